What follows belongs to an exercise in optimizing a design on an open flow for small area, a short achievable clock period and few clock cycles; a production flow would make more cautious choices. In this exercise RTL edits were held to simulation tests only and were not proved equivalent to the original. Runs are listed by start time; runs that overlapped did not see each other's results, and the first one shown may already differ from the original design. The series may have gaps, and a smaller design here may also do less where the tests do not look. No activity file was given, so power comes from the tool's default toggle rates.

<file path="design.v">
module fold_enc_lane (
    input  wire        kind,      
    input  wire [7:0]  max_e,     
    input  wire        special,   
    input  wire [15:0] v,         
    output wire [11:0] f          
);
    wire       sign = v[15];
    wire [7:0] e    = v[14:7];
    wire [6:0] frac = v[6:0];
    wire [7:0] sig = (e == 8'd0) ? {1'b0, frac} : {1'b1, frac};
    wire [7:0] ee  = (e == 8'd0) ? 8'd1 : e;
    wire [7:0] add = kind ? 8'd1 : 8'd3;
    wire [7:0] d   = max_e - ee;
    reg [10:0] m;
    reg [7:0]  n;
    reg [16:0] ext;
    reg [7:0]  q;
    reg        g, st;
    always @* begin
        n   = 8'd0;
        ext = 17'd0;
        q   = 8'd0;
        g   = 1'b0;
        st  = 1'b0;
        if (d <= add) begin
            m = {3'b000, sig} << (add - d);
        end else begin
            n   = d - add;
            if (n > 8'd9) n = 8'd9;
            ext = {sig, 9'b0} >> n;
            q   = ext[16:9];
            g   = ext[8];
            st  = |ext[7:0];
            m   = {3'b000, q} + {10'd0, g & (st | q[0])};
        end
    end
    wire is_inf = (e == 8'hFF) && (frac == 7'd0);
    wire [10:0] ones = kind ? 11'h1FF : 11'h7FF;
    wire [10:0] mag  = special ? (is_inf ? ones : 11'd0) : m;
    assign f = kind ? {2'b00, sign, mag[8:0]} : {sign, mag};
endmodule
module fold_dec_lane (
    input  wire        kind,      
    input  wire [7:0]  big_e,     
    input  wire [11:0] f,         
    output reg  [15:0] v          
);
    wire        sign = kind ? f[9] : f[11];
    wire [10:0] m    = kind ? {2'b00, f[8:0]} : f[10:0];
    wire [10:0] ones = kind ? 11'h1FF : 11'h7FF;
    reg [3:0] p;
    integer k;
    always @* begin
        p = 4'd0;
        for (k = 0; k < 11; k = k + 1)
            if (m[k]) p = k[3:0];
    end
    wire signed [10:0] be_raw = $signed({7'd0, p}) + $signed({3'd0, big_e})
                                - (kind ? 11'sd8 : 11'sd10);
    wire [10:0] mn     = m << (4'd10 - p);
    wire [7:0]  sig8   = mn[10:3];
    wire        n_rnd  = mn[2] & ((|mn[1:0]) | sig8[0]);
    wire [15:0] n_word = {1'b0, be_raw[7:0], sig8[6:0]} + {15'd0, n_rnd};
    wire [7:0]  sh_r   = (kind ? 8'd2 : 8'd4) - big_e;   
    wire [7:0]  sh_l   = big_e - (kind ? 8'd2 : 8'd4);   
    wire        right  = big_e < (kind ? 8'd2 : 8'd4);
    wire [14:0] ext    = {m, 4'b0} >> sh_r[2:0];
    wire [10:0] s_q    = ext[14:4];
    wire        s_rnd  = ext[3] & ((|ext[2:0]) | s_q[0]);
    wire [15:0] s_word = right ? ({5'd0, s_q} + {15'd0, s_rnd})
                               : ({5'd0, m} << sh_l[2:0]);
    always @* begin
        if (big_e == 8'hFF)
            v = (m == ones) ? {sign, 15'h7F80} : 16'h7FC0;
        else if (m == 11'd0)
            v = {sign, 15'd0};
        else if (be_raw >= 11'sd255)
            v = {sign, 15'h7F80};
        else if (be_raw >= 11'sd1)
            v = {sign, n_word[14:0]};
        else
            v = {sign, s_word[14:0]};
    end
endmodule
module fold_encoder (
    input  wire         kind,      
    input  wire [255:0] blk,       
    output wire [7:0]   big_e,
    output wire [191:0] field,     
    output wire         special    
);
    reg [7:0] max_e;
    reg       any_ff;
    reg       all_zero;
    integer i;
    always @* begin
        max_e    = 8'd1;
        any_ff   = 1'b0;
        all_zero = 1'b1;
        for (i = 0; i < 16; i = i + 1) begin
            if (blk[16*i+14 -: 8] > max_e) max_e = blk[16*i+14 -: 8];
            if (blk[16*i+14 -: 8] == 8'hFF) any_ff = 1'b1;
            if (blk[16*i+14 -: 15] != 15'd0) all_zero = 1'b0;
        end
    end
    assign special = any_ff;
    assign big_e   = any_ff ? 8'hFF : (all_zero ? 8'd0 : max_e);
    wire [11:0] f [0:15];
    genvar g;
    generate
        for (g = 0; g < 16; g = g + 1) begin : lane
            fold_enc_lane u_lane (
                .kind    (kind),
                .max_e   (max_e),
                .special (any_ff),
                .v       (blk[16*g+15 -: 16]),
                .f       (f[g])
            );
        end
    endgenerate
    reg [191:0] packed_f;
    integer j;
    always @* begin
        packed_f = 192'd0;
        for (j = 0; j < 16; j = j + 1) begin
            if (kind) packed_f[10*j +: 10] = f[j][9:0];
            else      packed_f[12*j +: 12] = f[j];
        end
    end
    assign field = packed_f;
endmodule
module fold_decoder (
    input  wire         kind,      
    input  wire [7:0]   big_e,
    input  wire [191:0] field,
    output wire [255:0] blk        
);
    genvar g;
    generate
        for (g = 0; g < 16; g = g + 1) begin : lane
            wire [11:0] f = kind ? {2'b00, field[10*g +: 10]} : field[12*g +: 12];
            fold_dec_lane u_lane (
                .kind  (kind),
                .big_e (big_e),
                .f     (f),
                .v     (blk[16*g+15 -: 16])
            );
        end
    endgenerate
endmodule
module fold_codec (
    input  wire         clk,
    input  wire         rst,         
    input  wire         in_valid,
    output wire         in_ready,
    input  wire         in_dir,      
    input  wire         in_kind,     
    input  wire [255:0] in_data,
    output reg          out_valid,
    output reg  [255:0] out_data,
    output reg          out_special
);
    assign in_ready = 1'b1;
    wire [7:0]   enc_e;
    wire [191:0] enc_field;
    wire         enc_special;
    wire [255:0] dec_blk;
    fold_encoder u_enc (
        .kind    (in_kind),
        .blk     (in_data),
        .big_e   (enc_e),
        .field   (enc_field),
        .special (enc_special)
    );
    fold_decoder u_dec (
        .kind  (in_kind),
        .big_e (in_data[7:0]),
        .field (in_data[199:8]),
        .blk   (dec_blk)
    );
    always @(posedge clk) begin
        if (rst) begin
            out_valid <= 1'b0;
        end else begin
            out_valid <= in_valid;
        end
        if (in_valid) begin
            if (in_dir) begin
                out_data    <= dec_blk;
                out_special <= 1'b0;
            end else begin
                out_data    <= {56'd0, enc_field, enc_e};
                out_special <= enc_special;
            end
        end
    end
endmodule
</file>
<file path="constraint.sdc">
create_clock -name core_clock -period 45.0 [get_ports {clk}]
set_input_delay 9.0000 -clock core_clock [delete_from_list [all_inputs] [get_ports {clk}]]
set_output_delay 9.0000 -clock core_clock [all_outputs]
set_load 0.01 [all_outputs]
</file>
<file path="run.sh">
#!/bin/bash
# synth_recipe.tcl (not shown) runs the flow's synth.tcl, then flattens the netlist and writes it again
# the make line also repeats each setting of config.mk as NAME=value (left out here)
make -C /OpenROAD-flow-scripts/flow DESIGN_CONFIG=/design/flow/config.mk WORK_HOME=/design/flow/orfs CLKGATE_MAP_FILE= SYNTH_SCRIPT=/design/flow/synth_recipe.tcl finish
</file>
<file path="config.mk">
export PLATFORM = sky130hd
export DESIGN_NAME = fold_codec
export DESIGN_NICKNAME = fold_codec
export VERILOG_FILES = /design/flow/design.v
export SDC_FILE = /design/flow/constraint.sdc
export NUM_CORES = 4
export LEC_CHECK = 0
export CAP_MARGIN = 20
export CORE_MARGIN = 2
export CORE_UTILIZATION = 40
export PLACE_DENSITY = 0.6
export SLEW_MARGIN = 20
</file>
==> flow_metrics.tcl, run 1 <==
set metrics [dict create \
    grt_max_degree 185 \
    slowest_delay_ps 540 \
    cp_common_cell "ha_1" \
    yosysWarnings 4 \
    nFillCells 21600 \
    synth_nets 13400 \
    syn_area_sq_um 83300 \
    grt_pass1_vias 97400 \
    setup.worst_path.end_class "flip-flop" \
    dr.pass1.iters 7 \
    ys_seq_area_share_pct 9.29 \
    slew_headroom_pct 10.8 \
    drc_errors 0 \
    ys.flop_type "edfxtp_1" \
    worstMarginPinSlew_ps 1330 \
    synthCells 12700 \
    synth-edff-count 257 \
    drt_iter0_markers 15200 \
    antenna_found_initial 43 \
    place_hpwl_um 394000 \
    area_growth_pct 15.4 \
    core_sq_um 207000 \
    num_rows 167 \
    ant_nets 0 \
    cp_max_fo 14 \
    synth.distinct_cells 137 \
    routed_wl_um 513000 \
    num_vias 108000 \
    path_class "in -> reg" \
    chipHeight_um 460 \
    ys_ff_latch 258 \
    routedWlPerCell_um 32.4 \
    layout.nets 13800 \
    ys_top_cells_by_area "edfxtp_1 (9.3%), ha_1 (7.0%), a21oi_1 (7.0%)" \
    cts_sinks 258 \
    htree_levels 2 \
    timing.critical_path.arrival_ps 43920 \
    syn_area_per_cell_sq_um 6.57 \
    period_needed_ps 43530 \
    clockBufferDepth 3 \
    cp-start-kind "primary input" \
    multi_input_area_sq_um 71600 \
    maxCapViolCount 0 \
    seqCellArea_sq_um 7740 \
    cts_tree "done" \
    initial_core_util_pct 40.2 \
    ioPinCount 520 \
    clk_pin_slew_worst_paths_ps 60 \
    slowest_stage "clkdlybuf4s50_1" \
    place_congestion 1.11 \
    grt_pass1_wl_um 711000 \
    status "timing/DRC/antenna clean" \
    overflow 0 \
    root_buffer "clkbuf_16" \
    cts_hold_buf 0 \
    die_w_um 460 \
    timing.fmax_mhz 23.0 \
    post_route_cells_drive_above_1_share_pct 9.50 \
    final-max-slew-violation-count 0 \
    fin_crit_sh_pct 96.7 \
    grt_usage_pct 45.6 \
    port_buffers 518 \
    setup_violations 0 \
    viasPerCell 6.80 \
    required_ps 45390 \
    cts_made_buffers 41 \
    holdWs_ps 8790 \
    dieArea_sq_um 212000 \
    async_flop_share_pct 0 \
    hold_viol 0 \
    holdCritPathClass "in -> reg" \
    synth_top_area_cell "edfxtp_1" \
    synth_top_area_share_pct 9.26 \
    finalCoreUtilization_pct 46.5 \
]
[through the flow]
step | setup WS, ps | setup TNS [ps] | cell area [sq um] | cells
2_1_floorplan | 106 | 0 | 83300 | 12700
3_3_place_gp | -1580 | -100000 | 93200 | 15700
3_5_place_dp | -2030 | -215430 | 93200 | 15700
4_1_cts | 17.8 | 0 | 94800 | 15800
5_1_grt | -310 | -17770 | 96100 | 15800
6_report | 1470 | 0 | 96200 | 15800
[synth_stat cells (all sizes together), types with 39 or more instances]
master  number
o21bai      62
nand3      404
o31ai       59
a211oi     239
inv        525
buf        136
o21a        67
a221oi      97
xor2       275
a21boi      86
o211ai     153
mux2       150
or2         64
a211o       50
a22oi       75
nor3       284
and3       136
nor4       165
clkbuf     699
o21ai     1110
fa          49
or3         71
xnor2      478
nand2b     107
nor2      1533
nand2     1521
mux2i      510
a21o       182
o22ai      155
and2       159
a31oi      153
nand3b      39
nor2b      105
o221ai     112
nor3b       54
a21oi     1164
edfxtp     257
ha         465
nand4      129
[flip-flops by register name, summed over array words and instances, names as in the netlist]
signal,flops
out_data,256
out_special,1
out_valid,1
[metal layers]
metal	GRT usage [%]	vias up	share of wire, %	routed length, um
met1	56.9	51200	38	196000
met5	0	-	0.052	267
li1	-	47200	-	-
met4	33.7	32	8.9	45800
met3	12.1	1781	12	61200
met2	67.0	7538	41	210000
[layout by cell type (no fill, tap or decap), types with 52 or more instances in the layout]
cell type	n
mux2_2	147
and3_1	135
nand2b_1	106
a31oi_1	144
edfxtp_1	257
a221oi_1	88
o21a_1	66
nor4_1	151
mux2i_1	485
a211oi_1	227
xnor2_1	473
o21bai_1	62
ha_1	462
nor2_1	1498
or2_2	57
and2_1	152
o31ai_1	52
o211ai_1	153
nand2_1	1506
xor2_1	268
o221ai_1	109
clkdlybuf4s50_1	512
buf_4	559
o21ai_1	77
o22ai_1	150
nand4_1	125
inv_1	517
a21oi_1	1128
a21boi_0	57
a21o_1	179
nand3_1	396
o21ai_0	1006
nor3_1	277
a22oi_1	72
nor2b_1	103
or3_1	71
[logic make-up (layout without fill, tap and decap cells)]
logic type / after synthesis / after routing / share of synthesized area (%)
adders and majority gates: 525 / 525 / 8.29
buffers and inverters: 1374 / 1713 / 6.33
and+or+nand+nor: 4890 / 4891 / 27.3
muxes: 685 / 685 / 8.86
xor gates and xnor gates: 753 / 753 / 7.91
AOI/OAI and AO/OA: 4188 / 4191 / 32.0
other: 1 / 32 / 0.00450
DFF: 258 / 258 / 9.29
[area by class of cell]
type | count | area share, %
multi-input combinational | 11000 | 74.5
timing repair buffer | 1100 | 10.2
sequential | 258 | 8.04
tap | 2788 | 3.63
inverter | 539 | 2.12
clock buffer | 47 | 1.11
clock inverter | 27 | 0.368
antenna | 31 | 0.0807
[path summary, 6_finish.rpt]
check | start | end | depth (start not counted)
worst min-delay path | in_valid | out_data[2] | 1
worst max-delay path | in_data[10] | out_data[52] | 176
[worst max-delay path, delay by kind of cell]
family,cells,cell delay (ps)
and+or+nand+nor,42,6980
xor gates and xnor gates,1,260
muxes,10,2880
adders and majority gates,19,5430
buffers and inverters,28,4130
AOI/OAI and AO/OA,76,15120
[what timing repair did]
| action | CTS | global route |
|---|---|---|
| gates cloned | 0 | 6 |
| setup buffers | 6 | 40 |
| gates resized for setup | 15 | 240 |
| pin swaps | 2 | 33 |
| endpoints found under the setup margin | 169 | 187 |
Testbench counts, summed over its fixed seeds: cycles 6,000.
Power of run 1 is left out: the tool's default activity adds up to more than one toggle a clock period on the data nets, which glitch-free logic cannot reach.
==> inputs of run 2 (changes only) <==
==> design.v (replaced) <==
module fold_enc_lane (
    input  wire        kind,      
    input  wire [8:0]  max_k,     
    input  wire        special,   
    input  wire [15:0] v,         
    output wire [11:0] f          
);
    wire       sign = v[15];
    wire [7:0] e    = v[14:7];
    wire [6:0] frac = v[6:0];
    wire       ez   = (e == 8'd0);
    wire [7:0] sig = {~ez, frac};
    wire [7:0] ee  = {e[7:1], e[0] | ez};
    wire [8:0]  t    = max_k - {1'b0, ee};
    wire        big  = (|t[8:4]) | (t[3] & t[2]);       
    wire [21:0] ext  = {sig, 3'b000, 11'd0} >> t[3:0];
    wire [10:0] q    = ext[21:11];
    wire        g    = ext[10];
    wire        st   = |ext[9:0];
    wire [10:0] m    = big ? 11'd0 : q + {10'd0, g & (st | q[0])};
    wire is_inf = (&e) & (frac == 7'd0);
    wire [10:0] mag = special ? {11{is_inf}} : m;
    assign f = kind ? {2'b00, sign, mag[8:0]} : {sign, mag};
endmodule
module fold_dec_lane (
    input  wire        kind,      
    input  wire [7:0]  big_e,     
    input  wire        e_ff,      
    input  wire        e_z,       
    input  wire [11:0] f,         
    output wire [15:0] v          
);
    wire        sign = kind ? f[9] : f[11];
    wire [10:0] mm   = kind ? {f[8:0], 2'b00} : f[10:0];
    wire        ones = kind ? (&f[8:0]) : (&f[10:0]);
    wire        nz   = |mm;
    reg [3:0] lz;
    integer k;
    always @* begin
        lz = 4'd11;
        for (k = 0; k < 11; k = k + 1)
            if (mm[k]) lz = 4'd10 - k[3:0];
    end
    wire        normal = nz & ({4'd0, lz} < big_e);
    wire [7:0]  em1    = big_e - 8'd1;
    wire [3:0]  sh     = normal ? lz : em1[3:0];      
    wire [11:0] x      = e_z ? {1'b0, mm} : ({mm, 1'b0} << sh);
    wire [7:0]  expo   = normal ? big_e - {4'd0, lz} : 8'd0;
    wire        rnd    = x[3] & (x[2] | x[1] | x[0] | x[4]);
    wire [14:0] word   = {expo, x[10:4]} + {14'd0, rnd};
    assign v = e_ff ? (ones ? {sign, 15'h7F80} : 16'h7FC0)
                    : {sign, nz ? word : 15'd0};
endmodule
module fold_encoder (
    input  wire         kind,      
    input  wire [255:0] blk,       
    output wire [7:0]   big_e,
    output wire [191:0] field,     
    output wire         special    
);
    wire [7:0] lv0 [0:15];
    wire [7:0] lv1 [0:7];
    wire [7:0] lv2 [0:3];
    wire [7:0] lv3 [0:1];
    wire [15:0] nzv;
    genvar a;
    generate
        for (a = 0; a < 16; a = a + 1) begin : ex
            assign lv0[a] = blk[16*a+14 -: 8];
            assign nzv[a] = |blk[16*a+14 -: 15];
        end
        for (a = 0; a < 8; a = a + 1) begin : m1
            assign lv1[a] = (lv0[2*a] > lv0[2*a+1]) ? lv0[2*a] : lv0[2*a+1];
        end
        for (a = 0; a < 4; a = a + 1) begin : m2
            assign lv2[a] = (lv1[2*a] > lv1[2*a+1]) ? lv1[2*a] : lv1[2*a+1];
        end
        for (a = 0; a < 2; a = a + 1) begin : m3
            assign lv3[a] = (lv2[2*a] > lv2[2*a+1]) ? lv2[2*a] : lv2[2*a+1];
        end
    endgenerate
    wire [7:0] mx       = (lv3[0] > lv3[1]) ? lv3[0] : lv3[1];
    wire       all_zero = ~(|nzv);
    wire [7:0] max_e = {mx[7:1], mx[0] | ~(|mx[7:1])};
    wire [8:0] max_k = {1'b0, max_e} + {7'd0, kind, 1'b0};
    assign special = &mx;
    assign big_e   = all_zero ? 8'd0 : max_e;
    wire [11:0] f [0:15];
    genvar g;
    generate
        for (g = 0; g < 16; g = g + 1) begin : lane
            fold_enc_lane u_lane (
                .kind    (kind),
                .max_k   (max_k),
                .special (special),
                .v       (blk[16*g+15 -: 16]),
                .f       (f[g])
            );
        end
    endgenerate
    reg [191:0] packed_f;
    integer j;
    always @* begin
        packed_f = 192'd0;
        for (j = 0; j < 16; j = j + 1) begin
            if (kind) packed_f[10*j +: 10] = f[j][9:0];
            else      packed_f[12*j +: 12] = f[j];
        end
    end
    assign field = packed_f;
endmodule
module fold_decoder (
    input  wire         kind,      
    input  wire [7:0]   big_e,
    input  wire [191:0] field,
    output wire [255:0] blk        
);
    wire e_ff = &big_e;
    wire e_z  = ~(|big_e);
    genvar g;
    generate
        for (g = 0; g < 16; g = g + 1) begin : lane
            wire [11:0] f = kind ? {2'b00, field[10*g +: 10]} : field[12*g +: 12];
            fold_dec_lane u_lane (
                .kind  (kind),
                .big_e (big_e),
                .e_ff  (e_ff),
                .e_z   (e_z),
                .f     (f),
                .v     (blk[16*g+15 -: 16])
            );
        end
    endgenerate
endmodule
module fold_codec (
    input  wire         clk,
    input  wire         rst,         
    input  wire         in_valid,
    output wire         in_ready,
    input  wire         in_dir,      
    input  wire         in_kind,     
    input  wire [255:0] in_data,
    output reg          out_valid,
    output reg  [255:0] out_data,
    output reg          out_special
);
    assign in_ready = 1'b1;
    reg         r_valid;
    reg         r_dir;
    reg         r_kind;
    reg [255:0] r_data;
    always @(posedge clk) begin
        if (rst) r_valid <= 1'b0;
        else     r_valid <= in_valid;
        r_dir  <= in_dir;
        r_kind <= in_kind;
        r_data <= in_data;
    end
    wire [7:0]   enc_e;
    wire [191:0] enc_field;
    wire         enc_special;
    wire [255:0] dec_blk;
    fold_encoder u_enc (
        .kind    (r_kind),
        .blk     (r_data),
        .big_e   (enc_e),
        .field   (enc_field),
        .special (enc_special)
    );
    fold_decoder u_dec (
        .kind  (r_kind),
        .big_e (r_data[7:0]),
        .field (r_data[199:8]),
        .blk   (dec_blk)
    );
    always @(posedge clk) begin
        if (rst) out_valid <= 1'b0;
        else     out_valid <= r_valid;
        out_data    <= r_dir ? dec_blk : {56'd0, enc_field, enc_e};
        out_special <= ~r_dir & enc_special;
    end
endmodule
--- a/config.mk
+++ b/config.mk
@@ -5,6 +5,7 @@
 export SDC_FILE = /design/flow/constraint.sdc
 export NUM_CORES = 4
 export LEC_CHECK = 0
+export ABC_AREA = 1
 export CAP_MARGIN = 20
 export CORE_MARGIN = 2
 export CORE_UTILIZATION = 40
==> run 2 against run 1 <==
Global-route usage down 3.7 points. Die area shrank 32%. Non-clock buffer count fell by 478.
==> flow_metrics.tcl, run 2 <==
set metrics [dict create \
    ys_ff_latch 517 \
    period_needed_ps 13300 \
    final-max-slew-violation-count 0 \
    synth-edff-count 0 \
    dr.pass1.iters 9 \
    core_sq_um 140000 \
    holdWs_ps 413 \
    final_common_cell "nand2_1" \
    grt_pass1_wl_um 443000 \
    postCtsResizedCells 0 \
    htree_levels 2 \
    rsz0062_at_grt "false" \
    timing.fmax_mhz 75.2 \
    layout_common_cells "nand2_1 (2467), nor2_1 (1155), inv_1 (1138)" \
    grt_usage_pct 41.9 \
    port_buffers 518 \
    cts_tree "done" \
    routed_wl_um 316000 \
    dp_cells 11800 \
    synthCells 9597 \
    chipHeight_um 380 \
    clk_pin_slew_worst_paths_ps 60 \
    synth_most_common_cell "nand2_1" \
    slew_headroom_pct 11.6 \
    reg.largest.list "out_data (256), r_data (256)" \
    grt_max_degree 149 \
    grt_pass1_vias 63900 \
    ys_top_cells_by_area "dfxtp_1 (18%), nand2_1 (16%), o21ai_0 (8.5%)" \
    synthTopCellsByCount "nand2_1 (2467), nor2_1 (1160), inv_1 (1140)" \
    routedWlPerCell_um 26.6 \
    num_rows 137 \
    antenna_found_initial 31 \
    num_vias 68800 \
    reg2regPathDepth 54 \
    layout.nets 10600 \
    initial_core_util_pct 40.4 \
    worstMarginPinSlew_ps 1310 \
    fin_area_sq_um 65300 \
    hold_viol 0 \
    maxCapViolCount 0 \
    ys.flop_type "dfxtp_1" \
    syn_area_per_cell_sq_um 5.89 \
    syn_area_sq_um 56600 \
    cp_max_fo 18 \
    place_hpwl_um 257000 \
    clockBufferDepth 3 \
    clk-insertion-delay-late_ps 730 \
    clock_skew_ps 46.6 \
    setup_violations 0 \
    post_cts_buffers 0 \
    synth_top_area_share_pct 18.3 \
    setup_tns_ps 0 \
    drc_errors 0 \
    root_buffer "clkbuf_16" \
    ioPinCount 520 \
    timing.critical_path.arrival_ps 13960 \
    cp-start-kind "flip-flop" \
    cts_hold_buf 0 \
    ant_nets 0 \
    holdCritPathClass "reg -> reg" \
    synth.distinct_cells 91 \
    slowest_stage "o21ai_0" \
    async_flop_share_pct 0 \
    hold_depth 2 \
    dieArea_sq_um 144000 \
    path_class "reg -> reg" \
    ys_seq_area_share_pct 18.3 \
    die_w_um 380 \
    place_congestion 1.09 \
    drt_iter0_markers 7864 \
    area_growth_pct 15.4 \
    fin_cells 11900 \
    cts_made_buffers 60 \
    yosysWarnings 3 \
    cts_sinks 517 \
    overflow 0 \
    synth_nets 10200 \
    synth_top_area_cell "dfxtp_1" \
    post_route_cells_drive_above_1_share_pct 5.48 \
    placed_area_sq_um 63200 \
    cp_common_cell "nand2_1" \
    regToRegSetupSlack_ps 31700 \
    setup.worst_path.end_class "flip-flop" \
    slowest_delay_ps 1010 \
    viasPerCell 5.79 \
    status "timing/DRC/antenna clean" \
    fin_crit_sh_pct 29.6 \
    required_ps 45660 \
]
[run 2: changes by cell type after synthesis, moves of 154 or more]
cell,previous run,this run
clkbuf_1,699,171
nor2_1,1527,1160
dfxtp_1,1,517
nand2_1,1519,2467
xnor2_1,478,58
a21oi_1,1160,422
inv_1,522,1140
mux2i_1,507,29
edfxtp_1,257,0
a21o_1,181,11
nand3_1,399,578
a211oi_1,235,34
nor3_1,282,108
and2_1,157,3
[run 2: worst max-delay path, delay by kind of cell (launching register included)]
kind,cells,cell delay [ps]
AO/OA/AOI/OAI,15,5700
AND/OR/NAND/NOR,26,3120
adder cells (fa/ha/maj),7,2190
buffers and inverters,5,1320
flip-flops,1,440
XOR/XNOR,1,420
[run 2: final timing paths]
kind / start / end
max: r_data[30] / out_data[126]
min reg2reg: r_valid / out_valid
max reg2reg: r_data[30] / out_data[126]
min: r_valid / out_valid
[run 2: cells by family after synthesis]
family,after synthesis,share of synthesized area [%]
flip-flops,517,18.3
buffers and inverters,1577,11.6
AO/OA/AOI/OAI,2057,20.9
AND/OR/NAND/NOR,4788,36.1
other,1,0.00663
XOR/XNOR,252,3.90
adder cells (fa/ha/maj),376,8.74
multiplexers,29,0.513
[run 2: layout make-up]
type / instances / area, sq um
Antenna cell: 13 / 32.5
Sequential cell: 517 / 10400
Timing Repair Buffer: 622 / 5990
Fill cell: 15100 / 74600
Tap cell: 1876 / 2350
Clock buffer: 81 / 1690
Inverter: 1245 / 4700
Clock inverter: 31 / 322
Multi-Input combinational cell: 7503 / 39800
[run 2: metrics by stage]
stage          util, %  setup WS, ps
2_1_floorplan        -         34870
3_3_place_gp      45.2         32150
3_5_place_dp      45.2         32270
4_1_cts           46.6         32230
5_1_grt           46.6         30810
6_report          46.7         31700
[run 2: per-layer routing]
metal / GRT usage [%] / vias to the layer above / wire [um]
met4: 36.9 / 20 / 32900
met2: 66.0 / 3688 / 136000
met3: 8.39 / 975 / 28700
li1: - / 32400 / -
met1: 48.3 / 31700 / 118000
met5: 0 / - / 134
Testbench counts for the RTL of run 2, summed over its fixed seeds: cycles 6,004.
Power of run 2 is left out for the same reason.
==> inputs of run 3 (changes only) <==
==> design.v (replaced) <==
module fold_enc_lane (
    input  wire        kind,      
    input  wire [7:0]  max_e,     
    input  wire        special,   
    input  wire [15:0] v,         
    output wire [11:0] f          
);
    wire       sign = v[15];
    wire [7:0] e    = v[14:7];
    wire [6:0] frac = v[6:0];
    wire       ez   = ~(|e);
    wire [7:0] sig = {~ez, frac};
    wire [7:0] ee  = {e[7:1], e[0] | ez};
    reg  [3:0] d;
    reg        bw;
    reg        big;
    integer k;
    always @* begin
        bw = 1'b0;
        for (k = 0; k < 4; k = k + 1) begin
            d[k] = max_e[k] ^ ee[k] ^ bw;
            bw   = (~max_e[k] & (ee[k] | bw)) | (ee[k] & bw);
        end
        big = ({1'b0, max_e[7:4]} > {1'b0, ee[7:4]} + 5'd1) |
              (({1'b0, max_e[7:4]} == {1'b0, ee[7:4]} + 5'd1) & ~bw);
    end
    wire [10:0] sx   = kind ? {2'b00, sig, 1'b0} : {sig, 3'b000};
    wire [21:0] ext  = {sx, 11'd0} >> d;
    wire [10:0] q    = ext[21:11];
    wire        rnd  = ext[10] & ((|ext[9:0]) | q[0]);
    reg  [10:0] m;
    always @* begin
        for (k = 0; k < 11; k = k + 1)
            m[k] = q[k] ^ (rnd & ((q & ((11'd1 << k) - 11'd1)) == ((11'd1 << k) - 11'd1)));
    end
    wire is_inf = (&e) & ~(|frac);
    wire [10:0] mag = special ? {11{is_inf}} : (big ? 11'd0 : m);
    assign f = kind ? {2'b00, sign, mag[8:0]} : {sign, mag};
endmodule
module fold_dec_lane (
    input  wire        kind,      
    input  wire [7:0]  big_e,     
    input  wire        e_ff,      
    input  wire        e_hi,      
    input  wire [11:0] f,         
    output wire [15:0] v          
);
    wire        sign = kind ? f[9] : f[11];
    wire [10:0] mm   = kind ? {f[8:0], 2'b00} : f[10:0];
    wire        ones = kind ? (&f[8:0]) : (&f[10:0]);
    wire        nz   = |mm;
    reg [3:0] lz;
    integer k;
    always @* begin
        lz = 4'd11;
        for (k = 0; k < 11; k = k + 1)
            if (mm[k]) lz = 4'd10 - k[3:0];
    end
    wire        normal = nz & (e_hi | (big_e[3:0] > lz));
    wire [3:0]  s      = normal ? lz + 4'd1 : big_e[3:0];
    wire [11:0] x      = {1'b0, mm} << s;
    reg [7:0] ex;
    reg       bw;
    always @* begin
        bw = 1'b0;
        for (k = 0; k < 8; k = k + 1) begin
            ex[k] = big_e[k] ^ (k < 4 ? lz[k & 3] : 1'b0) ^ bw;
            bw    = (~big_e[k] & ((k < 4 ? lz[k & 3] : 1'b0) | bw)) |
                    ((k < 4 ? lz[k & 3] : 1'b0) & bw);
        end
    end
    wire        rnd  = x[3] & (x[2] | x[1] | x[0] | x[4]);
    wire [14:0] pre  = {normal ? ex : 8'd0, x[10:4]};
    reg  [14:0] word;
    always @* begin
        for (k = 0; k < 15; k = k + 1)
            word[k] = pre[k] ^ (rnd & ((pre & ((15'd1 << k) - 15'd1)) == ((15'd1 << k) - 15'd1)));
    end
    assign v = e_ff ? (ones ? {sign, 15'h7F80} : 16'h7FC0)
                    : {sign, nz ? word : 15'd0};
endmodule
module fold_encoder (
    input  wire         kind,      
    input  wire [255:0] blk,       
    input  wire [7:0]   max_e,     
    input  wire         all_zero,  
    output wire [7:0]   big_e,
    output wire [191:0] field,     
    output wire         special    
);
    assign special = &max_e;
    assign big_e   = all_zero ? 8'd0 : max_e;
    wire [11:0] f [0:15];
    genvar g;
    generate
        for (g = 0; g < 16; g = g + 1) begin : lane
            fold_enc_lane u_lane (
                .kind    (kind),
                .max_e   (max_e),
                .special (special),
                .v       (blk[16*g+15 -: 16]),
                .f       (f[g])
            );
        end
    endgenerate
    reg [191:0] packed_f;
    integer j;
    always @* begin
        packed_f = 192'd0;
        for (j = 0; j < 16; j = j + 1) begin
            if (kind) packed_f[10*j +: 10] = f[j][9:0];
            else      packed_f[12*j +: 12] = f[j];
        end
    end
    assign field = packed_f;
endmodule
module fold_max_exp (
    input  wire [255:0] blk,
    output wire [7:0]   max_e,
    output wire         all_zero
);
    reg [7:0]  mx;
    reg [15:0] alive;
    reg [15:0] hit;
    reg        az;
    integer b, i;
    always @* begin
        alive = 16'hFFFF;
        for (b = 7; b >= 0; b = b - 1) begin
            for (i = 0; i < 16; i = i + 1)
                hit[i] = alive[i] & blk[16*i+7+b];
            mx[b] = |hit;
            if (mx[b]) alive = hit;
        end
        az = 1'b1;
        for (i = 0; i < 16; i = i + 1)
            if (blk[16*i+14 -: 15] != 15'd0) az = 1'b0;
    end
    assign max_e    = {mx[7:1], mx[0] | ~(|mx[7:1])};
    assign all_zero = az;
endmodule
module fold_decoder (
    input  wire         kind,      
    input  wire [7:0]   big_e,
    input  wire [191:0] field,
    output wire [255:0] blk        
);
    wire e_ff = &big_e;
    wire e_hi = |big_e[7:4];
    genvar g;
    generate
        for (g = 0; g < 16; g = g + 1) begin : lane
            wire [11:0] f = kind ? {2'b00, field[10*g +: 10]} : field[12*g +: 12];
            fold_dec_lane u_lane (
                .kind  (kind),
                .big_e (big_e),
                .e_ff  (e_ff),
                .e_hi  (e_hi),
                .f     (f),
                .v     (blk[16*g+15 -: 16])
            );
        end
    endgenerate
endmodule
module fold_codec (
    input  wire         clk,
    input  wire         rst,         
    input  wire         in_valid,
    output wire         in_ready,
    input  wire         in_dir,      
    input  wire         in_kind,     
    input  wire [255:0] in_data,
    output reg          out_valid,
    output reg  [255:0] out_data,
    output reg          out_special
);
    assign in_ready = 1'b1;
    reg         r_valid;
    reg         r_dir;
    reg         r_kind;
    reg [255:0] r_data;
    always @(posedge clk) begin
        if (rst) r_valid <= 1'b0;
        else     r_valid <= in_valid;
        r_dir  <= in_dir;
        r_kind <= in_kind;
        r_data <= in_data;
    end
    wire [7:0] max_e;
    wire       all_zero;
    fold_max_exp u_max (
        .blk      (r_data),
        .max_e    (max_e),
        .all_zero (all_zero)
    );
    reg         s_valid;
    reg         s_dir;
    reg         s_kind;
    reg [255:0] s_data;
    reg [7:0]   s_max_e;
    reg         s_all_zero;
    always @(posedge clk) begin
        if (rst) s_valid <= 1'b0;
        else     s_valid <= r_valid;
        s_dir      <= r_dir;
        s_kind     <= r_kind;
        s_data     <= r_data;
        s_max_e    <= max_e;
        s_all_zero <= all_zero;
    end
    wire [7:0]   enc_e;
    wire [191:0] enc_field;
    wire         enc_special;
    wire [255:0] dec_blk;
    fold_encoder u_enc (
        .kind     (s_kind),
        .blk      (s_data),
        .max_e    (s_max_e),
        .all_zero (s_all_zero),
        .big_e    (enc_e),
        .field    (enc_field),
        .special  (enc_special)
    );
    fold_decoder u_dec (
        .kind  (s_kind),
        .big_e (s_data[7:0]),
        .field (s_data[199:8]),
        .blk   (dec_blk)
    );
    always @(posedge clk) begin
        if (rst) out_valid <= 1'b0;
        else     out_valid <= s_valid;
        out_data    <= s_dir ? dec_blk : {56'd0, enc_field, enc_e};
        out_special <= ~s_dir & enc_special;
    end
endmodule
==> run 3 against run 2 <==
Still clean. Synthesized area grew 2.2%. Global-route usage shrank 6.2 points. Routed wire length shrank 13%. Non-clock buffer count shrank 25. Clock skew shrank 9.1 ps. Setup slack gained 2700 ps. Synthesized cell count shrank 4.1%. Core utilization grew 0.59 points. Flip-flop and latch count grew 268. Final cell count shrank 2.6%. Largest cell class unchanged.
==> flow_metrics.tcl, run 3 <==
set metrics [dict create \
    synth_top_area_cell "dfxtp_1" \
    viasPerCell 5.61 \
    syn_area_sq_um 57800 \
    yosysWarnings 5 \
    chipHeight_um 384 \
    p_per_area_nw_per_um2 50.4 \
    num_rows 139 \
    grt_usage_pct 35.7 \
    routedWlPerCell_um 23.6 \
    gr-max-usage-layer "met2" \
    fin_crit_sh_pct 23.6 \
    slowest_stage "clkdlybuf4s50_1" \
    post_cts_buffers 0 \
    regToRegEndpoint "out_data[142]" \
    clk-insertion-delay-late_ps 740 \
    syn_area_per_cell_sq_um 6.28 \
    cp-start-kind "flip-flop" \
    num_vias 65000 \
    port_buffers 518 \
    worstMarginPinSlew_ps 1360 \
    period_needed_ps 10600 \
    initial_core_util_pct 40.3 \
    ys_top_cells_by_area "dfxtp_1 (27%), nand2_1 (14%), inv_1 (9.0%)" \
    timing.critical_path.from "out_data[148]" \
    setup.worst_path.end_class "output pin" \
    place_hpwl_um 220000 \
    synth_nets 9849 \
    dr.pass1.iters 9 \
    met1_usage_pct 49.5 \
    hold_viol 0 \
    timing.critical_path.arrival_ps 1600 \
    grt_pass1_vias 58500 \
    drc_errors 0 \
    p_leak_nw 31.7 \
    timing.fmax_mhz 94.3 \
    synth_most_common_cell "nand2_1" \
    synth.distinct_cells 70 \
    layout.nets 10200 \
    path_class "reg -> out" \
    post_route_cells_drive_above_1_share_pct 3.96 \
    core_sq_um 143000 \
    final_common_cell "nand2_1" \
    ys.flop_type "dfxtp_1" \
    die_w_um 384 \
    slowest_delay_ps 560 \
    async_flop_share_pct 0 \
    clockBufferDepth 3 \
    grt_max_degree 142 \
    crit_chain "clkdlybuf4s50_1" \
    clk_pin_slew_worst_paths_ps 60 \
    area_growth_pct 17.3 \
    hold_depth 0 \
    overflow 0 \
    cts_made_buffers 86 \
    seqCellArea_sq_um 15700 \
    layout_common_cells "nand2_1 (2181), inv_1 (1372), nor2_1 (1086)" \
    regToRegSetupSlack_ps 35470 \
    worstHoldStart "r_kind" \
    ant_nets 0 \
    place_congestion 1.03 \
    reg2regPathDepth 52 \
    final-max-slew-violation-count 0 \
    cts_hold_buf 0 \
    ys_ff_latch 785 \
    cts_tree "done" \
    holdCritPathClass "reg -> reg" \
    rsz0062_at_grt "false" \
    holdWs_ps 321 \
    grt_pass1_wl_um 388000 \
    root_buffer "clkbuf_16" \
    synth_top_area_share_pct 27.2 \
    drt_iter0_markers 7325 \
    synthTopCellsByCount "nand2_1 (2181), inv_1 (1379), nor2_1 (1090)" \
    routed_wl_um 274000 \
    synthCells 9204 \
    clock_skew_ps 37.6 \
    setup_violations 0 \
    ioPinCount 520 \
    crit_buf_inv 1 \
    slew_headroom_pct 8.32 \
    cp_max_fo 1 \
    required_ps 36000 \
    cts_sinks 785 \
    maxCapViolCount 0 \
    setup_tns_ps 0 \
    timing.rr.start "s_kind" \
    min_to "s_kind" \
    postCtsResizedCells 0 \
    ys_seq_area_share_pct 27.2 \
    peakVddDrop_v 0.0000328 \
    status "timing/DRC/antenna clean" \
    synth-edff-count 0 \
    crit_family "buffers and inverters" \
    nFillCells 15100 \
    grtUsageMet2_pct 53.1 \
    htree_levels 3 \
    antenna_found_initial 29 \
    reg.largest.list "out_data (256), r_data (256), s_data (256)" \
    use_met3_pct 7.06 \
    multi_input_area_sq_um 35500 \
    dieArea_sq_um 148000 \
]
-- run 3: changes by cell type after synthesis, sizes merged, moves of 42 or more --
cell	before	now
nand3b	69	7
a21oi	436	394
fa	32	96
xor2	194	45
inv	1217	1397
ha	344	288
dfxtp	517	785
nand2	2521	2202
nor2	1219	1106
nand3	580	455
o21ai	1192	1069
buf	156	81
-- run 3: power breakdown --
group / switching [mW] / internal (mW) / total [mW]
sequential: 0.0619 / 0.773 / 0.835
combinational: 1.25 / 0.592 / 1.84
clock: 0.322 / 0.417 / 0.739
total: 1.64 / 1.78 / 3.42
-- run 3: worst max path at each step --
stage	depth (start not counted)	to	slack (ps)
2_1_floorplan	0	out_data[0]	35670
3_3_place_gp	1	out_data[176]	35160
3_5_place_dp	1	out_data[148]	35130
4_1_cts	1	out_data[148]	34350
5_1_grt	1	out_data[85]	34340
6_report	1	out_data[148]	34400
-- run 3: kinds of logic after synthesis --
kind of cell / count (synthesis) / share of synthesized area, %
xor gates and xnor gates: 72 / 1.09
AOI/OAI and AO/OA: 1935 / 18.9
other: 1 / 0.00649
DFF: 785 / 27.2
and+or+nand+nor: 4246 / 30.8
adders and majority gates: 384 / 9.56
buffers and inverters: 1726 / 11.5
muxes: 55 / 0.952
-- run 3: layer usage --
| layer | share of wire, % | wire length, um |
|---|---|---|
| met1 | 43 | 117000 |
| met2 | 41 | 113000 |
| met3 | 11 | 29700 |
| met4 | 5.1 | 13800 |
| met5 | 0.026 | 72 |
-- run 3: cell type report --
| cell class | count | share of cell area, % |
|---|---|---|
| multi-input combinational | 6693 | 52.4 |
| inverter | 1430 | 7.93 |
| timing repair buffer | 597 | 8.56 |
| tap | 1903 | 3.51 |
| sequential | 785 | 23.2 |
| clock buffer | 107 | 3.50 |
| antenna | 14 | 0.0517 |
| clock inverter | 51 | 0.867 |
-- run 3: per-stage QoR --
stage | power [mW] | std cells | worst slack (ps) | cell area, sq um | utilization (%)
final | 3.42 | 11600 | 34400 | 67800 | 47.3
after global routing | 3.65 | 11600 | 34340 | 67800 | 47.2
after CTS | 3.38 | 11600 | 34350 | 67800 | 47.2
after detailed placement | 2.64 | 11400 | 35130 | 64800 | 45.2
after global placement | 2.64 | 11400 | 35160 | 64800 | 45.2
after floorplan | 2.02 | 9204 | 35670 | 57800 | -
Testbench counts for the RTL of run 3, summed over its fixed seeds: cycles 6,008.
==> inputs of run 4 (changes only) <==
==> design.v (replaced) <==
module fold_enc_lane (
    input  wire        dir,       
    input  wire        kind,      
    input  wire [8:0]  max_k,     
    input  wire        special,   
    input  wire [15:0] v,         
    output wire [11:0] ef,        
    input  wire [7:0]  big_e,     
    input  wire        e_ff,      
    input  wire        e_hi,      
    input  wire [11:0] f,         
    output wire [15:0] dv         
);
    integer k;
    wire       e_sign = v[15];
    wire [7:0] e      = v[14:7];
    wire [6:0] frac   = v[6:0];
    wire       ez     = ~(|e);
    wire [7:0] sig    = {~ez, frac};
    wire [7:0] ee     = {e[7:1], e[0] | ez};
    wire [8:0] t      = max_k - {1'b0, ee};
    wire       big    = (|t[8:4]) | (t[3] & t[2]);
    wire       is_inf = (&e) & ~(|frac);
    wire        d_sign = kind ? f[9] : f[11];
    wire [10:0] mm     = kind ? {f[8:0], 2'b00} : f[10:0];
    wire        ones   = kind ? (&f[8:0]) : (&f[10:0]);
    wire        nz     = |mm;
    reg  [3:0]  lz;
    always @* begin
        lz = 4'd11;
        for (k = 0; k < 11; k = k + 1)
            if (mm[k]) lz = 4'd10 - k[3:0];
    end
    wire        normal = nz & (e_hi | (big_e[3:0] > lz));
    wire [3:0]  s      = normal ? lz + 4'd1 : big_e[3:0];
    reg  [11:0] a;
    always @* begin
        a = {sig, 4'b0000};
        if (dir)
            for (k = 0; k < 12; k = k + 1) a[11-k] = (k == 11) ? 1'b0 : mm[k];
    end
    wire [3:0]  amt = dir ? s : t[3:0];
    wire [11:0] w;
    wire        st;
    fold_shift u_shift (.a(a), .amt(amt), .w(w), .st(st));
    wire [10:0] q     = w[11:1];
    wire        e_rnd = w[0] & (st | q[0]);
    reg  [10:0] m;
    always @* begin
        for (k = 0; k < 11; k = k + 1)
            m[k] = q[k] ^ (e_rnd & ((q & ((11'd1 << k) - 11'd1)) == ((11'd1 << k) - 11'd1)));
    end
    wire [10:0] mag = special ? {11{is_inf}} : ((big | dir) ? 11'd0 : m);
    wire        es  = e_sign & ~dir;
    assign ef = kind ? {2'b00, es, mag[8:0]} : {es, mag};
    reg [11:0] x;
    always @* for (k = 0; k < 12; k = k + 1) x[k] = w[11-k];
    reg [7:0] ex;
    reg       bw;
    always @* begin
        bw = 1'b0;
        for (k = 0; k < 8; k = k + 1) begin
            ex[k] = big_e[k] ^ (k < 4 ? lz[k & 3] : 1'b0) ^ bw;
            bw    = (~big_e[k] & ((k < 4 ? lz[k & 3] : 1'b0) | bw)) |
                    ((k < 4 ? lz[k & 3] : 1'b0) & bw);
        end
    end
    wire        d_rnd = x[3] & (x[2] | x[1] | x[0] | x[4]);
    wire [14:0] pre   = {normal ? ex : 8'd0, x[10:4]};
    reg  [14:0] word;
    always @* begin
        for (k = 0; k < 15; k = k + 1)
            word[k] = pre[k] ^ (d_rnd & ((pre & ((15'd1 << k) - 15'd1)) == ((15'd1 << k) - 15'd1)));
    end
    wire        ds = d_sign & dir;
    assign dv = e_ff ? (ones ? {ds, 15'h7F80} : 16'h7FC0)
                     : {ds, (nz & dir) ? word : 15'd0};
endmodule
module fold_shift (
    input  wire [11:0] a,
    input  wire [3:0]  amt,
    output reg  [11:0] w,
    output reg         st
);
    always @* begin
        w  = a;
        st = 1'b0;
        if (amt[3]) begin st = st | (|w[7:0]); w = {8'd0, w[11:8]}; end
        if (amt[2]) begin st = st | (|w[3:0]); w = {4'd0, w[11:4]}; end
        if (amt[1]) begin st = st | (|w[1:0]); w = {2'd0, w[11:2]}; end
        if (amt[0]) begin st = st | w[0];      w = {1'd0, w[11:1]}; end
    end
endmodule
module fold_max_exp (
    input  wire [255:0] blk,
    output wire [7:0]   max_e,
    output wire         all_zero
);
    reg [7:0]  mx;
    reg [15:0] alive;
    reg [15:0] hit;
    reg        az;
    integer b, i;
    always @* begin
        alive = 16'hFFFF;
        for (b = 7; b >= 0; b = b - 1) begin
            for (i = 0; i < 16; i = i + 1)
                hit[i] = alive[i] & blk[16*i+7+b];
            mx[b] = |hit;
            if (mx[b]) alive = hit;
        end
        az = 1'b1;
        for (i = 0; i < 16; i = i + 1)
            if (blk[16*i+14 -: 15] != 15'd0) az = 1'b0;
    end
    assign max_e    = {mx[7:1], mx[0] | ~(|mx[7:1])};
    assign all_zero = az;
endmodule
module fold_lanes (
    input  wire         dir,       
    input  wire         kind,      
    input  wire [255:0] blk,       
    input  wire [7:0]   max_e,     
    output wire [191:0] field,     
    output wire         special,   
    output wire [255:0] dec_blk    
);
    assign special = &max_e;
    wire   enc_sp  = special & ~dir;
    wire [8:0] max_k = {1'b0, max_e} + {7'd0, kind, 1'b0};
    wire [7:0] big_e = blk[7:0];
    wire       e_ff  = (&big_e) & dir;
    wire       e_hi  = |big_e[7:4];
    wire [11:0] ef [0:15];
    genvar g;
    generate
        for (g = 0; g < 16; g = g + 1) begin : lane
            wire [11:0] f = kind ? {2'b00, blk[8+10*g +: 10]} : blk[8+12*g +: 12];
            fold_enc_lane u_lane (
                .dir     (dir),
                .kind    (kind),
                .max_k   (max_k),
                .special (enc_sp),
                .v       (blk[16*g+15 -: 16]),
                .ef      (ef[g]),
                .big_e   (big_e),
                .e_ff    (e_ff),
                .e_hi    (e_hi),
                .f       (f),
                .dv      (dec_blk[16*g+15 -: 16])
            );
        end
    endgenerate
    reg [191:0] packed_f;
    integer j;
    always @* begin
        packed_f = 192'd0;
        for (j = 0; j < 16; j = j + 1) begin
            if (kind) packed_f[10*j +: 10] = ef[j][9:0];
            else      packed_f[12*j +: 12] = ef[j];
        end
    end
    assign field = packed_f;
endmodule
module fold_codec (
    input  wire         clk,
    input  wire         rst,         
    input  wire         in_valid,
    output wire         in_ready,
    input  wire         in_dir,      
    input  wire         in_kind,     
    input  wire [255:0] in_data,
    output reg          out_valid,
    output reg  [255:0] out_data,
    output reg          out_special
);
    assign in_ready = 1'b1;
    reg         r_valid;
    reg         r_dir;
    reg         r_kind;
    reg [255:0] r_data;
    always @(posedge clk) begin
        if (rst) r_valid <= 1'b0;
        else     r_valid <= in_valid;
        r_dir  <= in_dir;
        r_kind <= in_kind;
        r_data <= in_data;
    end
    wire [7:0] max_e;
    wire       all_zero;
    fold_max_exp u_max (
        .blk      (r_data),
        .max_e    (max_e),
        .all_zero (all_zero)
    );
    reg         s_valid;
    reg         s_dir;
    reg         s_kind;
    reg [255:0] s_data;
    reg [7:0]   s_max_e;
    reg         s_all_zero;
    always @(posedge clk) begin
        if (rst) s_valid <= 1'b0;
        else     s_valid <= r_valid;
        s_dir      <= r_dir;
        s_kind     <= r_kind;
        s_data     <= r_data;
        s_max_e    <= max_e;
        s_all_zero <= all_zero;
    end
    wire [191:0] enc_field;
    wire         enc_special;
    wire [255:0] dec_blk;
    fold_lanes u_lanes (
        .dir     (s_dir),
        .kind    (s_kind),
        .blk     (s_data),
        .max_e   (s_max_e),
        .field   (enc_field),
        .special (enc_special),
        .dec_blk (dec_blk)
    );
    wire [7:0] enc_e = (s_all_zero | s_dir) ? 8'd0 : s_max_e;
    always @(posedge clk) begin
        if (rst) out_valid <= 1'b0;
        else     out_valid <= s_valid;
        out_data    <= dec_blk | {56'd0, enc_field, enc_e};
        out_special <= ~s_dir & enc_special;
    end
endmodule
==> run 4 against run 3 <==
Routed wire length shrank 4.3%. Setup slack gained 21 ps. Via count shrank 4.3%. Register-to-register slack lost 310 ps. Non-clock buffer count grew 1. Critical path depth is the same. Maximum frequency grew 0.20%. Largest power group unchanged. Core utilization grew 0.14 points. Synthesized cell count shrank 4.6%. Count of clock-buffer cells in the layout grew 1. Synthesized area shrank 4.0%. Power shrank 6.0%.
==> flow_metrics.tcl, run 4 <==
set metrics [dict create \
    status "timing/DRC/antenna clean" \
    grt_max_degree 111 \
    post_route_cells_drive_above_1_share_pct 3.34 \
    ioPinCount 520 \
    worstMarginPinSlew_ps 1290 \
    fin_area_sq_um 65300 \
    slowest_stage "clkdlybuf4s50_1" \
    holdWs_ps 326 \
    die_w_um 377 \
    p_per_area_nw_per_um2 49.2 \
    cts_tree "done" \
    initial_core_util_pct 40.3 \
    synth_nets 9408 \
    setup_tns_ps 0 \
    synthTopCellsByCount "nand2_1 (2259), inv_1 (1215), nor2_1 (927)" \
    place_hpwl_um 214000 \
    rsz0062_at_grt "false" \
    cts_hold_buf 0 \
    cp_max_fo 1 \
    overflow 0 \
    regToRegSetupSlack_ps 35160 \
    crit_buf_inv 1 \
    routedWlPerCell_um 23.7 \
    timing.fmax_mhz 94.5 \
    root_buffer "clkbuf_16" \
    area_growth_pct 17.5 \
    drc_errors 0 \
    synth-edff-count 0 \
    slowest_delay_ps 560 \
    layout.nets 9818 \
    num_rows 136 \
    viasPerCell 5.63 \
    postCtsResizedCells 0 \
    yosysWarnings 5 \
    ys_top_cells_by_area "dfxtp_1 (28%), nand2_1 (15%), inv_1 (8.2%)" \
    clk-insertion-delay-late_ps 720 \
    clk_pin_slew_worst_paths_ps 60 \
    dr.pass1.iters 9 \
    grt_pass1_wl_um 376000 \
    ys_ff_latch 785 \
    num_vias 62200 \
    synthCells 8779 \
    hold_viol 0 \
    cts_sinks 785 \
    peakVddDrop_v 0.0000332 \
    chipHeight_um 377 \
    crit_family "buffers and inverters" \
    synth.distinct_cells 73 \
    port_buffers 518 \
    post_cts_buffers 0 \
    clockBufferDepth 3 \
    final_common_cell "nand2_1" \
    required_ps 36000 \
    placed_area_sq_um 62500 \
    crit_chain "clkdlybuf4s50_1" \
    p_leak_nw 30.6 \
    grtUsageMet2_pct 50.6 \
    layout_common_cells "nand2_1 (2259), inv_1 (1212), nor2_1 (926)" \
    grt_pass1_vias 56500 \
    setup_violations 0 \
    reg.largest.list "out_data (256), r_data (256), s_data (256)" \
    ys_seq_area_share_pct 28.3 \
    core_sq_um 138000 \
    use_met3_pct 8.70 \
    drt_iter0_markers 7718 \
    synth_most_common_cell "nand2_1" \
    htree_levels 3 \
    clock_skew_ps 28.4 \
    cts_made_buffers 81 \
    nFillCells 14400 \
    antenna_found_initial 10 \
    synth_top_area_cell "dfxtp_1" \
    place_congestion 1.01 \
    slew_headroom_pct 13.1 \
    holdCritPathClass "reg -> reg" \
    pre_cts_ws_ps 35140 \
    fin_crit_sh_pct 23.5 \
    path_class "reg -> out" \
    gr-max-usage-layer "met1" \
    timing.critical_path.arrival_ps 1580 \
    setup_ws_ps 34420 \
    routed_wl_um 262000 \
    dieArea_sq_um 142000 \
    period_needed_ps 10580 \
    met1_usage_pct 51.3 \
    syn_area_per_cell_sq_um 6.32 \
    final-max-slew-violation-count 0 \
    grt_usage_pct 35.6 \
    async_flop_share_pct 0 \
    cp-start-kind "flip-flop" \
    setup.worst_path.end_class "output pin" \
    syn_area_sq_um 55500 \
    synth_top_area_share_pct 28.3 \
    maxCapViolCount 0 \
    ys.flop_type "dfxtp_1" \
    ant_nets 0 \
]
[run 4: cell families after synthesis]
family,synth area share [%]
buf+inv,10.6
compound gates,17.5
fa+ha+maj,9.16
flops,28.3
xor+xnor,1.96
mux,0.505
other cells,0.00675
simple gates,32.0
[run 4: routing by layer]
layer / vias up / part of all wire [%]
li1: 29600 / -
met1: 28800 / 45
met2: 3342 / 40
met3: 475 / 11
met4: 6 / 4.1
met5: - / 0.014
[run 4: final cells by class]
class,instances,area [sq um],share of cell area (%)
Multi-Input combinational cell,6470,34000,52.1
Sequential cell,785,15700,24.1
Timing Repair Buffer,598,5800,8.88
Inverter,1253,4720,7.23
Clock buffer,108,2290,3.51
Tap cell,1794,2240,3.44
Clock inverter,35,470,0.721
Antenna cell,6,15.0,0.0230
[run 4: final timing paths]
path / from / cells past startpoint / endpoint
worst min-delay path: r_data[175] / 0 / s_data[175]
worst max-delay path: out_data[183] / 1 / out_data[183]
worst min register to register: r_data[175] / 0 / s_data[175]
worst max register to register: s_kind / 47 / out_data[125]
[run 4: power by group]
part | leakage, nW | internal [mW] | switching (mW)
clock network | 1.34 | 0.406 | 0.294
registers | 6.59 | 0.775 | 0.0573
logic | 22.6 | 0.558 | 1.12
total | 30.6 | 1.74 | 1.47
[run 4: metrics by stage]
| step | power [mW] | util [%] | std cells |
|---|---|---|---|
| after floorplan | 1.91 | - | 8779 |
| after global placement | 2.46 | 45.4 | 10900 |
| after detailed placement | 2.47 | 45.4 | 10900 |
| after CTS | 3.18 | 47.4 | 11000 |
| after global routing | 3.42 | 47.4 | 11000 |
| final | 3.21 | 47.4 | 11000 |
Testbench counts for the RTL of run 4, summed over its fixed seeds: cycles 6,008.
==> inputs of run 5 (changes only) <==
--- a/design.v
+++ b/design.v
@@ -1,13 +1,16 @@
 module fold_enc_lane (
     input  wire        dir,       
     input  wire        kind,      
-    input  wire [8:0]  max_k,     
+    input  wire [3:0]  max_k,     
+    input  wire [7:0]  lim_k,     
+    input  wire        lim_ok,    
     input  wire        special,   
     input  wire [15:0] v,         
     output wire [11:0] ef,        
     input  wire [7:0]  big_e,     
     input  wire        e_ff,      
     input  wire        e_hi,      
+    input  wire [3:0]  e_hm1,     
     input  wire [11:0] f,         
     output wire [15:0] dv         
 );
@@ -18,8 +21,8 @@
     wire       ez     = ~(|e);
     wire [7:0] sig    = {~ez, frac};
     wire [7:0] ee     = {e[7:1], e[0] | ez};
-    wire [8:0] t      = max_k - {1'b0, ee};
-    wire       big    = (|t[8:4]) | (t[3] & t[2]);
+    wire [3:0] t      = max_k - ee[3:0];
+    wire       big    = lim_ok & (ee <= lim_k);
     wire       is_inf = (&e) & ~(|frac);
     wire        d_sign = kind ? f[9] : f[11];
     wire [10:0] mm     = kind ? {f[8:0], 2'b00} : f[10:0];
@@ -39,7 +42,7 @@
         if (dir)
             for (k = 0; k < 12; k = k + 1) a[11-k] = (k == 11) ? 1'b0 : mm[k];
     end
-    wire [3:0]  amt = dir ? s : t[3:0];
+    wire [3:0]  amt = dir ? s : t;
     wire [11:0] w;
     wire        st;
     fold_shift u_shift (.a(a), .amt(amt), .w(w), .st(st));
@@ -55,16 +58,8 @@
     assign ef = kind ? {2'b00, es, mag[8:0]} : {es, mag};
     reg [11:0] x;
     always @* for (k = 0; k < 12; k = k + 1) x[k] = w[11-k];
-    reg [7:0] ex;
-    reg       bw;
-    always @* begin
-        bw = 1'b0;
-        for (k = 0; k < 8; k = k + 1) begin
-            ex[k] = big_e[k] ^ (k < 4 ? lz[k & 3] : 1'b0) ^ bw;
-            bw    = (~big_e[k] & ((k < 4 ? lz[k & 3] : 1'b0) | bw)) |
-                    ((k < 4 ? lz[k & 3] : 1'b0) & bw);
-        end
-    end
+    wire [4:0] ex_lo = {1'b0, big_e[3:0]} - {1'b0, lz};
+    wire [7:0] ex    = {ex_lo[4] ? e_hm1 : big_e[7:4], ex_lo[3:0]};
     wire        d_rnd = x[3] & (x[2] | x[1] | x[0] | x[4]);
     wire [14:0] pre   = {normal ? ex : 8'd0, x[10:4]};
     reg  [14:0] word;
@@ -128,9 +123,11 @@
     assign special = &max_e;
     wire   enc_sp  = special & ~dir;
     wire [8:0] max_k = {1'b0, max_e} + {7'd0, kind, 1'b0};
+    wire [8:0] lim_k = max_k - 9'd12;
     wire [7:0] big_e = blk[7:0];
     wire       e_ff  = (&big_e) & dir;
     wire       e_hi  = |big_e[7:4];
+    wire [3:0] e_hm1 = big_e[7:4] - 4'd1;
     wire [11:0] ef [0:15];
     genvar g;
     generate
@@ -139,13 +136,16 @@
             fold_enc_lane u_lane (
                 .dir     (dir),
                 .kind    (kind),
-                .max_k   (max_k),
+                .max_k   (max_k[3:0]),
+                .lim_k   (lim_k[7:0]),
+                .lim_ok  (~lim_k[8]),
                 .special (enc_sp),
                 .v       (blk[16*g+15 -: 16]),
                 .ef      (ef[g]),
                 .big_e   (big_e),
                 .e_ff    (e_ff),
                 .e_hi    (e_hi),
+                .e_hm1   (e_hm1),
                 .f       (f),
                 .dv      (dec_blk[16*g+15 -: 16])
             );
==> flow/run.sh (new file) <==
#!/bin/bash
# The standard layout (standard.sh, unchanged synthesis and flow
# steps), with the input and output port buffers made of buf_1 cells instead
# of the delay buffers buffer_ports picks by default. Every port keeps its
# buffer. make's full output goes to standard.log; ORFS keeps each step's log
# under orfs/logs/.
set -euo pipefail
export BUFFER_PORTS_ARGS="-buffer_cell sky130_fd_sc_hd__buf_1"
bash standard.sh > standard.log 2>&1
==> standard.sh (new file) <==
#!/bin/bash
# synth_recipe.tcl (not shown) runs the flow's synth.tcl, then flattens the netlist and writes it again
# the make line also repeats each setting of config.mk as NAME=value (left out here)
make -C /OpenROAD-flow-scripts/flow DESIGN_CONFIG=/design/flow/config.mk WORK_HOME=/design/flow/orfs CLKGATE_MAP_FILE= SYNTH_SCRIPT=/design/flow/synth_recipe.tcl "${@:-finish}"
removed: run.sh
==> run 5 against run 4 <==
Global-route usage rose by 1.1 points. Register-to-register slack improved by 290 ps. Maximum frequency rose by 1.0%. Count of clock-buffer cells in the layout fell by 6. Sequential power rose by 4.1%. Setup slack improved by 110 ps. Critical endpoint is now out_data[158]. Via count fell by 0.24%. Sequential share of layout area rose by 1.6 points. Cell area fell by 6.1%. Hold slack got worse by 3.5 ps.
==> flow_metrics.tcl, run 5 <==
set metrics [dict create \
    synthCells 8738 \
    grt_usage_pct 36.7 \
    cts_sinks 785 \
    crit_chain "buf_1" \
    async_flop_share_pct 0 \
    drc_errors 0 \
    setup.worst_path.end_class "output pin" \
    holdCritPathClass "reg -> reg" \
    p_per_area_nw_per_um2 56.0 \
    syn_area_per_cell_sq_um 6.26 \
    synth-edff-count 0 \
    timing.fmax_mhz 95.5 \
    routed_wl_um 268000 \
    timing.critical_path.arrival_ps 1470 \
    fin_area_sq_um 61300 \
    viasPerCell 5.65 \
    synth_most_common_cell "nand2_1" \
    setup_violations 0 \
    maxCapViolCount 0 \
    clockBufferDepth 3 \
    root_buffer "clkbuf_16" \
    ys_ff_latch 785 \
    dr.pass1.iters 9 \
    overflow 0 \
    peakVddDrop_v 0.0000350 \
    total_power_mw 3.43 \
    final_common_cell "nand2_1" \
    core_sq_um 136000 \
    num_rows 135 \
    post_cts_buffers 0 \
    cp-start-kind "flip-flop" \
    post_route_cells_drive_above_1_share_pct 3.42 \
    clk_pin_slew_worst_paths_ps 70 \
    slowest_delay_ps 470 \
    dieArea_sq_um 140000 \
    required_ps 36000 \
    slowest_stage "dfxtp_1" \
    yosysWarnings 5 \
    die_w_um 374 \
    fin_crit_sh_pct 23.3 \
    ioPinCount 520 \
    synth.distinct_cells 66 \
    ant_nets 0 \
    hold_viol 0 \
    grt_max_degree 147 \
    area_growth_pct 12.1 \
    synth_top_area_share_pct 28.7 \
    synth_nets 9323 \
    num_vias 62100 \
    dp_cells 10800 \
    setup_ws_ps 34530 \
    port_buffers 518 \
    worstMarginPinSlew_ps 1260 \
    chipHeight_um 374 \
    drt_iter0_markers 7858 \
    postCtsResizedCells 0 \
    htree_levels 3 \
    routedWlPerCell_um 24.4 \
    ys_seq_area_share_pct 28.7 \
    regToRegSetupSlack_ps 35450 \
    final-max-slew-violation-count 0 \
    syn_area_sq_um 54700 \
    ys.flop_type "dfxtp_1" \
    grt_pass1_wl_um 379000 \
    finalCoreUtilization_pct 45.2 \
    antenna_found_initial 25 \
    status "timing/DRC/antenna clean" \
    reg.largest.list "out_data (256), r_data (256), s_data (256)" \
    placed_area_sq_um 58400 \
    holdWs_ps 323 \
    crit_buf_inv 1 \
    layout.nets 9718 \
    setup_tns_ps 0 \
    ys_top_cells_by_area "dfxtp_1 (29%), nand2_1 (15%), o21ai_0 (9.1%)" \
    grt_pass1_vias 55400 \
    clk-insertion-delay-late_ps 760 \
    initial_core_util_pct 40.3 \
    cts_tree "done" \
    crit_family "flip-flops" \
    layout_common_cells "nand2_1 (2235), inv_1 (1157), o21ai_0 (991)" \
    place_hpwl_um 216000 \
    cts_hold_buf 0 \
    clock_skew_ps 57.1 \
    synth_top_area_cell "dfxtp_1" \
    rsz0062_at_grt "false" \
    path_class "reg -> out" \
    synthTopCellsByCount "nand2_1 (2236), inv_1 (1164), o21ai_0 (991)" \
    place_congestion 1.05 \
    cts_made_buffers 84 \
    fin_cells 11000 \
    cp_max_fo 1 \
    pre_cts_ws_ps 35320 \
    slew_headroom_pct 15.2 \
    p_leak_nw 28.7 \
    period_needed_ps 10470 \
]
[run 5: cell count changes after synthesis, moves of 15 or more]
cell	before	now
o21ai_1	45	24
fa_1	64	32
a31oi_1	36	58
o31ai_1	28	43
a21oi_1	405	372
inv_1	1215	1164
nand2_1	2259	2236
xnor2_1	39	23
o21ai_0	909	991
nor2_1	927	953
nor4_1	154	138
clkbuf_1	185	223
xor2_1	85	65
[run 5: final timing paths]
| kind | depth (start not counted) | to | startpoint |
|---|---|---|---|
| max reg2reg | 46 | out_data[142] | s_kind |
| min reg2reg | 0 | s_dir | r_dir |
| min | 0 | s_dir | r_dir |
| max | 1 | out_data[158] | out_data[158] |
[run 5: cell type report]
class | count | area [sq um]
flip-flops and latches | 785 | 15700
diodes | 9 | 22.5
clock buffers | 102 | 2230
well taps | 1781 | 2230
repair buffers | 602 | 2610
multi-input cells | 6463 | 33300
clock inverters | 50 | 689
fillers | 14600 | 74300
inverters | 1197 | 4510
[run 5: kinds of logic (layout without fill, tap and decap cells)]
kind of cell,Yosys count,count (layout),synth area share (%)
and+or+nand+nor,4195,4195,32.1
other,1,10,0.00686
AOI/OAI and AO/OA,1828,1828,18.9
DFF,785,785,28.7
muxes,27,27,0.494
buffers and inverters,1490,1951,10.5
adders and majority gates,324,324,7.85
xor gates and xnor gates,88,88,1.41
[run 5: worst reg2reg max path, delay by kind of cell (launching register included)]
kind / cells / cell delay (ps)
AO/OA/AOI/OAI: 13 / 2840
adder cells (fa/ha/maj): 1 / 240
buffers and inverters: 12 / 2680
flip-flops: 1 / 630
AND/OR/NAND/NOR: 20 / 2980
[run 5: report_power, final]
group / total [mW] / switching [mW] / internal, mW
Clock: 0.733 / 0.323 / 0.410
Combinational: 1.83 / 1.30 / 0.528
Sequential: 0.867 / 0.0732 / 0.794
[run 5: per-layer routing]
| layer | part of all wire (%) | wire [um] | global-route usage (%) |
|---|---|---|---|
| met5 | 0.035 | 93 | 0 |
| met4 | 5.1 | 13700 | 17.2 |
| met3 | 11 | 30800 | 9.68 |
| met2 | 39 | 105000 | 51.5 |
| met1 | 44 | 119000 | 51.8 |
Testbench counts for the RTL of run 5, summed over its fixed seeds: cycles 6,008.
==> inputs of run 6 (changes only) <==
--- a/config.mk
+++ b/config.mk
@@ -8,6 +8,8 @@
 export ABC_AREA = 1
 export CAP_MARGIN = 20
 export CORE_MARGIN = 2
-export CORE_UTILIZATION = 40
-export PLACE_DENSITY = 0.6
+export CORE_UTILIZATION = 60
+export CTS_CLUSTER_DIAMETER = 60
+export CTS_CLUSTER_SIZE = 30
+export PLACE_DENSITY = 0.75
 export SLEW_MARGIN = 20
==> run 6 against run 5 <==
Still clean. Synthesized area unchanged. Flip-flop and latch count stayed put. Clock skew decreased by 19 ps. Setup slack gained 240 ps. Non-clock buffer count is 14 lower. First-iteration DRC count grew 37%. Critical path type unchanged.
==> flow_metrics.tcl, run 6 <==
set metrics [dict create \
    clk_pin_slew_worst_paths_ps 90 \
    hold_viol 0 \
    finalCoreUtilization_pct 66.0 \
    grt_pass1_vias 56300 \
    worstHoldStart "r_data[239]" \
    fin_area_sq_um 59500 \
    min_to "s_data[239]" \
    setup_ws_ps 34770 \
    p_leak_nw 28.2 \
    peakVddDrop_v 0.0000557 \
    num_rows 110 \
    worstMarginPinSlew_ps 1260 \
    drt_iter0_markers 10800 \
    die_w_um 306 \
    reg.largest.list "out_data (256), r_data (256), s_data (256)" \
    setup_violations 0 \
    slew_headroom_pct 15.4 \
    chipHeight_um 306 \
    viasPerCell 6.23 \
    holdCritPathClass "reg -> reg" \
    root_buffer "clkbuf_16" \
    regToRegEndpoint "out_data[104]" \
    cts_tree "done" \
    synth.distinct_cells 66 \
    path_class "reg -> out" \
    postCtsResizedCells 0 \
    layout_common_cells "nand2_1 (2235), inv_1 (1157), o21ai_0 (988)" \
    routedWlPerCell_um 23.5 \
    cts_sinks 785 \
    final-max-slew-violation-count 0 \
    area_growth_pct 8.82 \
    syn_area_per_cell_sq_um 6.26 \
    cp_max_fo 1 \
    reg2regPathDepth 45 \
    crit_buf_inv 1 \
    synth_nets 9323 \
    ioPinCount 520 \
    pre_cts_ws_ps 35460 \
    slowest_stage "dfxtp_1" \
    clock_skew_ps 37.6 \
    synth_most_common_cell "nand2_1" \
    core_sq_um 90100 \
    switching_share_pct 51.4 \
    layout.nets 9670 \
    final_common_cell "nand2_1" \
    grt_pass1_wl_um 350000 \
    switching_power_mw 1.65 \
    seqCellArea_sq_um 15700 \
    ant_nets 0 \
    timing.fmax_mhz 97.7 \
    slowest_delay_ps 370 \
    dr.pass1.iters 8 \
    fin_crit_sh_pct 22.7 \
    clk-insertion-delay-late_ps 720 \
    syn_area_sq_um 54700 \
    drc_errors 0 \
    routed_wl_um 242000 \
    synth_top_area_cell "dfxtp_1" \
    synth_top_area_share_pct 28.7 \
    place_congestion 1.14 \
    port_buffers 518 \
    required_ps 36000 \
    status "timing/DRC/antenna clean" \
    regToRegSetupSlack_ps 35240 \
    antenna_found_initial 23 \
    async_flop_share_pct 0 \
    grt_usage_pct 49.4 \
    ys_ff_latch 785 \
    grt_max_degree 166 \
    nFillCells 8427 \
    ys.flop_type "dfxtp_1" \
    rsz0062_at_grt "false" \
    place_hpwl_um 189000 \
    num_vias 64300 \
    placed_area_sq_um 57500 \
    synthCells 8738 \
    post_cts_buffers 0 \
    crit_chain "buf_1" \
    initial_core_util_pct 60.7 \
    cts_made_buffers 50 \
    post_route_cells_drive_above_1_share_pct 2.72 \
    synthTopCellsByCount "nand2_1 (2236), inv_1 (1164), o21ai_0 (991)" \
    htree_levels 2 \
    timing.rr.start "s_kind" \
    power.share.clock_pct 17.1 \
    internal-power_mw 1.56 \
    p_seq_share_pct 27.0 \
    setup.worst_path.end_class "output pin" \
    cts_hold_buf 0 \
    clockBufferDepth 3 \
    yosysWarnings 5 \
    dieArea_sq_um 93600 \
    maxCapViolCount 0 \
    crit_family "flip-flops" \
    period_needed_ps 10230 \
    overflow 0 \
    synth-edff-count 0 \
    p_per_area_nw_per_um2 53.9 \
    hold_depth 0 \
    setup_tns_ps 0 \
    timing.critical_path.arrival_ps 1230 \
    ys_top_cells_by_area "dfxtp_1 (29%), nand2_1 (15%), o21ai_0 (9.1%)" \
    holdWs_ps 335 \
    multi_input_area_sq_um 33300 \
    pwr-share-comb_pct 55.9 \
    ys_seq_area_share_pct 28.7 \
    cp-start-kind "flip-flop" \
]
-- run 6: cell types whose count changed in the layout (fill, tap and decap cells not counted), moves of 6 or more --
cell	previous run	this run
clkinv_2	11	2
clkinv_4	6	0
buf_4	81	68
bufinv_16	8	1
clkbuf_16	84	51
clkbuf_1	12	2
clkinv_16	3	10
-- run 6: logic make-up after synthesis --
kind of cell | share of synthesized area (%)
fa+ha+maj | 7.85
simple gates | 32.1
flops | 28.7
buf+inv | 10.5
mux | 0.494
other cells | 0.00686
xor+xnor | 1.41
compound gates | 18.9
-- run 6: worst max path at each step --
stage | startpoint | to | slack [ps] | depth (start not counted)
6_report | out_data[158] | out_data[158] | 34770 | 1
5_1_grt | s_kind | out_data[238] | 34440 | 50
4_1_cts | out_data[158] | out_data[158] | 34750 | 1
3_5_place_dp | out_data[158] | out_data[158] | 35460 | 1
3_3_place_gp | out_data[158] | out_data[158] | 35460 | 1
2_1_floorplan | out_data[0] | out_data[0] | 35670 | 0
-- run 6: metal layers --
layer | wire, um | global-route usage (%) | vias to the layer above
met2 | 92500 | 68.3 | 5021
li1 | - | - | 29500
met3 | 40800 | 17.2 | 1101
met4 | 18500 | 31.3 | 24
met5 | 147 | 0 | -
met1 | 90200 | 65.1 | 28600
-- run 6: cell type report --
| type | instances | area share [%] |
|---|---|---|
| multi-input combinational | 6463 | 55.9 |
| timing repair buffer | 588 | 4.19 |
| clock inverter | 39 | 1.19 |
| tap | 1176 | 2.47 |
| sequential | 785 | 26.4 |
| inverter | 1197 | 7.57 |
| antenna | 13 | 0.0547 |
| clock buffer | 54 | 2.18 |
-- run 6: power groups by stage --
| stage | registers (mW) | clock network (mW) | logic, mW |
|---|---|---|---|
| CTS | 0.858 | 0.548 | 1.70 |
| finish | 0.866 | 0.549 | 1.79 |
| detailed placement | 0.874 | 0 | 1.69 |
| global route | 0.867 | 0.573 | 1.95 |
| global placement | 0.870 | 0 | 1.66 |
| floorplan | 0.880 | 0 | 1.14 |
-- run 6: stage by stage --
stage | power [mW] | instances
6_report | 3.21 | 10300
5_1_grt | 3.39 | 10300
4_1_cts | 3.11 | 10300
3_5_place_dp | 2.56 | 10200
3_3_place_gp | 2.53 | 10200
2_1_floorplan | 2.02 | 8738
==> inputs of run 7 (changes only) <==
--- a/design.v
+++ b/design.v
@@ -111,23 +111,53 @@
     assign max_e    = {mx[7:1], mx[0] | ~(|mx[7:1])};
     assign all_zero = az;
 endmodule
+module fold_prep (
+    input  wire         dir,       
+    input  wire         kind,      
+    input  wire [255:0] blk,       
+    output wire [7:0]   enc_e,     
+    output wire         enc_sp,    
+    output wire [3:0]   max_k,     
+    output wire [7:0]   lim_k,     
+    output wire         lim_ok,    
+    output wire         e_ff,      
+    output wire         e_hi,      
+    output wire [3:0]   e_hm1      
+);
+    wire [7:0] max_e;
+    wire       all_zero;
+    fold_max_exp u_max (
+        .blk      (blk),
+        .max_e    (max_e),
+        .all_zero (all_zero)
+    );
+    assign enc_e  = all_zero ? 8'd0 : max_e;
+    assign enc_sp = (&max_e) & ~dir;
+    wire [8:0] mk = {1'b0, max_e} + {7'd0, kind, 1'b0};
+    wire [8:0] lk = mk - 9'd12;
+    assign max_k  = mk[3:0];
+    assign lim_k  = lk[7:0];
+    assign lim_ok = ~lk[8];
+    wire [7:0] big_e = blk[7:0];
+    assign e_ff  = (&big_e) & dir;
+    assign e_hi  = |big_e[7:4];
+    assign e_hm1 = big_e[7:4] - 4'd1;
+endmodule
 module fold_lanes (
     input  wire         dir,       
     input  wire         kind,      
     input  wire [255:0] blk,       
-    input  wire [7:0]   max_e,     
+    input  wire         enc_sp,    
+    input  wire [3:0]   max_k,     
+    input  wire [7:0]   lim_k,     
+    input  wire         lim_ok,    
+    input  wire         e_ff,      
+    input  wire         e_hi,      
+    input  wire [3:0]   e_hm1,     
     output wire [191:0] field,     
-    output wire         special,   
     output wire [255:0] dec_blk    
 );
-    assign special = &max_e;
-    wire   enc_sp  = special & ~dir;
-    wire [8:0] max_k = {1'b0, max_e} + {7'd0, kind, 1'b0};
-    wire [8:0] lim_k = max_k - 9'd12;
     wire [7:0] big_e = blk[7:0];
-    wire       e_ff  = (&big_e) & dir;
-    wire       e_hi  = |big_e[7:4];
-    wire [3:0] e_hm1 = big_e[7:4] - 4'd1;
     wire [11:0] ef [0:15];
     genvar g;
     generate
@@ -136,9 +166,9 @@
             fold_enc_lane u_lane (
                 .dir     (dir),
                 .kind    (kind),
-                .max_k   (max_k[3:0]),
-                .lim_k   (lim_k[7:0]),
-                .lim_ok  (~lim_k[8]),
+                .max_k   (max_k),
+                .lim_k   (lim_k),
+                .lim_ok  (lim_ok),
                 .special (enc_sp),
                 .v       (blk[16*g+15 -: 16]),
                 .ef      (ef[g]),
@@ -186,45 +216,74 @@
         r_kind <= in_kind;
         r_data <= in_data;
     end
-    wire [7:0] max_e;
-    wire       all_zero;
-    fold_max_exp u_max (
-        .blk      (r_data),
-        .max_e    (max_e),
-        .all_zero (all_zero)
+    wire [7:0] enc_e;
+    wire       enc_sp;
+    wire [3:0] max_k;
+    wire [7:0] lim_k;
+    wire       lim_ok;
+    wire       e_ff;
+    wire       e_hi;
+    wire [3:0] e_hm1;
+    fold_prep u_prep (
+        .dir    (r_dir),
+        .kind   (r_kind),
+        .blk    (r_data),
+        .enc_e  (enc_e),
+        .enc_sp (enc_sp),
+        .max_k  (max_k),
+        .lim_k  (lim_k),
+        .lim_ok (lim_ok),
+        .e_ff   (e_ff),
+        .e_hi   (e_hi),
+        .e_hm1  (e_hm1)
     );
     reg         s_valid;
     reg         s_dir;
     reg         s_kind;
     reg [255:0] s_data;
-    reg [7:0]   s_max_e;
-    reg         s_all_zero;
+    reg [7:0]   s_enc_e;
+    reg         s_enc_sp;
+    reg [3:0]   s_max_k;
+    reg [7:0]   s_lim_k;
+    reg         s_lim_ok;
+    reg         s_e_ff;
+    reg         s_e_hi;
+    reg [3:0]   s_e_hm1;
     always @(posedge clk) begin
         if (rst) s_valid <= 1'b0;
         else     s_valid <= r_valid;
-        s_dir      <= r_dir;
-        s_kind     <= r_kind;
-        s_data     <= r_data;
-        s_max_e    <= max_e;
-        s_all_zero <= all_zero;
+        s_dir    <= r_dir;
+        s_kind   <= r_kind;
+        s_data   <= r_data;
+        s_enc_e  <= enc_e;
+        s_enc_sp <= enc_sp;
+        s_max_k  <= max_k;
+        s_lim_k  <= lim_k;
+        s_lim_ok <= lim_ok;
+        s_e_ff   <= e_ff;
+        s_e_hi   <= e_hi;
+        s_e_hm1  <= e_hm1;
     end
     wire [191:0] enc_field;
-    wire         enc_special;
     wire [255:0] dec_blk;
     fold_lanes u_lanes (
         .dir     (s_dir),
         .kind    (s_kind),
         .blk     (s_data),
-        .max_e   (s_max_e),
+        .enc_sp  (s_enc_sp),
+        .max_k   (s_max_k),
+        .lim_k   (s_lim_k),
+        .lim_ok  (s_lim_ok),
+        .e_ff    (s_e_ff),
+        .e_hi    (s_e_hi),
+        .e_hm1   (s_e_hm1),
         .field   (enc_field),
-        .special (enc_special),
         .dec_blk (dec_blk)
     );
-    wire [7:0] enc_e = (s_all_zero | s_dir) ? 8'd0 : s_max_e;
     always @(posedge clk) begin
         if (rst) out_valid <= 1'b0;
         else     out_valid <= s_valid;
-        out_data    <= dec_blk | {56'd0, enc_field, enc_e};
-        out_special <= ~s_dir & enc_special;
-    end
-endmodule
+        out_data    <= dec_blk | {56'd0, enc_field, s_dir ? 8'd0 : s_enc_e};
+        out_special <= s_enc_sp;
+    end
+endmodule
==> flow/run.sh (replaced) <==
#!/bin/bash
# The standard layout (standard.sh) with two changes:
#  - ABC maps the logic with its area-oriented standard-cell mapper (amap)
#    after extra AIG optimisation, in place of ORFS's abc_area.script. Only
#    the combinational mapping changes; the registers are the standard
#    synthesis's, with the same names and cells.
#  - The input and output port buffers are buf_1 cells instead of the delay
#    buffers buffer_ports picks by default. Every port keeps its buffer.
# make's full output goes to standard.log; ORFS keeps each step's log under
# orfs/logs/.
set -euo pipefail
rm -rf scripts_amap
cp -r "$FLOW_HOME/scripts" scripts_amap
cp flow/abc_area.script scripts_amap/abc_area.script
export SCRIPTS_DIR="$PWD/scripts_amap"
export BUFFER_PORTS_ARGS="-buffer_cell sky130_fd_sc_hd__buf_1"
bash standard.sh > standard.log 2>&1
==> flow/abc_area.script (new file) <==
strash
&get -n
&st
&syn2
&dch
&put
dch
amap
topo
stime -c
buffer -c
upsize -c
dnsize -c
==> run 7 against run 6 <==
Core utilization is 0.50 points higher. Count of clock-buffer cells in the layout grew 1. Global-route usage grew 2.9 points. Register-to-register slack lost 800 ps. Critical path type is now reg -> reg. Critical endpoint is now out_data[173]. Highest routed layer unchanged.
==> flow_metrics.tcl, run 7 <==
set metrics [dict create \
    grt_usage_pct 52.3 \
    routed_wl_um 239000 \
    holdCritPathClass "reg -> reg" \
    routedWlPerCell_um 28.1 \
    ioPinCount 520 \
    holdWs_ps 322 \
    internal-power_mw 1.47 \
    place_hpwl_um 186000 \
    synth_top_area_share_pct 31.8 \
    maxCapViolCount 0 \
    fin_crit_sh_pct 23.5 \
    required_ps 45540 \
    setup.worst_path.end_class "flip-flop" \
    reg.largest.list "out_data (256), r_data (256), s_data (256)" \
    yosysWarnings 5 \
    postCtsResizedCells 0 \
    switching_power_mw 1.23 \
    port_buffers 518 \
    switching_share_pct 45.7 \
    cts_hold_buf 0 \
    initial_core_util_pct 60.5 \
    status "timing/DRC/antenna clean" \
    cp_max_fo 87 \
    clk-insertion-delay-late_ps 690 \
    layout_common_cells "nor2_1 (1120), dfxtp_1 (788), inv_1 (693)" \
    synth_most_common_cell "nor2_1" \
    ant_nets 0 \
    area_growth_pct 9.90 \
    setup_violations 0 \
    worstMarginPinSlew_ps 1240 \
    p_per_area_nw_per_um2 48.7 \
    root_buffer "clkbuf_16" \
    async_flop_share_pct 0 \
    timing.critical_path.from "s_kind" \
    setup_tns_ps 0 \
    timing.fmax_mhz 94.7 \
    place_congestion 1.14 \
    clk_pin_slew_worst_paths_ps 100 \
    cts_made_buffers 50 \
    num_vias 60200 \
    drt_iter0_markers 10100 \
    ys.flop_type "dfxtp_1" \
    synth_top_area_cell "dfxtp_1" \
    timing.critical_path.arrival_ps 11100 \
    peakVddDrop_v 0.0000516 \
    power.share.clock_pct 20.0 \
    worstHoldStart "r_data[63]" \
    ys_ff_latch 802 \
    slowest_stage "a222oi_1" \
    antenna_found_initial 24 \
    clockBufferDepth 3 \
    post_route_cells_drive_above_1_share_pct 5.46 \
    overflow 0 \
    chipHeight_um 294 \
    p_leak_nw 23.7 \
    synth-edff-count 0 \
    clock_skew_ps 45.2 \
    p_seq_share_pct 32.2 \
    timing.rr.start "s_kind" \
    num_rows 106 \
    grt_max_degree 166 \
    cts_sinks 802 \
    synth_nets 7555 \
    cts_tree "done" \
    final-max-slew-violation-count 0 \
    ys_seq_area_share_pct 31.8 \
    synth.distinct_cells 85 \
    rsz0062_at_grt "false" \
    syn_area_sq_um 50500 \
    cp-start-kind "flip-flop" \
    ys_top_cells_by_area "dfxtp_1 (32%), nor2_1 (8.3%), ha_1 (7.2%)" \
    final_common_cell "nor2_1" \
    hold_viol 0 \
    slowest_delay_ps 970 \
    period_needed_ps 10560 \
    die_w_um 294 \
    nFillCells 7198 \
    layout.nets 7966 \
    core_sq_um 83400 \
    path_class "reg -> reg" \
    dieArea_sq_um 86500 \
    drc_errors 0 \
    grt_pass1_vias 53700 \
    pwr-share-comb_pct 47.8 \
    dr.pass1.iters 14 \
    post_cts_buffers 0 \
    htree_levels 2 \
    syn_area_per_cell_sq_um 7.24 \
    synthCells 6971 \
    grt_pass1_wl_um 340000 \
    cp_common_cell "nor2_1" \
    slew_headroom_pct 16.5 \
    viasPerCell 7.08 \
    synthTopCellsByCount "nor2_1 (1121), dfxtp_1 (802), inv_1 (695)" \
]
run 7: kinds of logic after synthesis:
group,count (synthesis),synth area share [%]
xor gates and xnor gates,3,0.0520
and+or+nand+nor,2622,23.4
DFF,802,31.8
buffers and inverters,984,7.53
adders and majority gates,323,8.48
AOI/OAI and AO/OA,2236,28.7
other,1,0.00743
run 7: per-stage QoR:
step / area [sq um] / power [mW] / cells / setup WS, ps / utilization, %
after floorplan: 50500 / 1.69 / 6971 / 35670 / -
after global placement: 53500 / 2.07 / 8408 / 35080 / 64.2
after detailed placement: 53500 / 2.09 / 8409 / 35030 / 64.2
after CTS: 55400 / 2.62 / 8500 / 34740 / 66.4
after global routing: 55500 / 2.81 / 8502 / 33960 / 66.5
final: 55500 / 2.70 / 8512 / 34440 / 66.5
run 7: path summary, 6_finish.rpt:
| kind | cells after the start | end | slack, ps |
|---|---|---|---|
| setup / recovery | 35 | out_data[173] | 34440 |
| hold reg to reg | 0 | s_data[63] | 320 |
| hold / removal | 0 | s_data[63] | 320 |
| setup reg to reg | 35 | out_data[173] | 34440 |
run 7: layer usage:
layer | vias to the layer above | track usage, % | part of all wire, %
li1 | 26000 | - | -
met1 | 27400 | 66.6 | 35
met2 | 5500 | 71.6 | 38
met3 | 1308 | 21.7 | 18
met4 | 18 | 34.8 | 8.5
met5 | - | 0 | 0.11
run 7: worst max-delay path: cells and delay by family, from the launching register on:
family,cells,cell delay [ps]
buffers and inverters,8,2010
DFF,1,390
AOI/OAI and AO/OA,6,2700
and+or+nand+nor,20,4850
adders and majority gates,1,360
run 7: power by group through the flow:
stage                     sequential, mW  combinational, mW  clock (mW)
final                              0.869               1.29       0.540
after floorplan                    0.877              0.814           0
after global placement             0.873               1.19           0
after CTS                          0.860               1.22       0.537
after detailed placement           0.876               1.21           0
after global routing               0.868               1.38       0.563
run 7: cell type report:
class                           count  area (sq um)  area share (%)
Multi-Input combinational cell   5185         30700            55.3
Clock buffer                       55          1290            2.33
Antenna cell                       11          27.5          0.0496
Clock inverter                     36           597            1.08
Sequential cell                   802         16100            29.0
Timing Repair Buffer              610          2660            4.80
Inverter                          733          2770            4.99
Tap cell                         1080          1350            2.44
Testbench counts for the RTL of run 7, summed over its fixed seeds: cycles 6,008.
==> inputs of run 8 (changes only) <==
--- a/config.mk
+++ b/config.mk
@@ -8,8 +8,8 @@
 export ABC_AREA = 1
 export CAP_MARGIN = 20
 export CORE_MARGIN = 2
-export CORE_UTILIZATION = 60
+export CORE_UTILIZATION = 50
 export CTS_CLUSTER_DIAMETER = 60
 export CTS_CLUSTER_SIZE = 30
-export PLACE_DENSITY = 0.75
+export PLACE_DENSITY = 0.7
 export SLEW_MARGIN = 20
==> run 8 against run 7 <==
Still clean on timing, DRC and antenna. Final cell count increased by 2.6%. Clock skew rose by 2.6 ps. Routed wire length grew 2.0%. Combinational power hardly changed. Maximum frequency increased by 0.68%. Die area grew 20%. Global-route usage decreased by 7.5 points. Setup slack better by 72 ps. Cell area is 1.1% higher. Clock power increased by 9.4%. Critical path depth grew 2. Highest routed layer unchanged.
==> flow_metrics.tcl, run 8 <==
set metrics [dict create \
    status "timing/DRC/antenna clean" \
    clockBufferDepth 3 \
    required_ps 45550 \
    ioPinCount 520 \
    drt_iter0_markers 9181 \
    synth_top_area_cell "dfxtp_1" \
    dieArea_sq_um 104000 \
    period_needed_ps 10490 \
    cp-start-kind "flip-flop" \
    syn_area_per_cell_sq_um 7.24 \
    rsz0062_at_grt "false" \
    holdCritPathClass "reg -> reg" \
    cts_tree "done" \
    area_growth_pct 11.2 \
    setup.worst_path.end_class "flip-flop" \
    initial_core_util_pct 50.4 \
    timing.critical_path.from "s_kind" \
    htree_levels 2 \
    slew_headroom_pct 20.8 \
    clk_pin_slew_worst_paths_ps 100 \
    postCtsResizedCells 0 \
    dr.pass1.iters 10 \
    place_congestion 1.08 \
    ys_seq_area_share_pct 31.8 \
    fin_crit_sh_pct 23.3 \
    maxCapViolCount 0 \
    hold_viol 0 \
    synth.distinct_cells 85 \
    synth_most_common_cell "nor2_1" \
    nFillCells 9762 \
    layout.nets 7963 \
    p_per_area_nw_per_um2 48.8 \
    antenna_found_initial 18 \
    slowest_delay_ps 830 \
    clock_skew_ps 47.8 \
    synth_nets 7555 \
    die_w_um 322 \
    num_rows 116 \
    placed_area_sq_um 53800 \
    post_route_cells_drive_above_1_share_pct 5.64 \
    ant_nets 0 \
    grt_pass1_vias 51500 \
    setup_violations 0 \
    grt_pass1_wl_um 344000 \
    routed_wl_um 244000 \
    grt_max_degree 196 \
    timing.critical_path.arrival_ps 11040 \
    worstMarginPinSlew_ps 1180 \
    core_sq_um 100000 \
    cp_common_cell "nor2_1" \
    place_hpwl_um 194000 \
    ys.flop_type "dfxtp_1" \
    reg2regPathDepth 37 \
    async_flop_share_pct 0 \
    synthTopCellsByCount "nor2_1 (1121), dfxtp_1 (802), inv_1 (695)" \
    clk-insertion-delay-late_ps 730 \
    cts_made_buffers 56 \
    synth_top_area_share_pct 31.8 \
    routedWlPerCell_um 27.9 \
    cp-endpoint "out_data[173]" \
    post_cts_buffers 0 \
    drc_errors 0 \
    ys_ff_latch 802 \
    cp_max_fo 77 \
    viasPerCell 6.67 \
    final-max-slew-violation-count 0 \
    overflow 0 \
    path_class "reg -> reg" \
    port_buffers 518 \
    final_common_cell "nor2_1" \
    num_vias 58300 \
    peakVddDrop_v 0.0000470 \
    setup_ws_ps 34510 \
    reg.largest.list "out_data (256), r_data (256), s_data (256)" \
    timing.rr.start "s_kind" \
    timing.fmax_mhz 95.3 \
    total_power_mw 2.74 \
    layout_common_cells "nor2_1 (1118), dfxtp_1 (787), inv_1 (692)" \
    ys_top_cells_by_area "dfxtp_1 (32%), nor2_1 (8.3%), ha_1 (7.2%)" \
    setup_tns_ps 0 \
    cts_hold_buf 0 \
    regToRegSetupSlack_ps 34510 \
    cts_sinks 802 \
    synthCells 6971 \
    chipHeight_um 322 \
    p_leak_nw 23.8 \
    synth-edff-count 0 \
    syn_area_sq_um 50500 \
    fin_area_sq_um 56100 \
    grt_usage_pct 44.8 \
    regToRegEndpoint "out_data[173]" \
    yosysWarnings 5 \
    root_buffer "clkbuf_16" \
    slowest_stage "a222oi_1" \
    pre_cts_ws_ps 35060 \
]
[run 8: cell counts after synthesis]
No cell type changed its count.
[run 8: logic make-up (layout without fill, tap and decap cells)]
group	count (synthesis)	after routing	share of synthesized area, %
AND/OR/NAND/NOR	2622	2622	23.4
buffers and inverters	984	1437	7.53
flip-flops	802	802	31.8
AO/OA/AOI/OAI	2236	2236	28.7
other	1	13	0.00743
XOR/XNOR	3	3	0.0520
adder cells (fa/ha/maj)	323	323	8.48
[run 8: metrics by stage]
stage               instances  hold slack (ps)  utilization [%]
finish                   8734              330             56.0
global route             8722              335             56.0
CTS                      8722              331             56.0
detailed placement       8619              312             53.8
global placement         8619              311             53.7
floorplan                6971              310                -
[run 8: layout make-up]
cell class	instances	area, sq um	area share, %
multi-input combinational	5185	30800	54.9
sequential	802	16100	28.7
inverter	733	2770	4.93
timing repair buffer	601	2620	4.66
tap	1298	1620	2.89
clock buffer	64	1490	2.66
clock inverter	39	724	1.29
antenna	12	30.0	0.0535
[run 8: how the worst min path moves through the flow]
stage               slack [ps]           to  depth (start not counted)   startpoint
global placement           310   s_data[63]                          0   r_data[63]
finish                     330   s_data[63]                          0   r_data[63]
detailed placement         310  s_data[191]                          0  r_data[191]
global route               340   s_data[63]                          0   r_data[63]
floorplan                  310  s_data[111]                          0  r_data[111]
CTS                        330   s_data[63]                          0   r_data[63]
[run 8: power by group]
| part | internal [mW] | switching [mW] |
|---|---|---|
| Sequential | 0.796 | 0.0729 |
| Combinational | 0.422 | 0.858 |
| Clock | 0.270 | 0.321 |
| Total | 1.49 | 1.25 |
[run 8: critical path, delay by kind of cell (launching register included)]
| family | cells | cell delay [ps] |
|---|---|---|
| AOI/OAI and AO/OA | 8 | 2440 |
| buffers and inverters | 8 | 2130 |
| and+or+nand+nor | 20 | 4730 |
| adders and majority gates | 1 | 350 |
| DFF | 1 | 590 |
[run 8: metal layers]
metal,GRT usage [%],part of all wire (%),vias to the layer above
met5,0,0.055,-
li1,-,-,26000
met2,62.2,39,4451
met4,22.5,6.0,16
met1,61.6,40,27100
met3,14.7,15,746
==> inputs of run 9 (changes only) <==
--- a/design.v
+++ b/design.v
@@ -1,6 +1,8 @@
 module fold_enc_lane (
     input  wire        dir,       
-    input  wire        kind,      
+    input  wire        enc,       
+    input  wire        kind_d,    
+    input  wire        kind_e,    
     input  wire [3:0]  max_k,     
     input  wire [7:0]  lim_k,     
     input  wire        lim_ok,    
@@ -24,9 +26,9 @@
     wire [3:0] t      = max_k - ee[3:0];
     wire       big    = lim_ok & (ee <= lim_k);
     wire       is_inf = (&e) & ~(|frac);
-    wire        d_sign = kind ? f[9] : f[11];
-    wire [10:0] mm     = kind ? {f[8:0], 2'b00} : f[10:0];
-    wire        ones   = kind ? (&f[8:0]) : (&f[10:0]);
+    wire        d_sign = kind_d ? f[9] : f[11];
+    wire [10:0] mm     = kind_d ? {f[8:0], 2'b00} : f[10:0];
+    wire        ones   = kind_d ? (&f[8:0]) : (&f[10:0]);
     wire        nz     = |mm;
     reg  [3:0]  lz;
     always @* begin
@@ -53,23 +55,23 @@
         for (k = 0; k < 11; k = k + 1)
             m[k] = q[k] ^ (e_rnd & ((q & ((11'd1 << k) - 11'd1)) == ((11'd1 << k) - 11'd1)));
     end
-    wire [10:0] mag = special ? {11{is_inf}} : ((big | dir) ? 11'd0 : m);
-    wire        es  = e_sign & ~dir;
-    assign ef = kind ? {2'b00, es, mag[8:0]} : {es, mag};
+    wire [10:0] mag = special ? {11{is_inf}} : ((big | ~enc) ? 11'd0 : m);
+    wire        es  = e_sign & enc;
+    assign ef = kind_e ? {2'b00, es, mag[8:0]} : {es, mag};
     reg [11:0] x;
     always @* for (k = 0; k < 12; k = k + 1) x[k] = w[11-k];
     wire [4:0] ex_lo = {1'b0, big_e[3:0]} - {1'b0, lz};
     wire [7:0] ex    = {ex_lo[4] ? e_hm1 : big_e[7:4], ex_lo[3:0]};
-    wire        d_rnd = x[3] & (x[2] | x[1] | x[0] | x[4]);
-    wire [14:0] pre   = {normal ? ex : 8'd0, x[10:4]};
+    wire        d_rnd = dir & ~e_ff & x[3] & (x[2] | x[1] | x[0] | x[4]);
+    wire [14:0] pre   = e_ff ? {8'hFF, ~ones, 6'd0}
+                             : {(normal & dir) ? ex : 8'd0, dir ? x[10:4] : 7'd0};
     reg  [14:0] word;
     always @* begin
         for (k = 0; k < 15; k = k + 1)
             word[k] = pre[k] ^ (d_rnd & ((pre & ((15'd1 << k) - 15'd1)) == ((15'd1 << k) - 15'd1)));
     end
-    wire        ds = d_sign & dir;
-    assign dv = e_ff ? (ones ? {ds, 15'h7F80} : 16'h7FC0)
-                     : {ds, (nz & dir) ? word : 15'd0};
+    wire        ds = d_sign & dir & ~(e_ff & ~ones);
+    assign dv = {ds, word};
 endmodule
 module fold_shift (
     input  wire [11:0] a,
@@ -145,7 +147,9 @@
 endmodule
 module fold_lanes (
     input  wire         dir,       
-    input  wire         kind,      
+    input  wire         enc,       
+    input  wire         kind_d,    
+    input  wire         kind_e,    
     input  wire [255:0] blk,       
     input  wire         enc_sp,    
     input  wire [3:0]   max_k,     
@@ -162,10 +166,12 @@
     genvar g;
     generate
         for (g = 0; g < 16; g = g + 1) begin : lane
-            wire [11:0] f = kind ? {2'b00, blk[8+10*g +: 10]} : blk[8+12*g +: 12];
+            wire [11:0] f = kind_d ? {2'b00, blk[8+10*g +: 10]} : blk[8+12*g +: 12];
             fold_enc_lane u_lane (
                 .dir     (dir),
-                .kind    (kind),
+                .enc     (enc),
+                .kind_d  (kind_d),
+                .kind_e  (kind_e),
                 .max_k   (max_k),
                 .lim_k   (lim_k),
                 .lim_ok  (lim_ok),
@@ -186,7 +192,7 @@
     always @* begin
         packed_f = 192'd0;
         for (j = 0; j < 16; j = j + 1) begin
-            if (kind) packed_f[10*j +: 10] = ef[j][9:0];
+            if (kind_e) packed_f[10*j +: 10] = ef[j][9:0];
             else      packed_f[12*j +: 12] = ef[j];
         end
     end
@@ -239,7 +245,9 @@
     );
     reg         s_valid;
     reg         s_dir;
-    reg         s_kind;
+    reg         s_enc;       
+    reg         s_kind_d;    
+    reg         s_kind_e;    
     reg [255:0] s_data;
     reg [7:0]   s_enc_e;
     reg         s_enc_sp;
@@ -253,7 +261,9 @@
         if (rst) s_valid <= 1'b0;
         else     s_valid <= r_valid;
         s_dir    <= r_dir;
-        s_kind   <= r_kind;
+        s_enc    <= ~r_dir;
+        s_kind_d <= r_kind & r_dir;
+        s_kind_e <= r_kind & ~r_dir;
         s_data   <= r_data;
         s_enc_e  <= enc_e;
         s_enc_sp <= enc_sp;
@@ -268,7 +278,9 @@
     wire [255:0] dec_blk;
     fold_lanes u_lanes (
         .dir     (s_dir),
-        .kind    (s_kind),
+        .enc     (s_enc),
+        .kind_d  (s_kind_d),
+        .kind_e  (s_kind_e),
         .blk     (s_data),
         .enc_sp  (s_enc_sp),
         .max_k   (s_max_k),
@@ -283,7 +295,7 @@
     always @(posedge clk) begin
         if (rst) out_valid <= 1'b0;
         else     out_valid <= s_valid;
-        out_data    <= dec_blk | {56'd0, enc_field, s_dir ? 8'd0 : s_enc_e};
+        out_data    <= dec_blk | {56'd0, enc_field, s_enc ? s_enc_e : 8'd0};
         out_special <= s_enc_sp;
     end
 endmodule
--- a/flow/run.sh
+++ b/flow/run.sh
@@ -1,6 +1,7 @@
 #!/bin/bash
 # The standard layout (standard.sh) with two changes:
-#  - ABC maps the logic with its area-oriented standard-cell mapper (amap)
+#  - ABC maps the logic with its area-oriented standard-cell mapper (amap,
+#    with more area-flow and exact-area passes)
 #    after extra AIG optimisation, in place of ORFS's abc_area.script. Only
 #    the combinational mapping changes; the registers are the standard
 #    synthesis's, with the same names and cells.
==> flow/abc_area.script (replaced) <==
strash
&get -n
&st
&syn2
&dch
&put
dch
amap -F 3 -A 10
topo
stime -c
buffer -c
upsize -c
dnsize -c
==> run 9 against run 8 <==
Still clean. Via count rose by 0.15%. Clock power rose by 5.4%. Combinational power barely moved.
==> flow_metrics.tcl, run 9 <==
set metrics [dict create \
    status "timing/DRC/antenna clean" \
    clock_skew_ps 39.2 \
    clockBufferDepth 3 \
    power.share.clock_pct 22.5 \
    period_needed_ps 10330 \
    required_ps 36000 \
    seqCellArea_sq_um 16100 \
    ys.flop_type "dfxtp_1" \
    synthCells 6866 \
    synth_most_common_cell "nor2_1" \
    port_buffers 518 \
    synth.distinct_cells 86 \
    setup_tns_ps 0 \
    synth_top_area_share_pct 32.1 \
    rsz0062_at_grt "false" \
    cts_made_buffers 57 \
    yosysWarnings 5 \
    p_seq_share_pct 31.2 \
    ioPinCount 520 \
    reg.largest.list "out_data (256), r_data (256), s_data (256)" \
    regToRegSetupSlack_ps 34910 \
    setup_ws_ps 34670 \
    slowest_delay_ps 410 \
    crit_buf_inv 1 \
    synth-edff-count 0 \
    drc_errors 0 \
    switching_power_mw 1.30 \
    final-max-slew-violation-count 0 \
    p_leak_nw 23.6 \
    initial_core_util_pct 50.3 \
    switching_share_pct 46.8 \
    setup_violations 0 \
    die_w_um 321 \
    final_common_cell "nor2_1" \
    peakVddDrop_v 0.0000424 \
    slowest_stage "dfxtp_1" \
    pwr-share-comb_pct 46.4 \
    overflow 0 \
    async_flop_share_pct 0 \
    place_hpwl_um 204000 \
    cts_hold_buf 0 \
    cp-start-kind "flip-flop" \
    timing.critical_path.arrival_ps 1330 \
    syn_area_sq_um 50200 \
    clk-insertion-delay-late_ps 730 \
    layout.nets 7879 \
    cts_sinks 804 \
    drt_iter0_markers 10300 \
    dr.pass1.iters 10 \
    grt_max_degree 189 \
    total_power_mw 2.77 \
    maxCapViolCount 0 \
    cts_tree "done" \
    routedWlPerCell_um 29.3 \
    postCtsResizedCells 0 \
    viasPerCell 6.75 \
    grt_pass1_wl_um 354000 \
    timing.critical_path.from "out_data[172]" \
    synth_top_area_cell "dfxtp_1" \
    root_buffer "clkbuf_16" \
    cp_max_fo 1 \
    pre_cts_ws_ps 34870 \
    ant_nets 0 \
    ys_seq_area_share_pct 32.1 \
    fin_crit_sh_pct 23.0 \
    post_cts_buffers 0 \
    place_congestion 1.12 \
    cp-endpoint "out_data[172]" \
    post_route_cells_drive_above_1_share_pct 4.67 \
    antenna_found_initial 23 \
    slew_headroom_pct 16.5 \
    reg2regPathDepth 48 \
    dieArea_sq_um 103000 \
    multi_input_area_sq_um 29900 \
    chipHeight_um 321 \
    routed_wl_um 253000 \
    timing.rr.start "r_data[14]" \
    placed_area_sq_um 53600 \
    ys_top_cells_by_area "dfxtp_1 (32%), ha_1 (7.3%), nor2_1 (7.2%)" \
    worstMarginPinSlew_ps 1240 \
    grt_pass1_vias 51000 \
    timing.fmax_mhz 96.8 \
    p_per_area_nw_per_um2 49.4 \
    holdCritPathClass "reg -> reg" \
    path_class "reg -> out" \
    htree_levels 2 \
    synth_nets 7452 \
    num_rows 116 \
    syn_area_per_cell_sq_um 7.31 \
    holdWs_ps 337 \
    area_growth_pct 11.9 \
    hold_viol 0 \
    core_sq_um 99700 \
    setup.worst_path.end_class "output pin" \
    nFillCells 9608 \
    ys_ff_latch 804 \
    regToRegEndpoint "s_lim_ok" \
    clk_pin_slew_worst_paths_ps 100 \
    internal-power_mw 1.48 \
    crit_cells 1 \
    crit_chain "buf_1" \
    synthTopCellsByCount "nor2_1 (958), inv_1 (812), dfxtp_1 (804)" \
    fin_area_sq_um 56100 \
    grt_usage_pct 46.9 \
    layout_common_cells "nor2_1 (956), inv_1 (809), dfxtp_1 (797)" \
    crit_family "flip-flops" \
    num_vias 58400 \
]
run 9: cells by family (layout without fill, tap and decap cells):
family | count (synthesis) | in the layout | share of synthesized area (%)
AO/OA/AOI/OAI | 2435 | 2435 | 31.0
AND/OR/NAND/NOR | 2185 | 2185 | 19.7
buffers and inverters | 1103 | 1578 | 8.38
flip-flops | 804 | 804 | 32.1
adder cells (fa/ha/maj) | 325 | 325 | 8.58
XOR/XNOR | 13 | 13 | 0.227
other | 1 | 16 | 0.00747
run 9: cell type report:
type	instances	area share, %
multi-input combinational	4959	53.3
clock buffer	61	2.62
tap	1298	2.89
sequential	804	28.7
inverter	840	5.64
timing repair buffer	631	5.02
clock inverter	46	1.74
antenna	15	0.0669
run 9: metrics by stage:
stage	utilization [%]	cells
2_1_floorplan	-	6866
3_3_place_gp	53.8	8532
3_5_place_dp	53.8	8532
4_1_cts	56.2	8639
5_1_grt	56.3	8639
6_report	56.3	8654
run 9: worst reg2reg max path, delay by kind of cell, from the launching register on:
kind / cells / cell delay (ps)
and+or+nand+nor: 22 / 4910
AOI/OAI and AO/OA: 17 / 3110
buffers and inverters: 6 / 1030
adders and majority gates: 3 / 660
DFF: 1 / 350
run 9: worst min-delay path by stage:
stage           startpoint           to  depth (start not counted)
3_5_place_dp   r_data[191]  s_data[191]                          0
6_report       r_data[159]  s_data[159]                          0
2_1_floorplan  r_data[111]  s_data[111]                          0
5_1_grt        r_data[159]  s_data[159]                          0
3_3_place_gp    r_data[31]   s_data[31]                          0
4_1_cts        r_data[207]  s_data[207]                          0
run 9: power by group through the flow:
stage                     clock (mW)  sequential (mW)  combinational, mW
after floorplan                    0            0.881              0.771
after global routing           0.652            0.867               1.38
after CTS                      0.623            0.860               1.22
after detailed placement           0            0.877               1.21
after global placement             0            0.875               1.21
final                          0.623            0.865               1.29
run 9: per-layer routing:
layer | share of wire, % | wire, um | GRT usage (%)
met4 | 6.7 | 16900 | 25.9
met5 | 0.058 | 147 | 0
met3 | 16 | 41200 | 18.0
met2 | 37 | 93000 | 61.0
met1 | 40 | 102000 | 65.2
Testbench counts for the RTL of run 9, summed over its fixed seeds: cycles 6,008.
==> inputs of run 10 (changes only) <==
--- a/design.v
+++ b/design.v
@@ -150,6 +150,8 @@
     input  wire         enc,       
     input  wire         kind_d,    
     input  wire         kind_e,    
+    input  wire         nkind_d,   
+    input  wire         nkind_e,   
     input  wire [255:0] blk,       
     input  wire         enc_sp,    
     input  wire [3:0]   max_k,     
@@ -166,12 +168,14 @@
     genvar g;
     generate
         for (g = 0; g < 16; g = g + 1) begin : lane
-            wire [11:0] f = kind_d ? {2'b00, blk[8+10*g +: 10]} : blk[8+12*g +: 12];
+            wire kd = (g < 8) ? kind_d : ~nkind_d;
+            wire ke = (g < 8) ? kind_e : ~nkind_e;
+            wire [11:0] f = kd ? {2'b00, blk[8+10*g +: 10]} : blk[8+12*g +: 12];
             fold_enc_lane u_lane (
                 .dir     (dir),
                 .enc     (enc),
-                .kind_d  (kind_d),
-                .kind_e  (kind_e),
+                .kind_d  (kd),
+                .kind_e  (ke),
                 .max_k   (max_k),
                 .lim_k   (lim_k),
                 .lim_ok  (lim_ok),
@@ -192,7 +196,7 @@
     always @* begin
         packed_f = 192'd0;
         for (j = 0; j < 16; j = j + 1) begin
-            if (kind_e) packed_f[10*j +: 10] = ef[j][9:0];
+            if ((j < 8) ? kind_e : ~nkind_e) packed_f[10*j +: 10] = ef[j][9:0];
             else      packed_f[12*j +: 12] = ef[j];
         end
     end
@@ -248,6 +252,8 @@
     reg         s_enc;       
     reg         s_kind_d;    
     reg         s_kind_e;    
+    reg         s_nkind_d;   
+    reg         s_nkind_e;
     reg [255:0] s_data;
     reg [7:0]   s_enc_e;
     reg         s_enc_sp;
@@ -264,6 +270,8 @@
         s_enc    <= ~r_dir;
         s_kind_d <= r_kind & r_dir;
         s_kind_e <= r_kind & ~r_dir;
+        s_nkind_d <= ~(r_kind & r_dir);
+        s_nkind_e <= ~(r_kind & ~r_dir);
         s_data   <= r_data;
         s_enc_e  <= enc_e;
         s_enc_sp <= enc_sp;
@@ -281,6 +289,8 @@
         .enc     (s_enc),
         .kind_d  (s_kind_d),
         .kind_e  (s_kind_e),
+        .nkind_d (s_nkind_d),
+        .nkind_e (s_nkind_e),
         .blk     (s_data),
         .enc_sp  (s_enc_sp),
         .max_k   (s_max_k),
==> run 10 against run 9 <==
Still clean. Critical path depth rose by 44. Clock power shrank 6.7%. Setup slack lost 120 ps. Count of clock-buffer cells in the layout shrank 6. Clock skew rose by 17 ps. First-iteration DRC count fell by 4.9%.
==> flow_metrics.tcl, run 10 <==
set metrics [dict create \
    dieArea_sq_um 103000 \
    cts_sinks 806 \
    clock_skew_ps 55.7 \
    synth.distinct_cells 89 \
    met3WireLength_um 42200 \
    pre_cts_ws_ps 34670 \
    num_rows 116 \
    cts_made_buffers 53 \
    timing.critical_path.from "r_data[14]" \
    area_growth_pct 11.2 \
    initial_core_util_pct 50.3 \
    synthCells 6851 \
    top_layer "met5" \
    die_w_um 321 \
    ant_nets 0 \
    synth_top_area_cell "dfxtp_1" \
    setup_ws_ps 34550 \
    setup_tns_ps 0 \
    layout_common_cells "nor2_1 (959), inv_1 (820), dfxtp_1 (796)" \
    slowest_delay_ps 610 \
    worstMarginPinSlew_ps 1310 \
    ys.flop_type "dfxtp_1" \
    place_congestion 1.09 \
    required_ps 45640 \
    place_hpwl_um 201000 \
    pwr-share-comb_pct 47.9 \
    ys_top_cells_by_area "dfxtp_1 (32%), ha_1 (7.3%), nor2_1 (7.2%)" \
    timing.rr.start "r_data[14]" \
    yosysWarnings 5 \
    hold_viol 0 \
    chipHeight_um 321 \
    async_flop_share_pct 0 \
    ys_ff_latch 806 \
    p_per_area_nw_per_um2 49.9 \
    fin_crit_sh_pct 23.2 \
    cts_tree "done" \
    synthTopCellsByCount "nor2_1 (961), inv_1 (824), dfxtp_1 (806)" \
    routed_wl_um 250000 \
    switching_power_mw 1.32 \
    crit_buf_inv 4 \
    regToRegSetupSlack_ps 34550 \
    root_buffer "clkbuf_16" \
    drt-met1-wl_um 101000 \
    post_cts_buffers 0 \
    cp-endpoint "s_lim_ok" \
    clk_pin_slew_worst_paths_ps 100 \
    drt_iter0_markers 9763 \
    finalCoreUtilization_pct 55.9 \
    p_leak_nw 23.5 \
    timing.critical_path.arrival_ps 11090 \
    ys_seq_area_share_pct 32.2 \
    holdCritPathClass "reg -> reg" \
    ioPinCount 520 \
    slowest_stage "nor3b_4" \
    routedWlPerCell_um 29.0 \
    wl_met2_um 92700 \
    timing.fmax_mhz 95.7 \
    p_seq_share_pct 31.2 \
    num_vias 58200 \
    maxCapViolCount 0 \
    viasPerCell 6.75 \
    cp_max_fo 21 \
    final_common_cell "nor2_1" \
    crit_cells 45 \
    grt_usage_pct 45.9 \
    fin_area_sq_um 55800 \
    post_route_cells_drive_above_1_share_pct 4.76 \
    overflow 0 \
    syn_area_sq_um 50100 \
    synth-edff-count 0 \
    setup_violations 0 \
    antenna_found_initial 30 \
    placed_area_sq_um 53600 \
    reg.largest.list "out_data (256), r_data (256), s_data (256)" \
    regToRegEndpoint "s_lim_ok" \
    crit_family "simple AND/OR/NAND/NOR gates" \
    switching_share_pct 47.4 \
    synth_most_common_cell "nor2_1" \
    peakVddDrop_v 0.0000460 \
    power.share.clock_pct 20.9 \
    grt_max_degree 110 \
    layout.nets 7858 \
    drc_errors 0 \
    dr.pass1.iters 10 \
    cp_common_cell "o21ai_0" \
    nFillCells 9564 \
    postCtsResizedCells 0 \
    internal-power_mw 1.46 \
    holdWs_ps 333 \
    multi_input_area_sq_um 29900 \
    cp-start-kind "flip-flop" \
    grt_pass1_wl_um 347000 \
    syn_area_per_cell_sq_um 7.32 \
    slew_headroom_pct 12.4 \
    clk-insertion-delay-late_ps 740 \
    reg2regPathDepth 45 \
    synth_top_area_share_pct 32.2 \
    rsz0062_at_grt "false" \
    htree_levels 2 \
    period_needed_ps 10450 \
    grt_pass1_vias 50400 \
    clockBufferDepth 3 \
    cts_hold_buf 0 \
    status "timing/DRC/antenna clean" \
    synth_nets 7437 \
    core_sq_um 99700 \
    setup.worst_path.end_class "flip-flop" \
    seqCellArea_sq_um 16200 \
    port_buffers 518 \
    final-max-slew-violation-count 0 \
    path_class "reg -> reg" \
]
[run 10: cell count changes in the layout (fill, tap and decap cells not counted), sizes merged, moves of 7 or more]
cell / previous run / this run
inv: 831 / 857
o221ai: 141 / 165
a31oi: 136 / 129
buf: 631 / 619
clkinv: 54 / 40
nand3: 104 / 96
nand2: 474 / 487
a22oi: 69 / 60
or2: 93 / 84
nor3: 172 / 148
o21ai: 616 / 634
[run 10: layer usage]
metal | vias to the layer above | GRT usage, %
met5 | - | 0.757
met4 | 26 | 21.2
met3 | 802 | 18.9
met2 | 4578 | 60.4
met1 | 27100 | 64.2
li1 | 25800 | -
[run 10: layout make-up]
| type | instances | share of cell area (%) |
|---|---|---|
| multi-input cells | 4937 | 53.6 |
| flip-flops and latches | 806 | 29.0 |
| inverters | 854 | 5.77 |
| repair buffers | 620 | 4.85 |
| well taps | 1298 | 2.91 |
| clock buffers | 55 | 2.41 |
| clock inverters | 44 | 1.44 |
| diodes | 9 | 0.0404 |
[run 10: cell families after synthesis]
kind of cell / count (synthesis) / synth area share, %
AOI/OAI and AO/OA: 2436 / 31.1
buffers and inverters: 1108 / 8.41
other: 1 / 0.00748
DFF: 806 / 32.2
and+or+nand+nor: 2158 / 19.4
adders and majority gates: 325 / 8.59
xor gates and xnor gates: 17 / 0.297
[run 10: how the worst min path moves through the flow]
stage                           start          end  slack (ps)  cells after the start
after floorplan           r_data[111]  s_data[111]         310                      0
after global placement     r_data[79]   s_data[79]         310                      0
after detailed placement  r_data[207]  s_data[207]         310                      0
after CTS                 r_data[255]  s_data[255]         330                      0
after global routing      r_data[255]  s_data[255]         330                      0
final                     r_data[255]  s_data[255]         330                      0
[run 10: through the flow]
| step | total power, mW | std cells |
|---|---|---|
| 3_5_place_dp | 2.14 | 8514 |
| 6_report | 2.78 | 8623 |
| 5_1_grt | 2.90 | 8616 |
| 3_3_place_gp | 2.13 | 8513 |
| 4_1_cts | 2.71 | 8613 |
| 2_1_floorplan | 1.68 | 6851 |
[run 10: power groups by stage]
| stage | Sequential, mW | Clock (mW) | Combinational, mW |
|---|---|---|---|
| 2_1_floorplan | 0.887 | 0 | 0.798 |
| 3_3_place_gp | 0.876 | 0 | 1.25 |
| 3_5_place_dp | 0.878 | 0 | 1.26 |
| 4_1_cts | 0.862 | 0.584 | 1.27 |
| 5_1_grt | 0.869 | 0.608 | 1.42 |
| 6_report | 0.867 | 0.581 | 1.33 |
Testbench counts for the RTL of run 10, summed over its fixed seeds: cycles 6,008.

## re-timing with driven ports
In the flow no input, the clock included, has a driving cell. The finished layouts below were timed again as built, in two steps.
Step 1 sets driving cells, clkbuf_16 on the clock port and buf_2 on the other inputs (assumed; they add their load-dependent delay and slew).
Step 2 adds t to the input delays and takes it off the output delays; t is the mean of the earliest and latest rising clock arrival at the registers after step 1. Input paths then give back, and output paths get back, about the clock's delay inside the block.
Three values: ideal, step 1, step 2; two values: the first two.
run | shift t [ns] | slack for setup (ns) | worst setup path after step 2
run 1 | 0.782 | 1.472 / 1.534 / 0.752 | input to register
run 2 | 0.789 | 31.699 / 31.699 / 31.699 | register to register
run 3 | 0.804 | 34.398 / 34.314 / 35.118 | register to output
run 4 | 0.782 | 34.419 / 34.339 / 35.121 | register to output
run 5 | 0.810 | 34.528 / 34.446 / 35.256 | register to output
run 6 | 0.771 | 34.765 / 34.691 / 35.244 | register to register
run 7 | 0.750 | 34.436 / 34.436 / 34.436 | register to register
run 8 | 0.786 | 34.507 / 34.507 / 34.507 | register to register
run 9 | 0.804 | 34.670 / 34.589 / 34.909 | register to register
run 10 | 0.794 | 34.555 / 34.555 / 34.555 | register to register
After both steps every run listed still meets setup and hold. The setup slack of run 1, which loses most, moves by +0.062 ns with the drivers and by -0.720 ns with both steps.
